Source: an optimization exercise on an open RTL-to-GDS flow (aim: small area). Production flows keep margins and buffers that such runs may drop. In this exercise RTL edits were held to simulation tests only and were not proved equivalent to the original. Runs are listed by start time; runs that overlapped did not see each other's results, and the first one shown may already differ from the original design. The series may have gaps, and a smaller design here may also do less where the tests do not look. Power figures rest on the tool's default switching activity, not on a simulated workload.

--- design.v ---
module jet (
    input  wire        clk,
    input  wire        rst,
    input  wire        tick,
    input  wire        bus_we,
    input  wire [7:0]  bus_addr,
    input  wire [31:0] bus_wdata,
    output reg  [31:0] bus_rdata,
    input  wire [7:0]  in_slots,
    input  wire [31:0] stamp,
    input  wire [7:0]  sig_in,
    input  wire        grp_start,
    input  wire        grp_stop,
    input  wire        grp_restart,
    output wire [7:0]  out_lvl,
    output wire [7:0]  out_oe,
    output wire [3:0]  side_lvl,
    output wire [3:0]  side_oe,
    output reg         sig_we,
    output reg  [2:0]  sig_idx,
    output reg         sig_lvl,
    output reg         evt
);
    localparam PW  = 32;
    localparam PAW = 5;
    localparam A_CTRL  = 8'd0;
    localparam A_STAT  = 8'd1;
    localparam A_PC    = 8'd2;
    localparam A_TX    = 8'd3;
    localparam A_RX    = 8'd4;
    localparam A_POP   = 8'd5;
    localparam A_FRAME = 8'd6;
    localparam A_MAPEN = 8'd7;
    localparam A_N     = 8'd13;
    localparam A_M     = 8'd14;
    localparam A_D     = 8'd22;
    localparam OP_GOTO  = 4'h0;
    localparam OP_SET   = 4'h1;
    localparam OP_SEND  = 4'h2;
    localparam OP_RECV  = 4'h3;
    localparam OP_LOAD  = 4'h4;
    localparam OP_POST  = 4'h5;
    localparam OP_NSET  = 4'h6;
    localparam OP_REP   = 4'h7;
    localparam OP_WAITE = 4'h8;
    localparam OP_MARK  = 4'h9;
    localparam OP_PACK  = 4'hA;
    localparam OP_SIG   = 4'hB;
    localparam ST_STOPPED = 3'd0;
    localparam ST_RUNNING = 3'd1;
    localparam ST_STALL_L = 3'd2;
    localparam ST_STALL_P = 3'd3;
    localparam ST_WAIT    = 3'd4;
    localparam ST_FAULT   = 3'd5;
    reg [15:0] prog [0:PW-1];
    reg [6:0]  pc;
    reg [31:0] d;
    reg [5:0]  cur;
    reg [7:0]  n0, n1;
    reg [31:0] m;
    reg [6:0]  ls, le;
    reg [7:0]  lcnt;
    reg [31:0] txf [0:3];
    reg [1:0]  tx_rd;
    reg [2:0]  tx_cnt;
    reg [31:0] rxf [0:3];
    reg [1:0]  rx_rd;
    reg [2:0]  rx_cnt;
    reg [7:0]  olvl, oen;
    reg [3:0]  slvl;
    reg        run, step_pend, fault;
    reg [2:0]  run_state;      
    reg        evt_flag;
    reg        wseen;          
    reg [6:0]  entry;
    reg [4:0]  fwidth;
    reg        fidle, forder;
    reg [7:0]  in_en, out_en;
    reg [3:0]  side_en;
    assign out_lvl  = olvl;
    assign out_oe   = oen & out_en;
    assign side_lvl = slvl;
    assign side_oe  = side_en;
    wire [7:0]  ins    = in_slots & in_en;
    wire [5:0]  width  = (fwidth == 5'd0) ? 6'd32 : {1'b0, fwidth};
    wire        tx_empty = (tx_cnt == 3'd0);
    wire        rx_full  = (rx_cnt == 3'd4);
    wire [31:0] tx_head  = txf[tx_rd];
    wire [31:0] rx_head  = (rx_cnt == 3'd0) ? 32'd0 : rxf[rx_rd];
    wire [2:0]  state = fault ? ST_FAULT : (!run ? ST_STOPPED : run_state);
    wire [31:0] stat  = {state, tx_cnt, rx_cnt, evt_flag, cur, lcnt, 1'b0, pc};
    wire [15:0] ir   = (pc < PW) ? prog[pc[PAW-1:0]] : 16'h0000;
    wire [3:0]  op   = ir[15:12];
    wire [3:0]  cond = ir[11:8];
    wire [6:0]  addr = ir[6:0];
    wire [2:0]  grp  = ir[11:9];
    wire [3:0]  mask = ir[7:4];
    wire [3:0]  val  = ir[3:0];
    wire [2:0]  slot = ir[11:9];
    wire        nb   = ir[11];
    wire        nsel = ir[11];
    wire        nfn  = ir[10];
    wire [7:0]  imm  = ir[7:0];
    wire [3:0]  rlen = ir[11:8];
    wire [7:0]  rcnt = ir[7:0];
    wire [1:0]  wkind  = ir[11:10];
    wire        wlevel = ir[9];
    wire [2:0]  windex = ir[8:6];
    wire        wsel   = ir[5];
    wire [2:0]  mfn  = ir[11:9];
    wire [1:0]  psrc = ir[11:10];
    wire [4:0]  pcnt = ir[4:0];
    wire        slvl_bit = ir[11];
    wire [2:0]  sidx = ir[10:8];
    wire        sevt = ir[7];
    wire [7:0]  rep_le = {1'b0, pc} + {4'd0, rlen} + 8'd1;
    reg illegal;
    always @(*) begin
        case (op)
            OP_GOTO:  illegal = ir[7] || (cond == 4'd14) || (cond == 4'd15);
            OP_SET:   illegal = ir[8] || (grp > 3'd4);
            OP_SEND:  illegal = (ir[8:0] != 9'd0);
            OP_RECV:  illegal = (ir[8:0] != 9'd0);
            OP_LOAD:  illegal = (ir[10:0] != 11'd0);
            OP_POST:  illegal = (ir[10:0] != 11'd0);
            OP_NSET:  illegal = (ir[9:8] != 2'd0) || (nfn && (imm != 8'd0));
            OP_REP:   illegal = (rcnt == 8'd0) || (lcnt != 8'd0) || rep_le[7];
            OP_WAITE: illegal = (ir[4:0] != 5'd0) ||
                                ((wkind == 2'd3) && (wlevel || (windex != 3'd0)));
            OP_MARK:  illegal = (ir[8:0] != 9'd0) || (mfn > 3'd5);
            OP_PACK:  illegal = (ir[9:5] != 5'd0);
            OP_SIG:   illegal = (ir[6:0] != 7'd0);
            default:  illegal = 1'b1;
        endcase
    end
    reg cond_ok;
    always @(*) begin
        case (cond)
            4'd0:    cond_ok = 1'b1;
            4'd1:    cond_ok = (cur == 6'd0);
            4'd2:    cond_ok = (cur != 6'd0);
            4'd3:    cond_ok = (n0 == 8'd0);
            4'd4:    cond_ok = (n0 != 8'd0);
            4'd5:    cond_ok = (n1 == 8'd0);
            4'd6:    cond_ok = (n1 != 8'd0);
            4'd7:    cond_ok = !tx_empty;
            4'd8:    cond_ok = !rx_full;
            4'd9:    cond_ok = ins[0];
            4'd10:   cond_ok = ins[1];
            4'd11:   cond_ok = d[0];
            4'd12:   cond_ok = d[31];
            4'd13:   cond_ok = sig_in[0];
            default: cond_ok = 1'b0;
        endcase
    end
    reg [31:0] pack_src;
    always @(*) begin
        case (psrc)
            2'd0:    pack_src = m;
            2'd1:    pack_src = stamp;
            2'd2:    pack_src = 32'h0000_0000;
            default: pack_src = 32'hFFFF_FFFF;
        endcase
    end
    wire [5:0]  pack_k   = (pcnt == 5'd0) ? 6'd32 : {1'b0, pcnt};
    reg  [31:0] pack_rev;
    integer r;
    always @(*)
        for (r = 0; r < 32; r = r + 1)
            pack_rev[r] = pack_src[31 - r];
    wire [63:0] pack_lsb = {pack_src, d} >> pack_k;
    wire [63:0] pack_msb = {d, pack_rev} << pack_k;
    wire [31:0] pack_d   = forder ? pack_msb[63:32] : pack_lsb[31:0];
    wire [6:0]  pack_cur7 = {1'b0, cur} + {1'b0, pack_k};
    wire [5:0]  pack_cur = (pack_cur7 > 7'd32) ? 6'd32 : pack_cur7[5:0];
    wire        recv_bit = ins[slot];
    wire [31:0] recv_d   = forder ? {d[30:0], recv_bit} : {recv_bit, d[31:1]};
    wire [5:0]  recv_cur = (cur == 6'd32) ? 6'd32 : cur + 6'd1;
    wire [31:0] load_d   = forder ? (tx_head << (6'd32 - width)) : tx_head;
    reg [31:0] post_word;
    always @(*) begin
        if (cur == 6'd0)
            post_word = 32'd0;
        else if (forder)
            post_word = d & ((cur == 6'd32) ? 32'hFFFF_FFFF : ((32'd1 << cur) - 32'd1));
        else
            post_word = d >> (6'd32 - cur);
    end
    wire exec = tick && !fault && (run || step_pend);
    reg [6:0]  x_pc;
    reg [31:0] x_d;
    reg [5:0]  x_cur;
    reg [7:0]  x_n0, x_n1;
    reg [31:0] x_m;
    reg [6:0]  x_ls, x_le;
    reg [7:0]  x_lcnt;
    reg [7:0]  x_olvl, x_oen;
    reg [3:0]  x_slvl;
    reg        x_tx_pop, x_rx_push;
    reg [31:0] x_rx_word;
    reg        x_fault;
    reg [2:0]  x_state;
    reg        x_wseen;
    reg        x_sig, x_evt;
    reg        done;      
    reg        jump;      
    always @(*) begin
        x_pc      = pc;
        x_d       = d;
        x_cur     = cur;
        x_n0      = n0;
        x_n1      = n1;
        x_m       = m;
        x_ls      = ls;
        x_le      = le;
        x_lcnt    = lcnt;
        x_olvl    = olvl;
        x_oen     = oen;
        x_slvl    = slvl;
        x_tx_pop  = 1'b0;
        x_rx_push = 1'b0;
        x_rx_word = post_word;
        x_fault   = 1'b0;
        x_state   = ST_RUNNING;
        x_wseen   = wseen;
        x_sig     = 1'b0;
        x_evt     = 1'b0;
        done      = 1'b1;
        jump      = 1'b0;
        if (illegal) begin
            x_fault = 1'b1;
            done    = 1'b0;
        end else begin
            case (op)
                OP_GOTO: begin
                    if (cond_ok) begin
                        jump   = 1'b1;
                        x_lcnt = 8'd0;
                    end
                end
                OP_SET: begin
                    case (grp)
                        3'd0: x_olvl[3:0] = (olvl[3:0] & ~mask) | (val & mask);
                        3'd1: x_olvl[7:4] = (olvl[7:4] & ~mask) | (val & mask);
                        3'd2: x_slvl      = (slvl      & ~mask) | (val & mask);
                        3'd3: x_oen[3:0]  = (oen[3:0]  & ~mask) | (val & mask);
                        default: x_oen[7:4] = (oen[7:4] & ~mask) | (val & mask);
                    endcase
                end
                OP_SEND: begin
                    if (cur != 6'd0) begin
                        if (forder) begin
                            x_olvl[slot] = d[31];
                            x_d = {d[30:0], 1'b0};
                        end else begin
                            x_olvl[slot] = d[0];
                            x_d = {1'b0, d[31:1]};
                        end
                        x_cur = cur - 6'd1;
                    end else begin
                        x_olvl[slot] = fidle;
                    end
                end
                OP_RECV: begin
                    x_d   = recv_d;
                    x_cur = recv_cur;
                end
                OP_LOAD: begin
                    if (!tx_empty) begin
                        x_d      = load_d;
                        x_cur    = width;
                        x_tx_pop = 1'b1;
                    end else if (nb) begin
                        x_cur = 6'd0;
                    end else begin
                        done    = 1'b0;
                        x_state = ST_STALL_L;
                    end
                end
                OP_POST: begin
                    if (!rx_full) begin
                        x_rx_push = 1'b1;
                        x_d   = 32'd0;
                        x_cur = 6'd0;
                    end else if (nb) begin
                        x_d   = 32'd0;
                        x_cur = 6'd0;
                    end else begin
                        done    = 1'b0;
                        x_state = ST_STALL_P;
                    end
                end
                OP_NSET: begin
                    if (!nsel) begin
                        if (!nfn) x_n0 = imm;
                        else if (n0 != 8'd0) x_n0 = n0 - 8'd1;
                    end else begin
                        if (!nfn) x_n1 = imm;
                        else if (n1 != 8'd0) x_n1 = n1 - 8'd1;
                    end
                end
                OP_REP: begin
                    x_ls   = pc + 7'd1;
                    x_le   = rep_le[6:0];
                    x_lcnt = rcnt;
                end
                OP_WAITE: begin
                    case (wkind)
                        2'd0: begin
                            if (ins[windex] != wlevel) begin
                                done    = 1'b0;
                                x_state = ST_WAIT;
                            end
                        end
                        2'd1: begin
                            if (sig_in[windex] != wlevel) begin
                                done    = 1'b0;
                                x_state = ST_WAIT;
                            end
                        end
                        2'd2: begin
                            if (!(wseen && ins[windex] == wlevel)) begin
                                done    = 1'b0;
                                x_state = ST_WAIT;
                                if (ins[windex] != wlevel) x_wseen = 1'b1;
                            end
                        end
                        default: begin
                            if (!wsel) begin
                                if (n0 != 8'd0) begin
                                    x_n0 = n0 - 8'd1;
                                    done = 1'b0;
                                end
                            end else begin
                                if (n1 != 8'd0) begin
                                    x_n1 = n1 - 8'd1;
                                    done = 1'b0;
                                end
                            end
                        end
                    endcase
                end
                OP_MARK: begin
                    case (mfn)
                        3'd0: x_m = stamp;
                        3'd1: x_m = d;
                        3'd2: begin
                            x_d   = m;
                            x_cur = 6'd32;
                        end
                        3'd3: x_m = m + 32'd1;
                        3'd4: x_m = m - 32'd1;
                        default: x_m = 32'd0;
                    endcase
                end
                OP_PACK: begin
                    x_d   = pack_d;
                    x_cur = pack_cur;
                end
                default: begin  
                    x_sig = 1'b1;
                    x_evt = sevt;
                end
            endcase
        end
        if (done) begin
            x_wseen = 1'b0;
            if (jump) begin
                x_pc = addr;
            end else if (op != OP_REP && lcnt != 8'd0 && pc == le) begin
                if (lcnt > 8'd1) begin
                    x_lcnt = lcnt - 8'd1;
                    x_pc   = ls;
                end else begin
                    x_lcnt = 8'd0;
                    x_pc   = pc + 7'd1;
                end
            end else begin
                x_pc = pc + 7'd1;
            end
        end
    end
    wire w_ctrl  = bus_we && (bus_addr == A_CTRL);
    wire w_stat  = bus_we && (bus_addr == A_STAT);
    wire w_pc    = bus_we && (bus_addr == A_PC);
    wire w_tx    = bus_we && (bus_addr == A_TX);
    wire w_pop   = bus_we && (bus_addr == A_POP);
    wire w_frame = bus_we && (bus_addr == A_FRAME);
    wire w_mapen = bus_we && (bus_addr == A_MAPEN);
    wire w_n     = bus_we && (bus_addr == A_N);
    wire w_m     = bus_we && (bus_addr == A_M);
    wire w_d     = bus_we && (bus_addr == A_D);
    wire w_prog  = bus_we && bus_addr[7] && (bus_addr[6:0] < PW);
    wire w_clr   = w_ctrl && bus_wdata[31];
    always @(*) begin
        if (bus_addr[7]) begin
            bus_rdata = (bus_addr[6:0] < PW) ? {16'd0, prog[bus_addr[PAW-1:0]]} : 32'd0;
        end else begin
            case (bus_addr)
                A_CTRL:  bus_rdata = {17'd0, entry, 7'd0, run};
                A_STAT:  bus_rdata = stat;
                A_PC:    bus_rdata = {25'd0, pc};
                A_RX:    bus_rdata = rx_head;
                A_FRAME: bus_rdata = {19'd0, fwidth, 6'd0, fidle, forder};
                A_MAPEN: bus_rdata = {12'd0, side_en, out_en, in_en};
                A_N:     bus_rdata = {16'd0, n1, n0};
                A_M:     bus_rdata = m;
                A_D:     bus_rdata = d;
                default: bus_rdata = 32'd0;
            endcase
        end
    end
    integer k;
    always @(posedge clk) begin
        if (rst) begin
            for (k = 0; k < PW; k = k + 1)
                prog[k] <= 16'h0000;
        end else if (w_prog) begin
            prog[bus_addr[PAW-1:0]] <= bus_wdata[15:0];
        end
    end
    wire tx_pop  = exec && x_tx_pop;
    wire tx_push = w_tx && (tx_cnt != 3'd4);
    wire rx_push = exec && x_rx_push;
    wire rx_pop  = w_pop && (rx_cnt != 3'd0);
    always @(posedge clk) begin
        if (rst || w_clr) begin
            tx_rd  <= 2'd0;
            tx_cnt <= 3'd0;
            rx_rd  <= 2'd0;
            rx_cnt <= 3'd0;
            for (k = 0; k < 4; k = k + 1) begin
                txf[k] <= 32'd0;
                rxf[k] <= 32'd0;
            end
        end else begin
            if (tx_push)
                txf[tx_rd + tx_cnt[1:0]] <= bus_wdata;
            if (tx_pop)
                tx_rd <= tx_rd + 2'd1;
            tx_cnt <= tx_cnt + {2'd0, tx_push} - {2'd0, tx_pop};
            if (rx_push)
                rxf[rx_rd + rx_cnt[1:0]] <= x_rx_word;
            if (rx_pop)
                rx_rd <= rx_rd + 2'd1;
            rx_cnt <= rx_cnt + {2'd0, rx_push} - {2'd0, rx_pop};
        end
    end
    always @(posedge clk) begin
        if (rst) begin
            pc        <= 7'd0;
            d         <= 32'd0;
            cur       <= 6'd0;
            n0        <= 8'd0;
            n1        <= 8'd0;
            m         <= 32'd0;
            ls        <= 7'd0;
            le        <= 7'd0;
            lcnt      <= 8'd0;
            olvl      <= 8'd0;
            oen       <= 8'd0;
            slvl      <= 4'd0;
            run       <= 1'b0;
            step_pend <= 1'b0;
            fault     <= 1'b0;
            run_state <= ST_RUNNING;
            evt_flag  <= 1'b0;
            wseen     <= 1'b0;
            entry     <= 7'd0;
            fwidth    <= 5'd0;
            fidle     <= 1'b1;
            forder    <= 1'b0;
            in_en     <= 8'd0;
            out_en    <= 8'd0;
            side_en   <= 4'd0;
            sig_we    <= 1'b0;
            sig_idx   <= 3'd0;
            sig_lvl   <= 1'b0;
            evt       <= 1'b0;
        end else begin
            sig_we <= 1'b0;
            evt    <= 1'b0;
            if (exec) begin
                pc        <= x_pc;
                d         <= x_d;
                cur       <= x_cur;
                n0        <= x_n0;
                n1        <= x_n1;
                m         <= x_m;
                ls        <= x_ls;
                le        <= x_le;
                lcnt      <= x_lcnt;
                olvl      <= x_olvl;
                oen       <= x_oen;
                slvl      <= x_slvl;
                wseen     <= x_fault ? 1'b0 : x_wseen;
                step_pend <= 1'b0;
                if (run)
                    run_state <= x_state;
                if (x_fault) begin
                    fault <= 1'b1;
                    run   <= 1'b0;
                end
                if (x_sig) begin
                    sig_we  <= 1'b1;
                    sig_idx <= sidx;
                    sig_lvl <= slvl_bit;
                end
                if (x_evt) begin
                    evt      <= 1'b1;
                    evt_flag <= 1'b1;
                end
            end
            if (w_stat && bus_wdata[22] && !(exec && x_evt))
                evt_flag <= 1'b0;
            if (w_ctrl) begin
                entry <= bus_wdata[14:8];
                run   <= bus_wdata[0];
                if (bus_wdata[0]) begin
                    fault     <= 1'b0;
                    run_state <= ST_RUNNING;
                    step_pend <= 1'b0;
                end else begin
                    step_pend <= bus_wdata[30] && !fault && !(exec && x_fault);
                end
                if (bus_wdata[31]) begin
                    d    <= 32'd0;
                    cur  <= 6'd0;
                    lcnt <= 8'd0;
                end
            end
            if (w_pc) begin
                pc        <= bus_wdata[6:0];
                lcnt      <= 8'd0;
                wseen     <= 1'b0;
                fault     <= 1'b0;
                run_state <= ST_RUNNING;
            end
            if (w_frame) begin
                fwidth <= bus_wdata[12:8];
                fidle  <= bus_wdata[1];
                forder <= bus_wdata[0];
            end
            if (w_mapen) begin
                in_en   <= bus_wdata[7:0];
                out_en  <= bus_wdata[15:8];
                side_en <= bus_wdata[19:16];
            end
            if (w_n) begin
                n0 <= bus_wdata[7:0];
                n1 <= bus_wdata[15:8];
            end
            if (w_m)
                m <= bus_wdata;
            if (w_d) begin
                d   <= bus_wdata;
                cur <= width;
            end
            if (grp_stop) begin
                run       <= 1'b0;
                step_pend <= 1'b0;
            end else if (grp_restart) begin
                pc        <= w_ctrl ? bus_wdata[14:8] : entry;
                d         <= 32'd0;
                cur       <= 6'd0;
                lcnt      <= 8'd0;
                wseen     <= 1'b0;
                run       <= 1'b1;
                fault     <= 1'b0;
                step_pend <= 1'b0;
                run_state <= ST_RUNNING;
            end else if (grp_start) begin
                run       <= 1'b1;
                fault     <= 1'b0;
                step_pend <= 1'b0;
                run_state <= ST_RUNNING;
            end
        end
    end
endmodule
--- run.sh ---
#!/bin/bash
# synth_recipe.tcl (not shown) runs the flow's synth.tcl, then flattens the netlist and writes it again
# the make line also repeats each setting of config.mk as NAME=value (left out here)
make -C /OpenROAD-flow-scripts/flow DESIGN_CONFIG=/design/flow/config.mk WORK_HOME=/design/flow/orfs CLKGATE_MAP_FILE= SYNTH_SCRIPT=/design/flow/synth_recipe.tcl finish
--- config.mk ---
export PLATFORM = sky130hd
export DESIGN_NAME = jet
export DESIGN_NICKNAME = jet
export VERILOG_FILES = /design/flow/design.v
export SDC_FILE = /design/flow/constraint.sdc
export NUM_CORES = 4
export LEC_CHECK = 0
export CAP_MARGIN = 20
export CORE_MARGIN = 2
export CORE_UTILIZATION = 20
export PLACE_DENSITY = 0.3
export SLEW_MARGIN = 20
--- constraint.sdc ---
create_clock -name core_clock -period 20.0 [get_ports {clk}]
set_input_delay 4.0000 -clock core_clock [delete_from_list [all_inputs] [get_ports {clk}]]
set_output_delay 4.0000 -clock core_clock [all_outputs]
set_load 0.01 [all_outputs]
==> results of run 1 <==
==> sequential cells by signal, summed over array words and instances, names as in the netlist, 32 cells and up, named ones only <==
register and flops:
d 32, m 32, prog 512, rxf 128, txf 128
==> stage by stage <==
| stage | area [um^2] | instances | power, mW | setup WS [ns] | util (%) |
|---|---|---|---|---|---|
| floorplan | 63800 | 6118 | 3.40 | 9.53 | - |
| global placement | 70800 | 10200 | 4.36 | 7.65 | 22.3 |
| detailed placement | 70800 | 10200 | 4.34 | 7.61 | 22.3 |
| CTS | 75100 | 10400 | 6.82 | 7.60 | 23.6 |
| global route | 75100 | 10400 | 7.00 | 7.30 | 23.6 |
| finish | 75100 | 10400 | 6.81 | 7.41 | 23.6 |
==> power groups by stage <==
stage | registers (mW) | clock network [mW] | logic, mW
after CTS | 2.30 | 2.52 | 2.01
after detailed placement | 2.34 | 0 | 2.00
after global placement | 2.34 | 0 | 2.02
after global routing | 2.31 | 2.58 | 2.11
final | 2.30 | 2.45 | 2.06
after floorplan | 2.30 | 0 | 1.10
==> worst paths after layout <==
path,slack (ns),end,start,cells after the start
hold / removal,0.46,run_state[2],run_state[2],2
setup / recovery,7.41,bus_rdata[0],bus_addr[0],10
setup reg to reg,10.58,m[31],pc[0],24
hold reg to reg,0.46,run_state[2],run_state[2],2
==> cell type report <==
type	instances	area, um^2
fillers	33800	243000
multi-input cells	4529	34600
flip-flops and latches	965	27000
well taps	4180	5230
clock buffers	178	3750
repair buffers	448	3710
clock inverters	63	557
inverters	60	226
diodes	18	45.0
==> tightest hold or removal path: stages (launching register included) <==
cell and delay [ns]:
dfxtp_1 0.31, nand2_1 0.05, a21oi_1 0.05
==> cells in the final DEF, fill, tap and decap left out, types with 35 or more instances in the layout <==
cell type	n
edfxtp_1	768
and2_1	640
nand2_1	571
nor2_1	488
mux4_2	347
mux2i_1	291
buf_4	290
a21oi_1	286
o21ai_0	282
dfxtp_1	186
clkbuf_16	140
clkdlybuf4s50_1	134
nand3_1	111
a22oi_1	93
mux2_2	84
nor3_1	81
o22ai_1	77
o211ai_1	71
ha_1	68
a222oi_1	67
a221oi_1	61
a211oi_1	58
and3_1	54
xnor2_1	54
inv_1	50
or2_2	47
nand2b_1	35
==> cells by family (layout without fill, tap and decap cells) <==
kind of cell,after synthesis,count (layout),synth area share (%)
AOI/OAI and AO/OA,1426,1426,15.3
xor gates and xnor gates,92,92,1.26
adders and majority gates,74,74,1.51
buffers and inverters,624,749,3.98
DFF,965,965,42.3
muxes,727,727,18.4
other,0,18,0
and+or+nand+nor,2210,2210,17.2
==> routing by layer <==
metal,GRT usage [%],vias to the layer above
met1,32.3,29200
met5,0,-
li1,-,23400
met4,7.99,12
met3,4.02,531
met2,34.9,2564
==> impl_metrics.csv, run 1 <==
group,metric,value,unit
die,die_w,569,um
timing,timing.fmax,79.4,MHz
drt,wl_met1,174000,um
yosys,synth_top_cell_area_share,36.1,%
critical_path,path_buf_inv,3,
drt,via_count,55700,
pwr,p_int,4.25,mW
flow_run,drv_cap,0,
clock_tree,cts-root-buf,"clkbuf_16",
run_status,status,"complete, no violations",
yosys,ys.flop_type,"edfxtp_1",
pwr,p_switching,2.56,mW
pwr,clock_power_share,36.0,%
drt,ant_nets,0,
clock_tree,post_cts_buffers,0,
yosys,synth_area_leader_cell,"edfxtp_1",
clock_tree,clock-sinks,965,
timing,final_hold_viol_count,0,
finish,final_net_count,6310,
clock_tree,cts_tree,"built",
yosys,async_flop_share,0,%
yosys,yosys-top-cells-count,"edfxtp_1, and2_1, nand2_1",
clock_tree,ctsResizeCount,0,
yosys,ys.warnings.count,1,
drt,met2_length,167000,um
pwr,sw_frac_of_total,37.7,%
yosys,yosysUniqueCellTypes,104,
drt,wire_per_inst,36.6,um
critical_path,crit_chain,"buf_8, buf_4, nand2b_1, or4_1, nor2_4, a222oi_1, nand4_1, a21oi_1, o21ai_0, clkdlybuf4s50_1",
drt,via_per_inst,5.33,
critical_path,max_stage_delay,0.92,ns
finish,synthToLayoutAreaGrowth,17.7,%
hold_path,hold_path_class,"register to register",
die,ioPinCount,157,
critical_path,arrival,8.59,ns
drt,drc,0,
clock_tree,numCtsBuffers,138,
placement,dp_hpwl,270000,um
timing,slew_viol_final,0,
critical_path,cp.required,16.00,ns
timing,finalClockSkew,0.0861,ns
timing,rsz0062_at_grt,"false",
yosys,ys_seq_area_share,42.3,%
die,die_h,569,um
yosys,syn_nets,6286,
placement,gp_congestion,0.948,
critical_path,critPathLaunchType,"primary input",
die,dieArea,0.324,mm^2
critical_path,worst-path-max-fanout,68,
timing,min_period,12.59,ns
timing,setup_viol,0,
yosys,ys_top_cells_by_area,"edfxtp_1, mux4_2, and2_1",
yosys,synth_area,0.0638,mm^2
placement,io_buffer_count,156,
timing,slew_headroom,13.0,%
drt,drtIter0Drc,6958,
critical_path,cp-end-kind,"output port",
pwr,pwr-share-seq,33.8,%
clock_tree,worstSkewPairLatency,0.85,ns
timing,finalCritPeriodShare,62.9,%
clock_tree,htreeDepth,4,
timing,hold_slack,0.465,ns
yosys,avgSynthCellArea,10.4,um^2
global_routing,grt-ovfl-total,0,
global_routing,grt_antenna_before_repair,68,
drt,firstDrtPassIters,6,
yosys,synth_seq_cells,965,
timing,tns,0,ns
yosys,synth_edf_count,768,
critical_path,path_class,"primary input to output port",
global_routing,grt_pass1_vias,53800,
global_routing,grt_pass1_wl,510000,um
drt,routed_wl,383000,um
clock_tree,max-clock-path-buffers,4,
global_routing,grt_start_max_net_pins,99,
die,coreArea,0.318,mm^2
drt,wl_met3,27300,um
global_routing,grt_usage,22.9,%
pwr,p_leak,25.5,nW
pwr,power_density,90.6,mW/mm^2
critical_path,slowest_stage,"nor2_4",
critical_path,critPathTopFamily,"simple AND/OR/NAND/NOR gates",
clock_tree,path_clk_slew,0.06,ns
die,initial_core_util,20.1,%
pwr,combPwrFrac,30.2,%
yosys,netlist_instances,6118,
finish,drive_gt1_share,17.3,%
clock_tree,cts_hold_buf,0,
pwr,peakVddDrop,0.0000501,V
timing,worstMarginPinSlew,1.29,ns
die,row_count,207,
drt,routed.top_layer,"met5",
yosys,yosysMostFrequentCell,"edfxtp_1",
==> inputs of run 2 (changes only) <==
--- a/design.v
+++ b/design.v
@@ -89,7 +89,18 @@
     wire [31:0] rx_head  = (rx_cnt == 3'd0) ? 32'd0 : rxf[rx_rd];
     wire [2:0]  state = fault ? ST_FAULT : (!run ? ST_STOPPED : run_state);
     wire [31:0] stat  = {state, tx_cnt, rx_cnt, evt_flag, cur, lcnt, 1'b0, pc};
-    wire [15:0] ir   = (pc < PW) ? prog[pc[PAW-1:0]] : 16'h0000;
+    wire [31:0] pc_oh = (pc[6:5] == 2'd0) ? (32'd1 << pc[4:0]) : 32'd0;
+    wire [31:0] ba_oh = (bus_addr[7:5] == 3'b100) ? (32'd1 << bus_addr[4:0]) : 32'd0;
+    reg  [15:0] ir, prog_rd;
+    integer q;
+    always @(*) begin
+        ir      = 16'd0;
+        prog_rd = 16'd0;
+        for (q = 0; q < PW; q = q + 1) begin
+            ir      = ir      | (prog[q] & {16{pc_oh[q]}});
+            prog_rd = prog_rd | (prog[q] & {16{ba_oh[q]}});
+        end
+    end
     wire [3:0]  op   = ir[15:12];
     wire [3:0]  cond = ir[11:8];
     wire [6:0]  addr = ir[6:0];
@@ -163,28 +174,64 @@
         endcase
     end
     wire [5:0]  pack_k   = (pcnt == 5'd0) ? 6'd32 : {1'b0, pcnt};
-    reg  [31:0] pack_rev;
-    integer r;
-    always @(*)
-        for (r = 0; r < 32; r = r + 1)
-            pack_rev[r] = pack_src[31 - r];
-    wire [63:0] pack_lsb = {pack_src, d} >> pack_k;
-    wire [63:0] pack_msb = {d, pack_rev} << pack_k;
-    wire [31:0] pack_d   = forder ? pack_msb[63:32] : pack_lsb[31:0];
     wire [6:0]  pack_cur7 = {1'b0, cur} + {1'b0, pack_k};
     wire [5:0]  pack_cur = (pack_cur7 > 7'd32) ? 6'd32 : pack_cur7[5:0];
     wire        recv_bit = ins[slot];
-    wire [31:0] recv_d   = forder ? {d[30:0], recv_bit} : {recv_bit, d[31:1]};
     wire [5:0]  recv_cur = (cur == 6'd32) ? 6'd32 : cur + 6'd1;
-    wire [31:0] load_d   = forder ? (tx_head << (6'd32 - width)) : tx_head;
-    reg [31:0] post_word;
+    wire        is_send = (op == OP_SEND);
+    wire        is_recv = (op == OP_RECV);
+    wire        is_pack = (op == OP_PACK);
+    wire        is_shf  = is_send | is_recv | is_pack;
+    wire        is_load = (op == OP_LOAD);
+    wire        is_post = (op == OP_POST);
+    wire [31:0] src_v   = {pack_src[31:1], is_pack ? pack_src[0] : (is_recv & recv_bit)};
+    reg  [31:0] src_rev;
+    integer r;
+    always @(*)
+        for (r = 0; r < 32; r = r + 1)
+            src_rev[r] = src_v[31 - r];
+    wire [5:0]  shf_k   = is_pack ? pack_k : 6'd1;
+    reg  [31:0] f_hi, f_lo;
+    reg  [5:0]  f_s;
+    always @(*) begin
+        if (is_shf) begin
+            f_hi = forder ? d : src_v;
+            f_lo = forder ? src_rev : d;
+            f_s  = forder ? (6'd32 - shf_k) : shf_k;
+        end else if (is_load) begin
+            f_hi = tx_head;
+            f_lo = 32'd0;
+            f_s  = forder ? width : 6'd32;
+        end else if (is_post) begin
+            f_hi = 32'd0;
+            f_lo = d;
+            f_s  = 6'd32 - cur;
+        end else begin  
+            f_hi = m;
+            f_lo = d;
+            f_s  = 6'd32;
+        end
+    end
+    wire [62:0] f0 = f_s[5] ? {31'd0, f_hi} : {f_hi[30:0], f_lo};
+    wire [46:0] f1 = f_s[4] ? f0[62:16] : f0[46:0];
+    wire [38:0] f2 = f_s[3] ? f1[46:8]  : f1[38:0];
+    wire [34:0] f3 = f_s[2] ? f2[38:4]  : f2[34:0];
+    wire [32:0] f4 = f_s[1] ? f3[34:2]  : f3[32:0];
+    wire [31:0] fout = f_s[0] ? f4[32:1] : f4[31:0];
+    reg  [31:0] post_mask;
+    always @(*)
+        for (r = 0; r < 32; r = r + 1)
+            post_mask[r] = (cur > r);
+    wire [31:0] post_word = forder ? (d & post_mask) : fout;
+    wire        m_dec = mfn[2];
+    reg  [31:0] m_pm;
+    reg         m_c;
     always @(*) begin
-        if (cur == 6'd0)
-            post_word = 32'd0;
-        else if (forder)
-            post_word = d & ((cur == 6'd32) ? 32'hFFFF_FFFF : ((32'd1 << cur) - 32'd1));
-        else
-            post_word = d >> (6'd32 - cur);
+        m_c = 1'b1;
+        for (r = 0; r < 32; r = r + 1) begin
+            m_pm[r] = m[r] ^ m_c;
+            m_c = m_c & (m[r] ^ m_dec);
+        end
     end
     wire exec = tick && !fault && (run || step_pend);
     reg [6:0]  x_pc;
@@ -249,25 +296,20 @@
                 end
                 OP_SEND: begin
                     if (cur != 6'd0) begin
-                        if (forder) begin
-                            x_olvl[slot] = d[31];
-                            x_d = {d[30:0], 1'b0};
-                        end else begin
-                            x_olvl[slot] = d[0];
-                            x_d = {1'b0, d[31:1]};
-                        end
+                        x_olvl[slot] = forder ? d[31] : d[0];
+                        x_d = fout;
                         x_cur = cur - 6'd1;
                     end else begin
                         x_olvl[slot] = fidle;
                     end
                 end
                 OP_RECV: begin
-                    x_d   = recv_d;
+                    x_d   = fout;
                     x_cur = recv_cur;
                 end
                 OP_LOAD: begin
                     if (!tx_empty) begin
-                        x_d      = load_d;
+                        x_d      = fout;
                         x_cur    = width;
                         x_tx_pop = 1'b1;
                     end else if (nb) begin
@@ -345,16 +387,16 @@
                         3'd0: x_m = stamp;
                         3'd1: x_m = d;
                         3'd2: begin
-                            x_d   = m;
+                            x_d   = fout;
                             x_cur = 6'd32;
                         end
-                        3'd3: x_m = m + 32'd1;
-                        3'd4: x_m = m - 32'd1;
+                        3'd3: x_m = m_pm;
+                        3'd4: x_m = m_pm;
                         default: x_m = 32'd0;
                     endcase
                 end
                 OP_PACK: begin
-                    x_d   = pack_d;
+                    x_d   = fout;
                     x_cur = pack_cur;
                 end
                 default: begin  
@@ -394,7 +436,7 @@
     wire w_clr   = w_ctrl && bus_wdata[31];
     always @(*) begin
         if (bus_addr[7]) begin
-            bus_rdata = (bus_addr[6:0] < PW) ? {16'd0, prog[bus_addr[PAW-1:0]]} : 32'd0;
+            bus_rdata = {16'd0, prog_rd};
         end else begin
             case (bus_addr)
                 A_CTRL:  bus_rdata = {17'd0, entry, 7'd0, run};
@@ -410,37 +452,33 @@
             endcase
         end
     end
+    wire [15:0] prog_wd = bus_wdata[15:0] & {16{~rst}};
+    wire [31:0] prog_we = {32{rst}} | ({32{bus_we}} & ba_oh);
     integer k;
-    always @(posedge clk) begin
-        if (rst) begin
-            for (k = 0; k < PW; k = k + 1)
-                prog[k] <= 16'h0000;
-        end else if (w_prog) begin
-            prog[bus_addr[PAW-1:0]] <= bus_wdata[15:0];
-        end
-    end
+    always @(posedge clk)
+        for (k = 0; k < PW; k = k + 1)
+            if (prog_we[k])
+                prog[k] <= prog_wd;
     wire tx_pop  = exec && x_tx_pop;
     wire tx_push = w_tx && (tx_cnt != 3'd4);
     wire rx_push = exec && x_rx_push;
     wire rx_pop  = w_pop && (rx_cnt != 3'd0);
     always @(posedge clk) begin
+        if (tx_push)
+            txf[tx_rd + tx_cnt[1:0]] <= bus_wdata;
+        if (rx_push)
+            rxf[rx_rd + rx_cnt[1:0]] <= post_word;
+    end
+    always @(posedge clk) begin
         if (rst || w_clr) begin
             tx_rd  <= 2'd0;
             tx_cnt <= 3'd0;
             rx_rd  <= 2'd0;
             rx_cnt <= 3'd0;
-            for (k = 0; k < 4; k = k + 1) begin
-                txf[k] <= 32'd0;
-                rxf[k] <= 32'd0;
-            end
         end else begin
-            if (tx_push)
-                txf[tx_rd + tx_cnt[1:0]] <= bus_wdata;
             if (tx_pop)
                 tx_rd <= tx_rd + 2'd1;
             tx_cnt <= tx_cnt + {2'd0, tx_push} - {2'd0, tx_pop};
-            if (rx_push)
-                rxf[rx_rd + rx_cnt[1:0]] <= x_rx_word;
             if (rx_pop)
                 rx_rd <= rx_rd + 2'd1;
             rx_cnt <= rx_cnt + {2'd0, rx_push} - {2'd0, rx_pop};
--- a/config.mk
+++ b/config.mk
@@ -7,6 +7,7 @@
 export LEC_CHECK = 0
 export CAP_MARGIN = 20
 export CORE_MARGIN = 2
-export CORE_UTILIZATION = 20
-export PLACE_DENSITY = 0.3
+export CORE_UTILIZATION = 55
+export CTS_BUF_LIST = sky130_fd_sc_hd__clkbuf_4 sky130_fd_sc_hd__clkbuf_8
+export PLACE_DENSITY = 0.65
 export SLEW_MARGIN = 20
==> impl_metrics.csv, run 2 <==
group,metric,value,unit
global_routing,grt_pass1_vias,50200,
yosys,ys.warnings.count,2,
hold_path,worstHoldEndpoint,"ls[1]",
yosys,synth_seq_cells,965,
yosys,yosysMostFrequentCell,"edfxtp_1",
yosys,syn_nets,5156,
yosys,ys_seq_area_share,50.8,%
yosys,async_flop_share,0,%
finish,layout.cells.most_common,"edfxtp_1",
critical_path,cp-end-kind,"output port",
die,die_h,315,um
clock_tree,htreeDepth,4,
critical_path,critPathLaunchType,"primary input",
critical_path,worst-r2r-cell-count,26,
timing,final_hold_viol_count,0,
yosys,ys.flop_type,"edfxtp_1",
critical_path,reg2reg_from,"pc[1]",
finish,utilization,62.5,%
placement,io_buffer_count,156,
die,initial_core_util,55.2,%
drt,firstDrtPassIters,13,
drt,via_count,55700,
timing,worstMarginPinSlew,1.37,ns
timing,finalClockSkew,0.0546,ns
pwr,peakVddDrop,0.0000934,V
timing,slew_headroom,8.67,%
finish,drive_gt1_share,14.9,%
critical_path,worst-path-max-fanout,13,
timing,rsz0062_at_grt,"false",
drt,ant_nets,0,
critical_path,path_class,"primary input to output port",
timing,slew_viol_final,0,
die,row_count,114,
critical_path,r2r_end,"rx_cnt[2]",
pwr,p_leak,20.3,nW
yosys,synth_edf_count,768,
timing,tns,0,ns
yosys,synth_area,0.0532,mm^2
global_routing,grt_pass1_wl,413000,um
clock_tree,worstSkewPairLatency,0.93,ns
die,coreArea,0.0963,mm^2
global_routing,grt_usage,61.0,%
pwr,power_density,92.6,mW/mm^2
flow_run,drv_cap,0,
hold_path,hp-start,"ls[1]",
clock_tree,max-clock-path-buffers,3,
die,die_w,315,um
critical_path,cp.required,16.00,ns
drt,routed_wl,308000,um
finish,fillers,7650,
finish,largest_reg_flops,512,
clock_tree,clock-sinks,965,
timing,timing.fmax,77.8,MHz
die,dieArea,0.0992,mm^2
global_routing,grt_antenna_before_repair,43,
timing,setup_viol,0,
placement,post_dp_cell_area,0.0567,mm^2
hold_path,hold_path_class,"register to register",
placement,dp_hpwl,211000,um
drt,drc,0,
clock_tree,numCtsBuffers,160,
global_routing,grt_start_max_net_pins,69,
finish,stdcell_area,0.0602,mm^2
global_routing,grt-ovfl-total,0,
clock_tree,cts_tree,"built",
run_status,status,"complete, no violations",
critical_path,r2r_setup_slack,9.27,ns
yosys,netlist_instances,5019,
hold_path,worstHoldPathCells,2,
clock_tree,ctsResizeCount,0,
clock_tree,cts_hold_buf,0,
finish,final_net_count,5296,
yosys,ys_top_cells_by_area,"edfxtp_1, dfxtp_1, a22oi_1",
drt,drtIter0Drc,14300,
yosys,avgSynthCellArea,10.6,um^2
die,ioPinCount,157,
clock_tree,post_cts_buffers,0,
placement,gp_congestion,1.14,
finish,synthToLayoutAreaGrowth,13.2,%
finish,most-common-layout-cells,"edfxtp_1, nand2_1, a22oi_1, nor2_1, a21oi_1",
yosys,synth_area_leader_cell,"edfxtp_1",
critical_path,arrival,8.86,ns
clock_tree,path_clk_slew,0.07,ns
timing,min_period,12.86,ns
timing,hold_slack,0.461,ns
finish,max_flop_register,"prog",
yosys,yosys-top-cells-count,"edfxtp_1, nand2_1, a22oi_1",
timing,finalCritPeriodShare,64.3,%
yosys,synth_top_cell_area_share,43.4,%
yosys,yosysUniqueCellTypes,106,
drt,wire_per_inst,46.6,um
drt,via_per_inst,8.42,
clock_tree,cts-root-buf,"clkbuf_8",
==> run 2: cell count changes in the layout (fill, tap and decap cells not counted), sizes merged, moves of 94 or more <==
| cell | change |
|---|---|
| a22oi | +285 |
| mux4 | -279 |
| nor2 | -195 |
| and2 | -602 |
| mux2i | -156 |
| nand2 | -94 |
==> run 2: metrics by stage <==
step	total power, mW	std cells	setup slack, ns
6_report	5.57	6608	7.14
5_1_grt	5.60	6575	7.54
4_1_cts	5.39	6563	7.80
3_5_place_dp	3.61	6270	7.79
3_3_place_gp	3.60	6270	7.88
2_1_floorplan	3.03	5019	10.19
==> run 2: worst max path at each step <==
stage,cells after the start,endpoint,start
detailed placement,9,bus_rdata[10],bus_addr[4]
global route,9,bus_rdata[10],bus_addr[4]
floorplan,9,bus_rdata[7],bus_addr[0]
finish,9,bus_rdata[10],bus_addr[4]
CTS,9,bus_rdata[10],bus_addr[4]
global placement,10,bus_rdata[7],bus_addr[4]
==> run 2: area by class of cell <==
class	instances	area, um^2	share of cell area [%]
diodes	42	105	0.175
clock buffers	204	2570	4.27
clock inverters	89	709	1.18
inverters	65	244	0.406
multi-input cells	3581	24600	40.9
flip-flops and latches	965	27000	44.9
well taps	1276	1600	2.65
repair buffers	386	3300	5.49
==> run 2: power breakdown <==
group          internal (mW)  switching (mW)
sequential              2.31          0.0981
combinational          0.316            1.00
clock                  0.950           0.894
total                   3.57            1.99
==> run 2: cells by family (layout without fill, tap and decap cells) <==
group	after synthesis	in the layout	share of synthesized area [%]
compound gates	1624	1624	21.5
simple gates	1594	1594	15.1
flops	965	965	50.8
buf+inv	473	744	3.96
mux	241	241	6.24
xor+xnor	80	80	1.32
fa+ha+maj	42	42	1.05
other cells	0	42	0
==> run 2: per-layer routing <==
metal,GRT usage [%],routed length [um],up-vias
li1,-,-,20200
met1,68.1,94900,26100
met2,79.5,116000,6800
met3,36.3,57300,2476
met4,55.6,39100,30
met5,7.74,691,-
==> run 2: critical path, stage by stage <==
cell and delay, ns:
clkdlybuf4s50_1 0.58, nand3_1 0.82, nor2_1 0.60, buf_4 0.40
a22oi_1 0.20, nand4_1 0.11, nor4_1 1.10, nand3_1 0.40
clkdlybuf4s50_1 0.60
==> inputs of run 3 (changes only) <==
--- a/design.v
+++ b/design.v
@@ -60,10 +60,10 @@
     reg [31:0] m;
     reg [6:0]  ls, le;
     reg [7:0]  lcnt;
-    reg [31:0] txf [0:3];
+    reg [31:0] txf0, txf1, txf2, txf3;
     reg [1:0]  tx_rd;
     reg [2:0]  tx_cnt;
-    reg [31:0] rxf [0:3];
+    reg [31:0] rxf0, rxf1, rxf2, rxf3;
     reg [1:0]  rx_rd;
     reg [2:0]  rx_cnt;
     reg [7:0]  olvl, oen;
@@ -85,8 +85,6 @@
     wire [5:0]  width  = (fwidth == 5'd0) ? 6'd32 : {1'b0, fwidth};
     wire        tx_empty = (tx_cnt == 3'd0);
     wire        rx_full  = (rx_cnt == 3'd4);
-    wire [31:0] tx_head  = txf[tx_rd];
-    wire [31:0] rx_head  = (rx_cnt == 3'd0) ? 32'd0 : rxf[rx_rd];
     wire [2:0]  state = fault ? ST_FAULT : (!run ? ST_STOPPED : run_state);
     wire [31:0] stat  = {state, tx_cnt, rx_cnt, evt_flag, cur, lcnt, 1'b0, pc};
     wire [31:0] pc_oh = (pc[6:5] == 2'd0) ? (32'd1 << pc[4:0]) : 32'd0;
@@ -184,45 +182,50 @@
     wire        is_shf  = is_send | is_recv | is_pack;
     wire        is_load = (op == OP_LOAD);
     wire        is_post = (op == OP_POST);
-    wire [31:0] src_v   = {pack_src[31:1], is_pack ? pack_src[0] : (is_recv & recv_bit)};
+    wire        is_mark = !(is_shf | is_load | is_post);    
+    wire        s_m   = (is_pack & (psrc == 2'd0)) | is_mark;
+    wire        s_st  = is_pack & (psrc == 2'd1);
+    wire        s_one = is_pack & (psrc == 2'd3);
+    wire [3:0]  s_tx  = {4{is_load}} & {tx_rd == 2'd3, tx_rd == 2'd2, tx_rd == 2'd1, tx_rd == 2'd0};
+    wire [31:0] src_v = (m & {32{s_m}}) | (stamp & {32{s_st}}) | {32{s_one}} |
+                        (txf0 & {32{s_tx[0]}}) | (txf1 & {32{s_tx[1]}}) |
+                        (txf2 & {32{s_tx[2]}}) | (txf3 & {32{s_tx[3]}}) |
+                        {31'd0, is_recv & recv_bit};
     reg  [31:0] src_rev;
     integer r;
     always @(*)
         for (r = 0; r < 32; r = r + 1)
             src_rev[r] = src_v[31 - r];
     wire [5:0]  shf_k   = is_pack ? pack_k : 6'd1;
-    reg  [31:0] f_hi, f_lo;
-    reg  [5:0]  f_s;
+    reg  [5:0]  mt;
+    reg         m_inv;
     always @(*) begin
         if (is_shf) begin
-            f_hi = forder ? d : src_v;
-            f_lo = forder ? src_rev : d;
-            f_s  = forder ? (6'd32 - shf_k) : shf_k;
+            mt    = forder ? (6'd32 - shf_k) : shf_k;
+            m_inv = forder;
         end else if (is_load) begin
-            f_hi = tx_head;
-            f_lo = 32'd0;
-            f_s  = forder ? width : 6'd32;
+            mt    = forder ? width : 6'd32;
+            m_inv = 1'b0;
         end else if (is_post) begin
-            f_hi = 32'd0;
-            f_lo = d;
-            f_s  = 6'd32 - cur;
-        end else begin  
-            f_hi = m;
-            f_lo = d;
-            f_s  = 6'd32;
+            mt    = forder ? cur : (6'd32 - cur);
+            m_inv = forder;
+        end else begin
+            mt    = 6'd32;
+            m_inv = 1'b0;
         end
     end
-    wire [62:0] f0 = f_s[5] ? {31'd0, f_hi} : {f_hi[30:0], f_lo};
-    wire [46:0] f1 = f_s[4] ? f0[62:16] : f0[46:0];
-    wire [38:0] f2 = f_s[3] ? f1[46:8]  : f1[38:0];
-    wire [34:0] f3 = f_s[2] ? f2[38:4]  : f2[34:0];
-    wire [32:0] f4 = f_s[1] ? f3[34:2]  : f3[32:0];
-    wire [31:0] fout = f_s[0] ? f4[32:1] : f4[31:0];
-    reg  [31:0] post_mask;
+    wire        use_a   = is_shf | is_post;
+    wire        use_rev = is_shf & forder;
+    wire [4:0]  rot = (is_post && forder) ? 5'd0 : mt[4:0];
+    reg  [31:0] dp_mask;
     always @(*)
         for (r = 0; r < 32; r = r + 1)
-            post_mask[r] = (cur > r);
-    wire [31:0] post_word = forder ? (d & post_mask) : fout;
+            dp_mask[r] = (mt > r) ^ m_inv;
+    wire [31:0] dp_b  = use_rev ? src_rev : src_v;
+    wire [31:0] dp_x  = (d & {32{use_a}} & ~dp_mask) | (dp_b & dp_mask);
+    wire [63:0] dp_xx = {dp_x, dp_x} >> rot;
+    wire [31:0] fout  = dp_xx[31:0];
+    wire [31:0] post_word = fout;
     wire        m_dec = mfn[2];
     reg  [31:0] m_pm;
     reg         m_c;
@@ -241,8 +244,6 @@
     reg [31:0] x_m;
     reg [6:0]  x_ls, x_le;
     reg [7:0]  x_lcnt;
-    reg [7:0]  x_olvl, x_oen;
-    reg [3:0]  x_slvl;
     reg        x_tx_pop, x_rx_push;
     reg [31:0] x_rx_word;
     reg        x_fault;
@@ -261,9 +262,6 @@
         x_ls      = ls;
         x_le      = le;
         x_lcnt    = lcnt;
-        x_olvl    = olvl;
-        x_oen     = oen;
-        x_slvl    = slvl;
         x_tx_pop  = 1'b0;
         x_rx_push = 1'b0;
         x_rx_word = post_word;
@@ -285,22 +283,11 @@
                         x_lcnt = 8'd0;
                     end
                 end
-                OP_SET: begin
-                    case (grp)
-                        3'd0: x_olvl[3:0] = (olvl[3:0] & ~mask) | (val & mask);
-                        3'd1: x_olvl[7:4] = (olvl[7:4] & ~mask) | (val & mask);
-                        3'd2: x_slvl      = (slvl      & ~mask) | (val & mask);
-                        3'd3: x_oen[3:0]  = (oen[3:0]  & ~mask) | (val & mask);
-                        default: x_oen[7:4] = (oen[7:4] & ~mask) | (val & mask);
-                    endcase
-                end
+                OP_SET: ;
                 OP_SEND: begin
                     if (cur != 6'd0) begin
-                        x_olvl[slot] = forder ? d[31] : d[0];
                         x_d = fout;
                         x_cur = cur - 6'd1;
-                    end else begin
-                        x_olvl[slot] = fidle;
                     end
                 end
                 OP_RECV: begin
@@ -434,24 +421,22 @@
     wire w_d     = bus_we && (bus_addr == A_D);
     wire w_prog  = bus_we && bus_addr[7] && (bus_addr[6:0] < PW);
     wire w_clr   = w_ctrl && bus_wdata[31];
-    always @(*) begin
-        if (bus_addr[7]) begin
-            bus_rdata = {16'd0, prog_rd};
-        end else begin
-            case (bus_addr)
-                A_CTRL:  bus_rdata = {17'd0, entry, 7'd0, run};
-                A_STAT:  bus_rdata = stat;
-                A_PC:    bus_rdata = {25'd0, pc};
-                A_RX:    bus_rdata = rx_head;
-                A_FRAME: bus_rdata = {19'd0, fwidth, 6'd0, fidle, forder};
-                A_MAPEN: bus_rdata = {12'd0, side_en, out_en, in_en};
-                A_N:     bus_rdata = {16'd0, n1, n0};
-                A_M:     bus_rdata = m;
-                A_D:     bus_rdata = d;
-                default: bus_rdata = 32'd0;
-            endcase
-        end
-    end
+    wire        lo_page = !bus_addr[7];
+    wire        rx_any  = (rx_cnt != 3'd0);
+    wire [3:0]  r_rx    = {4{lo_page && bus_addr[6:0] == 7'd4 && rx_any}} &
+                          {rx_rd == 2'd3, rx_rd == 2'd2, rx_rd == 2'd1, rx_rd == 2'd0};
+    always @(*)
+        bus_rdata = ({17'd0, entry, 7'd0, run}                   & {32{lo_page && bus_addr[6:0] == 7'd0}}) |
+                    (stat                                        & {32{lo_page && bus_addr[6:0] == 7'd1}}) |
+                    ({25'd0, pc}                                 & {32{lo_page && bus_addr[6:0] == 7'd2}}) |
+                    (rxf0 & {32{r_rx[0]}}) | (rxf1 & {32{r_rx[1]}}) |
+                    (rxf2 & {32{r_rx[2]}}) | (rxf3 & {32{r_rx[3]}}) |
+                    ({19'd0, fwidth, 6'd0, fidle, forder}       & {32{lo_page && bus_addr[6:0] == 7'd6}}) |
+                    ({12'd0, side_en, out_en, in_en}             & {32{lo_page && bus_addr[6:0] == 7'd7}}) |
+                    ({16'd0, n1, n0}                             & {32{lo_page && bus_addr[6:0] == 7'd13}}) |
+                    (m                                           & {32{lo_page && bus_addr[6:0] == 7'd14}}) |
+                    (d                                           & {32{lo_page && bus_addr[6:0] == 7'd22}}) |
+                    {16'd0, prog_rd};
     wire [15:0] prog_wd = bus_wdata[15:0] & {16{~rst}};
     wire [31:0] prog_we = {32{rst}} | ({32{bus_we}} & ba_oh);
     integer k;
@@ -463,12 +448,46 @@
     wire tx_push = w_tx && (tx_cnt != 3'd4);
     wire rx_push = exec && x_rx_push;
     wire rx_pop  = w_pop && (rx_cnt != 3'd0);
+    wire [1:0] tx_wr = tx_rd + tx_cnt[1:0];
+    wire [1:0] rx_wr = rx_rd + rx_cnt[1:0];
     always @(posedge clk) begin
-        if (tx_push)
-            txf[tx_rd + tx_cnt[1:0]] <= bus_wdata;
-        if (rx_push)
-            rxf[rx_rd + rx_cnt[1:0]] <= post_word;
+        if (tx_push && tx_wr == 2'd0) txf0 <= bus_wdata;
+        if (tx_push && tx_wr == 2'd1) txf1 <= bus_wdata;
+        if (tx_push && tx_wr == 2'd2) txf2 <= bus_wdata;
+        if (tx_push && tx_wr == 2'd3) txf3 <= bus_wdata;
+        if (rx_push && rx_wr == 2'd0) rxf0 <= post_word;
+        if (rx_push && rx_wr == 2'd1) rxf1 <= post_word;
+        if (rx_push && rx_wr == 2'd2) rxf2 <= post_word;
+        if (rx_push && rx_wr == 2'd3) rxf3 <= post_word;
     end
+    wire set_ok   = exec && !illegal && (op == OP_SET);
+    wire send_ok  = exec && !illegal && (op == OP_SEND);
+    wire send_bit = (cur != 6'd0) ? (forder ? d[31] : d[0]) : fidle;
+    genvar gb;
+    generate
+        for (gb = 0; gb < 8; gb = gb + 1) begin : g_slot
+            wire ol_we = (set_ok && grp == (gb >> 2) && mask[gb & 3]) || (send_ok && slot == gb);
+            wire oe_we = set_ok && grp == 3 + (gb >> 2) && mask[gb & 3];
+            always @(posedge clk)
+                if (rst)
+                    olvl[gb] <= 1'b0;
+                else if (ol_we)
+                    olvl[gb] <= (op == OP_SET) ? val[gb & 3] : send_bit;
+            always @(posedge clk)
+                if (rst)
+                    oen[gb] <= 1'b0;
+                else if (oe_we)
+                    oen[gb] <= val[gb & 3];
+        end
+        for (gb = 0; gb < 4; gb = gb + 1) begin : g_side
+            wire sl_we = set_ok && grp == 3'd2 && mask[gb];
+            always @(posedge clk)
+                if (rst)
+                    slvl[gb] <= 1'b0;
+                else if (sl_we)
+                    slvl[gb] <= val[gb];
+        end
+    endgenerate
     always @(posedge clk) begin
         if (rst || w_clr) begin
             tx_rd  <= 2'd0;
@@ -495,9 +514,6 @@
             ls        <= 7'd0;
             le        <= 7'd0;
             lcnt      <= 8'd0;
-            olvl      <= 8'd0;
-            oen       <= 8'd0;
-            slvl      <= 4'd0;
             run       <= 1'b0;
             step_pend <= 1'b0;
             fault     <= 1'b0;
@@ -528,9 +544,6 @@
                 ls        <= x_ls;
                 le        <= x_le;
                 lcnt      <= x_lcnt;
-                olvl      <= x_olvl;
-                oen       <= x_oen;
-                slvl      <= x_slvl;
                 wseen     <= x_fault ? 1'b0 : x_wseen;
                 step_pend <= 1'b0;
                 if (run)
==> flow/run.sh (new file) <==
#!/bin/bash
# Standard ORFS layout with area-saving changes:
#  - synthesis: the standard script, with abc using an area-oriented script
#    (flow/abc_area.script, deepsyn + area mapping); registers are unchanged;
#  - port buffers are buf_1;
#  - CTS with sink clusters of at most 10 flip-flops, clkbuf_4 buffers and
#    no dummy loads;
#  - repair_design (after placement and after global routing) does not use
#    buf_8, buf_12 or buf_16 (flow/no_big_buffers.tcl).
set -euo pipefail
W=$(pwd)
export FLOW_SYNTH_TCL=$W/synth_recipe.tcl
sed "s#SYNTH_SCRIPT=[^ ]*#SYNTH_SCRIPT=$W/flow/my_synth.tcl#" standard.sh > my_standard.sh
grep -q "SYNTH_SCRIPT=$W/flow/my_synth.tcl" my_standard.sh
export BUFFER_PORTS_ARGS="-buffer_cell sky130_fd_sc_hd__buf_1"
export CTS_ARGS="-sink_clustering_enable -repair_clock_nets -dont_use_dummy_load -sink_clustering_size 10 -sink_clustering_max_diameter 40 -buf_list {sky130_fd_sc_hd__clkbuf_4}"
export PRE_RESIZE_TCL=$W/flow/no_big_buffers.tcl
export PRE_GLOBAL_ROUTE_TCL=$W/flow/no_big_buffers.tcl
bash my_standard.sh > flow.log 2>&1
==> flow/abc_area.script (new file) <==
strash
&get -n
&st
&deepsyn -T 60
&dch -f
&nf -a -p
&put
topo
==> flow/my_synth.tcl (new file) <==
# The standard synthesis (synth_recipe.tcl) with one change: abc maps with
# the area-oriented script abc_area.script beside this file.
set my_abc_script [file join [file dirname [file normalize [info script]]] abc_area.script]
proc abc {args} {
  set i [lsearch -exact $args -script]
  if {$i >= 0} { lset args [expr {$i + 1}] $::my_abc_script }
  puts "abc with area script: $args"
  yosys abc {*}$args
}
source $::env(FLOW_SYNTH_TCL)
==> flow/no_big_buffers.tcl (new file) <==
# Keep repair_design from using the largest buffers (buf_8, buf_12, buf_16):
# several smaller buffers fix the same slew and load violations in less area.
set_dont_use {sky130_fd_sc_hd__buf_16 sky130_fd_sc_hd__buf_12 sky130_fd_sc_hd__buf_8}
==> standard.sh (new file) <==
#!/bin/bash
# synth_recipe.tcl (not shown) runs the flow's synth.tcl, then flattens the netlist and writes it again
# the make line also repeats each setting of config.mk as NAME=value (left out here)
make -C /OpenROAD-flow-scripts/flow DESIGN_CONFIG=/design/flow/config.mk WORK_HOME=/design/flow/orfs CLKGATE_MAP_FILE= SYNTH_SCRIPT=/design/flow/synth_recipe.tcl "${@:-finish}"
==> config.mk (replaced) <==
export PLATFORM = sky130hd
export DESIGN_NAME = jet
export DESIGN_NICKNAME = jet
export VERILOG_FILES = /design/flow/design.v
export SDC_FILE = /design/flow/constraint.sdc
export NUM_CORES = 4
export LEC_CHECK = 0
export CAP_MARGIN = 10
export CORE_MARGIN = 2
export CORE_UTILIZATION = 48
export GPL_TIMING_DRIVEN = 0
export PLACE_DENSITY = 0.58
export SLEW_MARGIN = 10
removed: run.sh
==> impl_metrics.csv, run 3 <==
group,metric,value,unit
drt,via_count,44200,
finish,utilization,54.9,%
die,dieArea,0.0968,mm^2
finish,multi_input_area,0.0188,mm^2
timing,hold_slack,0.464,ns
critical_path,reg2reg_from,"pc[2]",
die,die_h,311,um
yosys,ys.warnings.count,2,
drt,drc,0,
yosys,ys_top_cells_by_area,"edfxtp_1, dfxtp_1, a222oi_1",
drt,via_per_inst,7.90,
finish,max_flop_register,"prog",
die,coreArea,0.0935,mm^2
global_routing,grt_antenna_before_repair,28,
clock_tree,max-clock-path-buffers,3,
run_status,status,"complete, but fails checks",
finish,most-common-layout-cells,"edfxtp_1, nand2_1, a222oi_1, nand3_1, dfxtp_1",
timing,timing.fmax,83.9,MHz
global_routing,grt_start_max_net_pins,59,
critical_path,critPathTopFamily,"compound AO/OA/AOI/OAI gates",
finish,fin_cells,5591,
finish,seq_area,0.0269,mm^2
yosys,synth_edf_count,768,
clock_tree,clock-sinks,961,
die,ioPinCount,157,
finish,fillers,8163,
placement,place_ws,7.95,ns
hold_path,worstHoldEndpoint,"le[5]",
critical_path,crit_chain,"clkinv_1, ha_1, and2_1, buf_6, a222oi_1, nand3_1, or4b_1, a211oi_1, nand2_1, a311o_1, o211ai_1, buf_4, mux2_1, mux2i_1, mux2_1, o221ai_1, mux2_1, mux2i_1, mux2i_1, mux2i_1, mux2i_1, o21ai_0",
timing,finalCritPeriodShare,59.6,%
yosys,synth_area,0.0453,mm^2
global_routing,grt-ovfl-total,0,
finish,largest_reg_flops,512,
hold_path,worstHoldPathCells,2,
critical_path,r2r_setup_slack,8.08,ns
flow_run,drv_cap,6,
clock_tree,htreeDepth,4,
timing,finalWorstSetupSlack,8.08,ns
die,die_w,311,um
timing,tns,0,ns
critical_path,path_class,"register to register",
yosys,synth_seq_cells,961,
placement,post_dp_cell_area,0.0501,mm^2
timing,slew_viol_final,28,
critical_path,slowest_stage,"o21ai_0",
die,initial_core_util,48.5,%
timing,rsz0062_at_grt,"false",
placement,gp_congestion,1.01,
critical_path,path_buf_inv,3,
yosys,synth_top_cell_area_share,50.9,%
hold_path,hp-start,"le[5]",
timing,min_period,11.92,ns
drt,wire_per_inst,44.1,um
critical_path,cp.depth,22,
critical_path,cp.required,20.72,ns
run_status,violatedChecks,"capacitance limit, slew limit",
critical_path,critPathLaunchType,"register",
timing,setup_viol,0,
critical_path,arrival,12.64,ns
timing,slew_headroom,-1.82,%
timing,final_hold_viol_count,0,
critical_path,max_stage_delay,1.17,ns
clock_tree,ctsResizeCount,0,
drt,drtIter0Drc,11200,
yosys,ys_seq_area_share,59.5,%
global_routing,grt_usage,49.4,%
placement,io_buffer_count,156,
clock_tree,cts_hold_buf,0,
yosys,yosysUniqueCellTypes,68,
yosys,netlist_instances,3808,
drt,firstDrtPassIters,15,
clock_tree,cts-root-buf,"clkbuf_4",
clock_tree,path_clk_slew,0.11,ns
critical_path,worst-path-max-fanout,26,
drt,ant_nets,0,
yosys,yosysMostFrequentCell,"edfxtp_1",
timing,worstMarginPinSlew,1.48,ns
yosys,avgSynthCellArea,11.9,um^2
yosys,synth_area_leader_cell,"edfxtp_1",
finish,synthToLayoutAreaGrowth,13.3,%
hold_path,hold_path_class,"register to register",
clock_tree,cts_tree,"built",
global_routing,grt_pass1_vias,39900,
timing,finalClockSkew,0.144,ns
clock_tree,numCtsBuffers,148,
finish,layout.cells.most_common,"edfxtp_1",
finish,final_net_count,4446,
pwr,power_density,88.2,mW/mm^2
critical_path,cp-end-kind,"register",
pwr,totalPowerFinal,4.52,mW
critical_path,cpMostUsedCell,"mux2i_1",
yosys,ys.flop_type,"edfxtp_1",
placement,placed_cells,5411,
pwr,peakVddDrop,0.0000557,V
finish,drive_gt1_share,11.2,%
critical_path,r2r_end,"rxf3[2]",
global_routing,grt_pass1_wl,330000,um
drt,routed_wl,246000,um
placement,dp_hpwl,175000,um
die,row_count,112,
yosys,yosys-top-cells-count,"edfxtp_1, nand2_1, a222oi_1",
pwr,p_leak,17.1,nW
clock_tree,post_cts_buffers,0,
critical_path,worst-r2r-cell-count,22,
finish,stdcell_area,0.0513,mm^2
yosys,async_flop_share,0,%
clock_tree,worstSkewPairLatency,1.20,ns
yosys,syn_nets,3944,
[run 3: layer usage]
layer  wire length (um)  global-route usage (%)  vias up  share of wire (%)
met5                225                    1.78        -              0.091
met4              25400                    39.0       16                 10
met3              40700                    20.4     1441                 17
met2              99800                    70.0     4772                 40
met1              80300                    59.2    21100                 33
li1                   -                       -    16900                  -
[run 3: cell families after synthesis]
family	share of synthesized area [%]
AOI/OAI and AO/OA	18.7
xor gates and xnor gates	0.948
adders and majority gates	1.20
buffers and inverters	0.555
DFF	59.5
muxes	3.61
and+or+nand+nor	15.5
[run 3: worst max-delay path by stage]
stage           startpoint           end  slack (ns)
6_report             pc[2]       rxf3[2]        8.08
5_1_grt        bus_addr[7]  bus_rdata[8]        8.22
4_1_cts        bus_addr[0]  bus_rdata[8]        7.92
3_5_place_dp   bus_addr[0]  bus_rdata[8]        7.95
3_3_place_gp         pc[4]       rxf2[5]       -1.90
2_1_floorplan        pc[3]         d[17]        8.44
[run 3: power breakdown]
group	switching [mW]	internal [mW]
logic	0.863	0.270
clock network	0.685	0.339
registers	0.0780	2.29
[run 3: layout make-up]
class / instances / share of cell area [%]
repair buffers: 352 / 5.01
well taps: 1254 / 3.06
flip-flops and latches: 961 / 52.5
diodes: 29 / 0.141
clock buffers: 148 / 2.17
inverters: 67 / 0.503
multi-input cells: 2780 / 36.6
[run 3: worst register-to-register path: cells and delay by family, from the launching register on]
| kind | cells | cell delay [ns] |
|---|---|---|
| AO/OA/AOI/OAI | 6 | 3.34 |
| adder cells (fa/ha/maj) | 1 | 0.74 |
| buffers and inverters | 3 | 1.07 |
| flip-flops | 1 | 1.05 |
| multiplexers | 8 | 2.64 |
| AND/OR/NAND/NOR | 4 | 2.62 |
==> inputs of run 4 (changes only) <==
==> flow/run.sh (replaced) <==
#!/bin/bash
# Standard ORFS layout with area-saving changes:
#  - synthesis: the standard script, with abc using an area-oriented script
#    (flow/abc_area.script, deepsyn + area mapping); registers are unchanged;
#  - port buffers are buf_1;
#  - CTS with sink clusters of at most 12 flip-flops, clkbuf_8 buffers and
#    no dummy loads;
#  - repair_design (after placement and after global routing) does not use
#    buf_8, buf_12 or buf_16 (flow/no_big_buffers.tcl).
set -euo pipefail
W=$(pwd)
export FLOW_SYNTH_TCL=$W/synth_recipe.tcl
sed "s#SYNTH_SCRIPT=[^ ]*#SYNTH_SCRIPT=$W/flow/my_synth.tcl#" standard.sh > my_standard.sh
grep -q "SYNTH_SCRIPT=$W/flow/my_synth.tcl" my_standard.sh
export BUFFER_PORTS_ARGS="-buffer_cell sky130_fd_sc_hd__buf_1"
export CTS_ARGS="-sink_clustering_enable -repair_clock_nets -dont_use_dummy_load -sink_clustering_size 12 -sink_clustering_max_diameter 50 -buf_list {sky130_fd_sc_hd__clkbuf_8}"
export PRE_RESIZE_TCL=$W/flow/no_big_buffers.tcl
export PRE_GLOBAL_ROUTE_TCL=$W/flow/no_big_buffers.tcl
bash my_standard.sh > flow.log 2>&1
==> config.mk (replaced) <==
export PLATFORM = sky130hd
export DESIGN_NAME = jet
export DESIGN_NICKNAME = jet
export VERILOG_FILES = /design/flow/design.v
export SDC_FILE = /design/flow/constraint.sdc
export NUM_CORES = 4
export LEC_CHECK = 0
export CAP_MARGIN = 20
export CORE_MARGIN = 2
export CORE_UTILIZATION = 40
export GPL_TIMING_DRIVEN = 0
export PLACE_DENSITY = 0.5
export SLEW_MARGIN = 20
==> impl_metrics.csv, run 4 <==
group,metric,value,unit
run_status,status,"complete, no violations",
clock_tree,cts-root-buf,"clkbuf_8",
finish,layout.cells.most_common,"edfxtp_1",
die,initial_core_util,40.3,%
yosys,yosys-top-cells-count,"edfxtp_1, nand2_1, a222oi_1",
yosys,ys_seq_area_share,59.5,%
clock_tree,path_clk_slew,0.05,ns
drt,via_count,43400,
yosys,synth_top_cell_area_share,50.9,%
critical_path,r2r_setup_slack,8.75,ns
finish,fillers,10400,
global_routing,grt_start_max_net_pins,72,
global_routing,grt_antenna_before_repair,18,
clock_tree,cts_hold_buf,0,
drt,ant_nets,0,
finish,stdcell_area,0.0524,mm^2
die,ioPinCount,157,
critical_path,reg2reg_from,"pc[2]",
finish,final_net_count,4444,
yosys,synth_area_leader_cell,"edfxtp_1",
yosys,yosysMostFrequentCell,"edfxtp_1",
clock_tree,numCtsBuffers,118,
flow_run,drv_cap,0,
critical_path,crit_chain,"buf_1, nor2_1, nand2_1, nor2_4, buf_6, a22oi_1, nand2_1, a221oi_1, buf_2, nand4_1, nor3_1, nand4_1, buf_1",
drt,drtIter0Drc,9828,
finish,synthToLayoutAreaGrowth,15.7,%
critical_path,worst-r2r-cell-count,23,
finish,utilization,46.7,%
die,coreArea,0.112,mm^2
placement,place_ws,8.43,ns
finish,largest_reg_flops,512,
placement,post_dp_cell_area,0.0507,mm^2
timing,worstMarginPinSlew,1.26,ns
yosys,syn_nets,3944,
critical_path,arrival,7.77,ns
critical_path,path_class,"primary input to output port",
critical_path,worst-path-max-fanout,10,
timing,slew_viol_final,0,
placement,dp_hpwl,187000,um
yosys,ys_top_cells_by_area,"edfxtp_1, dfxtp_1, a222oi_1",
die,dieArea,0.116,mm^2
yosys,netlist_instances,3808,
hold_path,worstHoldPathCells,2,
timing,slew_headroom,14.6,%
die,die_h,340,um
placement,io_buffer_count,156,
yosys,yosysUniqueCellTypes,68,
critical_path,critPathTopFamily,"simple AND/OR/NAND/NOR gates",
clock_tree,ctsResizeCount,0,
timing,finalClockSkew,0.150,ns
yosys,avgSynthCellArea,11.9,um^2
hold_path,hold_path_class,"register to register",
finish,most-common-layout-cells,"edfxtp_1, nand2_1, a222oi_1, nand3_1, dfxtp_1",
global_routing,grt-ovfl-total,0,
critical_path,cp.required,16.00,ns
placement,gp_congestion,0.964,
drt,firstDrtPassIters,12,
global_routing,grt_pass1_wl,341000,um
hold_path,hp-start,"ls[2]",
critical_path,cp-end-kind,"output port",
timing,timing.fmax,85.0,MHz
critical_path,slowest_stage,"a22oi_1",
pwr,peakVddDrop,0.0000484,V
clock_tree,worstSkewPairLatency,0.90,ns
clock_tree,htreeDepth,3,
timing,rsz0062_at_grt,"false",
yosys,synth_edf_count,768,
critical_path,critPathLaunchType,"primary input",
timing,finalCritPeriodShare,58.8,%
yosys,ys.flop_type,"edfxtp_1",
timing,setup_viol,0,
drt,wire_per_inst,44.1,um
drt,via_per_inst,7.46,
pwr,power_density,90.7,mW/mm^2
drt,drc,0,
clock_tree,clock-sinks,961,
timing,min_period,11.77,ns
yosys,ys.warnings.count,2,
global_routing,grt_pass1_vias,39800,
die,row_count,123,
clock_tree,post_cts_buffers,0,
timing,finalWorstSetupSlack,8.23,ns
clock_tree,max-clock-path-buffers,3,
die,die_w,340,um
yosys,async_flop_share,0,%
critical_path,max_stage_delay,0.71,ns
clock_tree,cts_tree,"built",
critical_path,r2r_end,"rxf0[10]",
timing,hold_slack,0.464,ns
pwr,p_leak,17.5,nW
critical_path,path_buf_inv,4,
hold_path,worstHoldEndpoint,"ls[2]",
yosys,synth_area,0.0453,mm^2
finish,max_flop_register,"prog",
global_routing,grt_usage,43.0,%
yosys,synth_seq_cells,961,
timing,final_hold_viol_count,0,
finish,drive_gt1_share,11.7,%
drt,routed_wl,257000,um
==> run 4: cell count changes in the layout (fill, tap and decap cells not counted), moves of 4 or more <==
| cell | previous run | this run |
|---|---|---|
| buf_4 | 54 | 59 |
| nor2_4 | 39 | 47 |
| and2_2 | 5 | 16 |
| and2_1 | 24 | 15 |
| buf_2 | 18 | 33 |
| clkbuf_8 | 0 | 118 |
| buf_6 | 120 | 129 |
| mux2i_2 | 2 | 6 |
| nor2_2 | 11 | 5 |
| clkbuf_4 | 149 | 0 |
| mux2i_1 | 115 | 111 |
| diode_2 | 29 | 14 |
==> run 4: worst max path at each step <==
stage | startpoint | to | slack [ns] | cells after the start
2_1_floorplan | pc[3] | d[17] | 8.44 | 19
3_3_place_gp | pc[4] | rxf0[8] | -2.60 | 14
3_5_place_dp | bus_addr[3] | bus_rdata[8] | 8.43 | 13
4_1_cts | bus_addr[3] | bus_rdata[8] | 8.42 | 13
5_1_grt | bus_addr[0] | bus_rdata[8] | 8.25 | 12
6_report | bus_addr[3] | bus_rdata[8] | 8.23 | 13
==> run 4: final cells by class <==
| cell class | count | area [um^2] | area share, % |
|---|---|---|---|
| Sequential cell | 961 | 26900 | 51.4 |
| Multi-Input combinational cell | 2780 | 18900 | 36.0 |
| Timing Repair Buffer | 380 | 2800 | 5.34 |
| Tap cell | 1500 | 1880 | 3.58 |
| Clock buffer | 118 | 1620 | 3.10 |
| Inverter | 67 | 258 | 0.492 |
| Antenna cell | 14 | 35.0 | 0.0668 |
==> run 4: per-stage QoR <==
stage	power, mW	TNS [ns]	cells
CTS	4.68	0	5806
floorplan	2.91	0	3808
global route	4.83	0	5807
detailed placement	3.50	0	5688
global placement	3.43	-419.21	5464
finish	4.75	0	5820
==> run 4: cells by family after synthesis <==
logic type | share of synthesized area, %
adder cells (fa/ha/maj) | 1.20
multiplexers | 3.61
XOR/XNOR | 0.948
AO/OA/AOI/OAI | 18.7
flip-flops | 59.5
AND/OR/NAND/NOR | 15.5
buffers and inverters | 0.555
==> run 4: report_power, final <==
part           total [mW]  switching (mW)  internal (mW)  leakage (nW)
Combinational        1.16           0.876          0.282          7.85
Clock                1.23           0.708          0.517         0.848
Sequential           2.37          0.0786           2.29          8.77
==> run 4: worst min-delay path, delay by kind of cell (launching register included) <==
family | cells | cell delay (ns)
flops | 1 | 0.33
simple gates | 1 | 0.05
compound gates | 1 | 0.06
==> run 4: metal layers <==
layer  global-route usage (%)  vias up  part of all wire (%)  routed length, um
li1                         -    16800                     -                  -
met1                     51.5    21300                    34              87600
met2                     64.4     4155                    42             109000
met3                     14.3     1138                    14              35400
met4                     31.7       14                   9.6              24600
met5                        0        -                 0.045                115
==> inputs of run 5 (changes only) <==
--- a/flow/run.sh
+++ b/flow/run.sh
@@ -6,7 +6,9 @@
 #  - CTS with sink clusters of at most 12 flip-flops, clkbuf_8 buffers and
 #    no dummy loads;
 #  - repair_design (after placement and after global routing) does not use
-#    buf_8, buf_12 or buf_16 (flow/no_big_buffers.tcl).
+#    buf_8, buf_12 or buf_16 (flow/no_big_buffers.tcl);
+#  - power recovery after global routing (downsizing cells with slack),
+#    followed by a second repair_design (flow/post_grt.tcl).
 set -euo pipefail
 W=$(pwd)
 export FLOW_SYNTH_TCL=$W/synth_recipe.tcl
@@ -16,4 +18,6 @@
 export CTS_ARGS="-sink_clustering_enable -repair_clock_nets -dont_use_dummy_load -sink_clustering_size 12 -sink_clustering_max_diameter 50 -buf_list {sky130_fd_sc_hd__clkbuf_8}"
 export PRE_RESIZE_TCL=$W/flow/no_big_buffers.tcl
 export PRE_GLOBAL_ROUTE_TCL=$W/flow/no_big_buffers.tcl
+export RECOVER_POWER=100
+export POST_GLOBAL_ROUTE_TCL=$W/flow/post_grt.tcl
 bash my_standard.sh > flow.log 2>&1
==> flow/post_grt.tcl (new file) <==
# Runs after global routing and power recovery (RECOVER_POWER downsizes
# cells with slack): repair the slew and load violations the downsizing left,
# legalize, reroute the changed nets globally and rewrite the route guides
# the detailed router reads.
set_dont_use {sky130_fd_sc_hd__buf_16 sky130_fd_sc_hd__buf_12 sky130_fd_sc_hd__buf_8}
estimate_parasitics -global_routing
global_route -start_incremental
repair_design -slew_margin 20 -cap_margin 20
detailed_placement
global_route -end_incremental
estimate_parasitics -global_routing
puts "after post-route repair: [sta::max_slew_violation_count] slew, [sta::max_capacitance_violation_count] load violations"
write_guides $::env(RESULTS_DIR)/route.guide
==> impl_metrics.csv, run 5 <==
group,metric,value,unit
drt,wire_per_inst,43.8,um
placement,post_dp_cell_area,0.0507,mm^2
pwr,peakVddDrop,0.0000484,V
timing,finalCritPeriodShare,62.2,%
finish,final_net_count,4458,
critical_path,cp.required,20.42,ns
global_routing,grt-ovfl-total,0,
finish,max_flop_register,"prog",
finish,synthToLayoutAreaGrowth,14.6,%
yosys,yosysMostFrequentCell,"edfxtp_1",
die,initial_core_util,40.3,%
yosys,synth_area_leader_cell,"edfxtp_1",
yosys,yosys-top-cells-count,"edfxtp_1, nand2_1, a222oi_1",
placement,dp_hpwl,187000,um
flow_run,drv_cap,0,
die,ioPinCount,157,
timing,tns,0,ns
yosys,synth_seq_cells,961,
critical_path,worstSetupStartpoint,"pc[4]",
clock_tree,path_clk_slew,0.09,ns
timing,min_period,12.44,ns
die,dieArea,0.116,mm^2
clock_tree,htreeDepth,3,
finish,largest_reg_flops,512,
critical_path,slowest_stage,"dfxtp_1",
clock_tree,worstSkewPairLatency,0.89,ns
yosys,netlist_instances,3808,
yosys,avgSynthCellArea,11.9,um^2
run_status,status,"complete, no violations",
pwr,totalPowerFinal,4.74,mW
finish,layout.cells.most_common,"edfxtp_1",
yosys,ys.flop_type,"edfxtp_1",
global_routing,grt_pass1_wl,341000,um
clock_tree,cts_hold_buf,0,
timing,worstMarginPinSlew,1.33,ns
clock_tree,cts-root-buf,"clkbuf_8",
placement,placed_cells,5688,
pwr,p_leak,17.3,nW
die,die_h,340,um
timing,timing.fmax,80.4,MHz
critical_path,arrival,12.86,ns
hold_path,hp-start,"run_state[1]",
clock_tree,post_cts_buffers,0,
yosys,syn_nets,3944,
clock_tree,max-clock-path-buffers,3,
drt,firstDrtPassIters,13,
drt,routed_wl,256000,um
finish,utilization,46.2,%
timing,finalClockSkew,0.142,ns
critical_path,reg2reg_from,"pc[4]",
yosys,synth_edf_count,768,
clock_tree,numCtsBuffers,118,
critical_path,path_class,"register to register",
hold_path,worstHoldPathCells,2,
die,row_count,123,
timing,final_hold_viol_count,0,
placement,gp_congestion,0.964,
critical_path,worst-r2r-cell-count,25,
drt,via_per_inst,7.40,
yosys,synth_top_cell_area_share,50.9,%
global_routing,grt_antenna_before_repair,18,
finish,stdcell_area,0.0519,mm^2
finish,most-common-layout-cells,"edfxtp_1, nand2_1, a222oi_1, nand3_1, nor2_1",
critical_path,worst-path-max-fanout,20,
critical_path,critPathLaunchType,"register",
die,die_w,340,um
drt,drc,0,
pwr,power_density,91.4,mW/mm^2
clock_tree,cts_tree,"built",
critical_path,r2r_end,"rxf0[28]",
yosys,synth_area,0.0453,mm^2
yosys,yosysUniqueCellTypes,68,
hold_path,worstHoldEndpoint,"run_state[1]",
finish,fin_cells,5835,
critical_path,cp-end-kind,"register",
global_routing,grt_start_max_net_pins,72,
clock_tree,clock-sinks,961,
drt,drtIter0Drc,9414,
yosys,async_flop_share,0,%
drt,via_count,43200,
critical_path,max_stage_delay,0.90,ns
global_routing,grt_usage,43.0,%
drt,ant_nets,0,
timing,slew_headroom,11.3,%
critical_path,r2r_setup_slack,7.56,ns
yosys,ys_seq_area_share,59.5,%
yosys,ys.warnings.count,2,
global_routing,grt_pass1_vias,39800,
yosys,ys_top_cells_by_area,"edfxtp_1, dfxtp_1, a222oi_1",
die,coreArea,0.112,mm^2
placement,io_buffer_count,156,
hold_path,hold_path_class,"register to register",
critical_path,cpMostUsedCell,"clkbuf_1",
timing,slew_viol_final,0,
clock_tree,ctsResizeCount,0,
timing,setup_viol,0,
finish,drive_gt1_share,9.56,%
## run 5: cell counts after synthesis
Identical to the previous run, type by type.
## run 5: area by class of cell
type / count / area [um^2]
diodes: 15 / 37.5
multi-input cells: 2780 / 18600
clock buffers: 118 / 1620
fillers: 10500 / 60500
repair buffers: 394 / 2570
well taps: 1500 / 1880
inverters: 67 / 254
flip-flops and latches: 961 / 26900
## run 5: worst max-delay path by stage
stage               slack, ns      endpoint  cells past startpoint
CTS                      8.42  bus_rdata[8]                     13
detailed placement       8.43  bus_rdata[8]                     13
floorplan                8.44         d[17]                     19
global placement        -2.60       rxf0[8]                     14
finish                   7.56      rxf0[28]                     25
## run 5: report_power, final
group | leakage (nW) | internal [mW] | total [mW] | switching [mW]
Sequential | 8.77 | 2.29 | 2.37 | 0.0783
Combinational | 7.67 | 0.277 | 1.15 | 0.872
Clock | 0.848 | 0.517 | 1.22 | 0.707
## run 5: worst max-delay path, delay by kind of cell (launching register included)
| kind | cells | cell delay, ns |
|---|---|---|
| muxes | 9 | 3.76 |
| AOI/OAI and AO/OA | 2 | 0.32 |
| DFF | 1 | 0.90 |
| and+or+nand+nor | 7 | 4.14 |
| buffers and inverters | 7 | 2.79 |
## run 5: metrics by stage
step / hold slack [ns] / setup slack [ns]
CTS: 0.460 / 8.42
floorplan: 0.425 / 8.44
detailed placement: 0.449 / 8.43
finish: 0.460 / 7.56
global placement: 0.441 / -2.60
## run 5: layer usage
layer	GRT usage, %	vias up	share of wire [%]
met2	64.4	4028	43
met5	0	-	0.045
met4	31.7	14	9.7
met3	14.3	1182	14
li1	-	16800	-
met1	51.5	21100	34
## run 5: logic make-up after synthesis
family,count (synthesis),share of synthesized area (%)
AOI/OAI and AO/OA,1089,18.7
xor gates and xnor gates,49,0.948
adders and majority gates,41,1.20
buffers and inverters,67,0.555
DFF,961,59.5
muxes,158,3.61
and+or+nand+nor,1443,15.5
==> inputs of run 6 (changes only) <==
--- a/flow/run.sh
+++ b/flow/run.sh
@@ -3,7 +3,7 @@
 #  - synthesis: the standard script, with abc using an area-oriented script
 #    (flow/abc_area.script, deepsyn + area mapping); registers are unchanged;
 #  - port buffers are buf_1;
-#  - CTS with sink clusters of at most 12 flip-flops, clkbuf_8 buffers and
+#  - CTS with sink clusters of at most 8 flip-flops, clkbuf_4 buffers and
 #    no dummy loads;
 #  - repair_design (after placement and after global routing) does not use
 #    buf_8, buf_12 or buf_16 (flow/no_big_buffers.tcl);
@@ -15,7 +15,7 @@
 sed "s#SYNTH_SCRIPT=[^ ]*#SYNTH_SCRIPT=$W/flow/my_synth.tcl#" standard.sh > my_standard.sh
 grep -q "SYNTH_SCRIPT=$W/flow/my_synth.tcl" my_standard.sh
 export BUFFER_PORTS_ARGS="-buffer_cell sky130_fd_sc_hd__buf_1"
-export CTS_ARGS="-sink_clustering_enable -repair_clock_nets -dont_use_dummy_load -sink_clustering_size 12 -sink_clustering_max_diameter 50 -buf_list {sky130_fd_sc_hd__clkbuf_8}"
+export CTS_ARGS="-sink_clustering_enable -repair_clock_nets -dont_use_dummy_load -sink_clustering_size 8 -sink_clustering_max_diameter 35 -buf_list {sky130_fd_sc_hd__clkbuf_4}"
 export PRE_RESIZE_TCL=$W/flow/no_big_buffers.tcl
 export PRE_GLOBAL_ROUTE_TCL=$W/flow/no_big_buffers.tcl
 export RECOVER_POWER=100
--- a/config.mk
+++ b/config.mk
@@ -7,7 +7,7 @@
 export LEC_CHECK = 0
 export CAP_MARGIN = 20
 export CORE_MARGIN = 2
-export CORE_UTILIZATION = 40
+export CORE_UTILIZATION = 48
 export GPL_TIMING_DRIVEN = 0
-export PLACE_DENSITY = 0.5
+export PLACE_DENSITY = 0.58
 export SLEW_MARGIN = 20
==> impl_metrics.csv, run 6 <==
group,metric,value,unit
drt,drtIter0Drc,11300,
global_routing,grt_start_max_net_pins,58,
pwr,power_density,90.0,mW/mm^2
timing,setup_viol,0,
hold_path,hold_path_class,"register to register",
yosys,synth_seq_cells,961,
clock_tree,numCtsBuffers,173,
yosys,yosysUniqueCellTypes,68,
yosys,yosysMostFrequentCell,"edfxtp_1",
yosys,avgSynthCellArea,11.9,um^2
yosys,synth_area_leader_cell,"edfxtp_1",
yosys,ys.warnings.count,2,
timing,final_hold_viol_count,0,
clock_tree,htreeDepth,4,
yosys,syn_nets,3944,
clock_tree,max-clock-path-buffers,3,
timing,finalWorstSetupSlack,7.92,ns
clock_tree,cts_tree,"built",
finish,synthToLayoutAreaGrowth,13.0,%
finish,multi_input_area,0.0188,mm^2
global_routing,grt_usage,49.5,%
global_routing,grt_pass1_wl,331000,um
yosys,synth_area,0.0453,mm^2
placement,place_ws,8.38,ns
global_routing,grt_pass1_vias,39900,
timing,min_period,12.08,ns
drt,drc,0,
drt,via_per_inst,7.89,
critical_path,path_class,"register to register",
placement,dp_hpwl,175000,um
timing,slew_viol_final,0,
placement,post_dp_cell_area,0.0502,mm^2
die,die_h,311,um
timing,slew_headroom,5.33,%
critical_path,cp-end-kind,"register",
placement,placed_cells,5422,
drt,routed_wl,247000,um
timing,finalClockSkew,0.152,ns
finish,largest_reg_flops,512,
timing,worstMarginPinSlew,1.42,ns
yosys,ys.flop_type,"edfxtp_1",
drt,via_count,44400,
finish,stdcell_area,0.0512,mm^2
global_routing,grt-ovfl-total,0,
die,initial_core_util,48.5,%
critical_path,worst-path-max-fanout,20,
run_status,status,"complete, no violations",
finish,layout.cells.most_common,"edfxtp_1",
drt,wire_per_inst,43.9,um
drt,ant_nets,0,
die,ioPinCount,157,
clock_tree,post_cts_buffers,0,
finish,final_net_count,4487,
yosys,synth_edf_count,768,
finish,seq_area,0.0269,mm^2
timing,hold_slack,0.458,ns
clock_tree,worstSkewPairLatency,1.21,ns
pwr,peakVddDrop,0.0000596,V
finish,max_flop_register,"prog",
finish,fin_cells,5626,
yosys,netlist_instances,3808,
clock_tree,ctsResizeCount,0,
yosys,ys_seq_area_share,59.5,%
critical_path,cp.required,20.75,ns
finish,drive_gt1_share,10.9,%
placement,gp_congestion,1.01,
yosys,synth_top_cell_area_share,50.9,%
critical_path,critPathLaunchType,"register",
die,die_w,311,um
die,coreArea,0.0935,mm^2
clock_tree,path_clk_slew,0.10,ns
die,dieArea,0.0968,mm^2
clock_tree,cts_hold_buf,0,
yosys,yosys-top-cells-count,"edfxtp_1, nand2_1, a222oi_1",
timing,finalCritPeriodShare,60.4,%
drt,firstDrtPassIters,15,
clock_tree,clock-sinks,961,
yosys,async_flop_share,0,%
pwr,totalPowerFinal,4.61,mW
yosys,ys_top_cells_by_area,"edfxtp_1, dfxtp_1, a222oi_1",
global_routing,grt_antenna_before_repair,26,
finish,fillers,8270,
pwr,p_leak,17.1,nW
clock_tree,cts-root-buf,"clkbuf_4",
timing,timing.fmax,82.8,MHz
placement,io_buffer_count,156,
die,row_count,112,
finish,most-common-layout-cells,"edfxtp_1, nand2_1, a222oi_1, nand3_1, dfxtp_1",
flow_run,drv_cap,0,
critical_path,arrival,12.83,ns
## run 6: cell counts after synthesis
No cell type changed its count.
## run 6: critical path, cell delays in order (launching register included)
cell and delay [ns]:
dfxtp_1 1.06, clkinv_1 0.42, ha_1 0.75, and2_1 0.50, buf_6 0.26, a222oi_1 0.51, nand4_1 0.14, or4_1 1.04
nor4_1 0.48, nand2b_1 0.21, nor3_1 0.28, nand2b_1 0.15, a2111oi_0 0.37, nor2_1 0.12, a2111oi_1 0.90, and2_0 0.87
nand3_1 0.32, nor3_1 1.02, clkbuf_1 0.52, clkbuf_1 0.65, clkbuf_1 0.52, clkbuf_1 0.48
## run 6: logic make-up (layout without fill, tap and decap cells)
group / Yosys count / after routing / synth area share, %
and+or+nand+nor: 1443 / 1443 / 15.5
DFF: 961 / 961 / 59.5
adders and majority gates: 41 / 41 / 1.20
muxes: 158 / 158 / 3.61
other: 0 / 23 / 0
xor gates and xnor gates: 49 / 49 / 0.948
AOI/OAI and AO/OA: 1089 / 1089 / 18.7
buffers and inverters: 67 / 608 / 0.555
## run 6: worst paths after layout
path	from	end	slack, ns	cells after the start
worst max-delay path	pc[2]	rxf0[25]	7.92	21
worst min-delay path	le[5]	le[5]	0.46	2
worst max register to register	pc[2]	rxf0[25]	7.92	21
worst min register to register	le[5]	le[5]	0.46	2
## run 6: area by class of cell
| type | count | share of cell area [%] |
|---|---|---|
| Antenna cell | 23 | 0.112 |
| Clock buffer | 173 | 2.54 |
| Inverter | 67 | 0.501 |
| Multi-Input combinational cell | 2780 | 36.6 |
| Sequential cell | 961 | 52.6 |
| Tap cell | 1254 | 3.07 |
| Timing Repair Buffer | 368 | 4.53 |
## run 6: through the flow
stage | setup TNS [ns] | utilization [%]
final | 0 | 54.8
after CTS | 0 | 55.1
after detailed placement | 0 | 53.7
after global placement | -293.74 | 50.8
after floorplan | 0 | -
## run 6: power breakdown
group	internal, mW	switching (mW)
clock	0.393	0.705
combinational	0.270	0.868
sequential	2.29	0.0797
## run 6: per-layer routing
metal	track usage, %	part of all wire, %	routed length, um
met4	37.5	10	25600
met2	70.5	40	99300
met1	58.8	33	80900
met3	21.8	17	41100
met5	0.247	0.060	149
==> inputs of run 7 (changes only) <==
--- a/flow/run.sh
+++ b/flow/run.sh
@@ -6,9 +6,7 @@
 #  - CTS with sink clusters of at most 8 flip-flops, clkbuf_4 buffers and
 #    no dummy loads;
 #  - repair_design (after placement and after global routing) does not use
-#    buf_8, buf_12 or buf_16 (flow/no_big_buffers.tcl);
-#  - power recovery after global routing (downsizing cells with slack),
-#    followed by a second repair_design (flow/post_grt.tcl).
+#    buf_8, buf_12 or buf_16 (flow/no_big_buffers.tcl).
 set -euo pipefail
 W=$(pwd)
 export FLOW_SYNTH_TCL=$W/synth_recipe.tcl
@@ -18,6 +16,4 @@
 export CTS_ARGS="-sink_clustering_enable -repair_clock_nets -dont_use_dummy_load -sink_clustering_size 8 -sink_clustering_max_diameter 35 -buf_list {sky130_fd_sc_hd__clkbuf_4}"
 export PRE_RESIZE_TCL=$W/flow/no_big_buffers.tcl
 export PRE_GLOBAL_ROUTE_TCL=$W/flow/no_big_buffers.tcl
-export RECOVER_POWER=100
-export POST_GLOBAL_ROUTE_TCL=$W/flow/post_grt.tcl
 bash my_standard.sh > flow.log 2>&1
removed: flow/post_grt.tcl
==> impl_metrics.csv, run 7 <==
group,metric,value,unit
placement,dp_hpwl,175000,um
timing,min_period,11.81,ns
yosys,ys_seq_area_share,59.5,%
timing,tns,0,ns
global_routing,grt_pass1_wl,331000,um
finish,most-common-layout-cells,"edfxtp_1, nand2_1, a222oi_1, nand3_1, dfxtp_1",
pwr,sw_frac_of_total,35.8,%
placement,gp_congestion,1.01,
finish,multi_input_area,0.0189,mm^2
die,dieArea,0.0968,mm^2
timing,finalWorstSetupSlack,8.19,ns
timing,final_hold_viol_count,0,
timing,rsz0062_at_grt,"false",
critical_path,critPathLaunchType,"primary input",
global_routing,grt-ovfl-total,0,
yosys,yosysMostFrequentCell,"edfxtp_1",
timing,hold_slack,0.457,ns
placement,io_buffer_count,156,
yosys,yosys-top-cells-count,"edfxtp_1, nand2_1, a222oi_1",
pwr,power_density,89.4,mW/mm^2
drt,firstDrtPassIters,12,
clock_tree,max-clock-path-buffers,3,
pwr,pwr-share-seq,51.4,%
finish,stdcell_area,0.0515,mm^2
finish,max_flop_register,"prog",
yosys,yosysUniqueCellTypes,68,
global_routing,grt_antenna_before_repair,27,
finish,layout.cells.most_common,"edfxtp_1",
critical_path,worst-path-max-fanout,6,
yosys,netlist_instances,3808,
clock_tree,cts-root-buf,"clkbuf_4",
finish,drive_gt1_share,12.3,%
timing,slew_headroom,15.5,%
global_routing,grt_usage,49.5,%
critical_path,worst-r2r-cell-count,23,
timing,worstMarginPinSlew,1.27,ns
clock_tree,worstSkewPairLatency,1.22,ns
yosys,avgSynthCellArea,11.9,um^2
finish,fin_cells,5620,
timing,slew_viol_final,0,
drt,drtIter0Drc,11400,
global_routing,grt_pass1_vias,39900,
timing,timing.fmax,84.7,MHz
global_routing,grt_start_max_net_pins,58,
drt,wl_met3,41100,um
drt,drc,0,
timing,finalClockSkew,0.160,ns
clock_tree,post_cts_buffers,0,
yosys,syn_nets,3944,
critical_path,worstSetupStartpoint,"bus_addr[7]",
timing,finalCritPeriodShare,59.0,%
critical_path,r2r_end,"d[14]",
pwr,clock_power_share,23.8,%
critical_path,cp.required,16.00,ns
critical_path,reg2reg_from,"pc[2]",
placement,post_dp_cell_area,0.0502,mm^2
placement,place_ws,8.38,ns
clock_tree,htreeDepth,4,
yosys,synth_seq_cells,961,
yosys,ys_top_cells_by_area,"edfxtp_1, dfxtp_1, a222oi_1",
drt,routed.top_layer,"met5",
pwr,peakVddDrop,0.0000595,V
clock_tree,cts_hold_buf,0,
finish,seq_area,0.0269,mm^2
die,coreArea,0.0935,mm^2
finish,largest_reg_flops,512,
clock_tree,path_clk_slew,0.08,ns
drt,wl_met1,81000,um
finish,final_net_count,4480,
placement,placed_cells,5422,
yosys,async_flop_share,0,%
clock_tree,ctsResizeCount,0,
die,row_count,112,
flow_run,drv_cap,0,
critical_path,r2r_setup_slack,8.48,ns
drt,via_per_inst,7.92,
finish,fillers,8184,
pwr,p_leak,17.3,nW
finish,synthToLayoutAreaGrowth,13.8,%
die,initial_core_util,48.5,%
drt,wire_per_inst,43.9,um
critical_path,arrival,7.81,ns
clock_tree,cts_tree,"built",
yosys,ys.flop_type,"edfxtp_1",
die,die_w,311,um
run_status,status,"complete, no violations",
drt,routed_wl,247000,um
pwr,combPwrFrac,24.8,%
drt,via_count,44500,
die,ioPinCount,157,
critical_path,cp-end-kind,"output port",
pwr,p_int,2.96,mW
yosys,synth_top_cell_area_share,50.9,%
finish,utilization,55.1,%
yosys,synth_area,0.0453,mm^2
die,die_h,311,um
drt,met2_length,99800,um
critical_path,crit_path_end,"bus_rdata[8]",
yosys,ys.warnings.count,2,
pwr,totalPowerFinal,4.61,mW
timing,setup_viol,0,
hold_path,hold_path_class,"register to register",
drt,ant_nets,0,
clock_tree,numCtsBuffers,173,
yosys,synth_edf_count,768,
yosys,synth_area_leader_cell,"edfxtp_1",
critical_path,path_class,"primary input to output port",
pwr,p_switching,1.65,mW
clock_tree,clock-sinks,961,
[run 7: layout make-up]
type | count | share of cell area [%]
antenna | 24 | 0.117
timing repair buffer | 361 | 4.99
sequential | 961 | 52.2
clock buffer | 173 | 2.52
multi-input combinational | 2780 | 36.6
tap | 1254 | 3.04
inverter | 67 | 0.500
[run 7: power groups by stage]
| stage | logic [mW] | registers (mW) | clock network (mW) |
|---|---|---|---|
| floorplan | 0.538 | 2.37 | 0 |
| global placement | 0.994 | 2.41 | 0 |
| detailed placement | 1.06 | 2.40 | 0 |
| CTS | 1.07 | 2.36 | 1.09 |
| global route | 1.15 | 2.37 | 1.16 |
| finish | 1.14 | 2.37 | 1.10 |
[run 7: worst min-delay path by stage]
stage / to / from / slack [ns] / cells after the start
2_1_floorplan: run_state[1] / run_state[1] / 0.42 / 2
3_3_place_gp: le[5] / le[5] / 0.44 / 2
3_5_place_dp: le[5] / le[5] / 0.44 / 2
4_1_cts: le[5] / le[5] / 0.46 / 2
5_1_grt: le[6] / le[6] / 0.49 / 1
6_report: le[5] / le[5] / 0.46 / 2
[run 7: critical path, cell delays in order]
cell	delay (ns)
buf_1	0.18
nor4b_1	0.76
nand2_1	0.46
nor3_2	0.40
buf_4	0.28
buf_4	0.24
buf_4	0.24
a22oi_1	0.28
nand2_1	0.14
a221oi_1	0.07
buf_2	0.27
nand4_1	0.11
nor3_1	0.05
nand4_1	0.12
buf_1	0.19
[run 7: cell families after synthesis]
family	share of synthesized area (%)
xor gates and xnor gates	0.948
muxes	3.61
AOI/OAI and AO/OA	18.7
DFF	59.5
and+or+nand+nor	15.5
buffers and inverters	0.555
adders and majority gates	1.20
[run 7: layer usage]
| metal | track usage (%) | up-vias |
|---|---|---|
| met2 | 70.5 | 4862 |
| met3 | 21.8 | 1408 |
| met5 | 0.247 | - |
| li1 | - | 17000 |
| met4 | 37.5 | 14 |
| met1 | 58.8 | 21200 |

[separate check: timing with driven ports]
The flow's constraints put no driver on any port. The routed layouts listed below were extracted and timed again, unchanged, in two steps.
Step 1, drivers: a clkbuf_16 drives clk and a buf_2 each remaining input, both assumed.
Step 2 adds t to the input delays and takes it off the output delays; t is the mean of the earliest and latest rising clock arrival at the registers after step 1. Input paths then give back, and output paths get back, about the clock's delay inside the block.
a / b / c = no drivers / after step 1 / after step 2; a / b = the first two.
| run | shift t [ns] | slack for setup (ns) | latest minus earliest clock arrival (ns) |
|---|---|---|---|
| run 1 | 0.912 | 7.413 / 7.231 / 7.231 | 0.093 / 0.093 |
| run 2 | 0.983 | 7.141 / 7.119 / 7.119 | 0.055 / 0.054 |
| run 3 | 1.196 | 8.081 / 7.976 / 7.976 | 0.144 / 0.144 |
| run 4 | 0.897 | 8.233 / 8.207 / 8.207 | 0.151 / 0.151 |
| run 5 | 0.895 | 7.561 / 7.561 / 7.561 | 0.142 / 0.142 |
| run 6 | 1.198 | 7.919 / 7.919 / 7.919 | 0.153 / 0.153 |
| run 7 | 1.205 | 8.191 / 8.019 / 8.019 | 0.160 / 0.160 |
The setup slack of run 1, which loses most, moves by -0.182 ns with the drivers and by -0.182 ns with both steps.
